This is an optimization exercise on Yosys and OpenROAD, whose aim is small area, a short achievable clock period and few clock cycles, not a production implementation.
RTL that was checked went through simulation tests only; none was proved equivalent to the original.
The runs stand in the order in which they began. Some may have run side by side, so a run need not build on the results above it, and the first need not be the original design.
The series may have gaps, and a smaller design here may also do less where the tests do not look.
Function not checked in run 2: the RTL went through the layout flow alone.
Power is estimated from default activity; no workload was simulated.

==> flow/design.v <==
module rle_bool (
    input  wire         clk,
    input  wire         rst,         
    input  wire         hw_valid,
    input  wire [8:0]   hw_idx,
    input  wire         hw_val,
    output wire         idle,
    input  wire         lit_valid,
    input  wire [127:0] lit_data,
    output wire         lit_ready,
    output reg          rec_valid,
    output reg  [3:0]   rec_kind,    
    output reg  [8:0]   rec_idx,
    output reg          rec_val,
    output reg          seg_done,
    output reg  [2:0]   seg_task
);
    localparam [3:0] OP_AND = 4'h1, OP_OR = 4'h2, OP_EDGE = 4'h3,
                     OP_ASSIGN = 4'h5, OP_LATCH = 4'h6,
                     OP_MARK = 4'hC, OP_ARG = 4'hD, OP_END = 4'hE;
    reg [511:0] img;         
    reg [127:0] edg;         
    reg         busy;        
    reg [1:0]   pos;         
    reg         in_eq;
    reg [3:0]   h_op;
    reg [3:0]   h_mod;
    reg         h_neg;
    reg [8:0]   h_idx;
    reg         part2;       
    reg         p1_val;      
    reg         sum;         
    reg         term;        
    reg         has_term;    
    reg [6:0]   e_idx;
    reg [3:0]   e_mod;
    reg         e_neg;
    wire [31:0] lit   = lit_data[127 - 32*pos -: 32];
    wire [3:0]  l_op  = lit[31:28];
    wire        l_neg = lit[27];
    wire [3:0]  l_mod = lit[26:23];
    wire [8:0]  l_idx = lit[8:0];
    wire        take  = lit_valid;    
    assign idle      = !busy;
    assign lit_ready = lit_valid && ((pos == 2'd3) || (l_op == OP_END));
    wire part_val = sum | (has_term & term);
    wire src      = img[l_idx] ^ l_neg;           
    wire e_mem    = edg[e_idx];
    reg  e_fac;
    always @(*) begin
        case (e_mod[1:0])
            2'd0:    e_fac = src & ~e_mem;        
            2'd1:    e_fac = ~src & e_mem;        
            default: e_fac = src ^ e_mem;         
        endcase
    end
    wire s_val = part2 ? p1_val : part_val;
    wire r_val = part2 ? part_val : 1'b0;
    wire q_old = img[h_idx];
    reg  c_we;
    reg  c_val;
    always @(*) begin
        c_we  = 1'b0;
        c_val = 1'b0;
        if (h_op == OP_ASSIGN) begin
            case (h_mod)
                4'd0:    begin c_we = 1'b1;  c_val = s_val ^ h_neg; end
                4'd1:    begin c_we = s_val; c_val = 1'b1; end
                default: begin c_we = s_val; c_val = 1'b0; end
            endcase
        end else begin
            c_we = 1'b1;
            if (h_mod == 4'd0)
                c_val = r_val ? 1'b0 : (s_val ? 1'b1 : q_old);    
            else
                c_val = s_val ? 1'b1 : (r_val ? 1'b0 : q_old);    
        end
    end
    task add_factor(input f, input new_term);
        begin
            if (!has_term) begin
                term     <= f;
                has_term <= 1'b1;
            end else if (new_term) begin
                sum  <= sum | term;
                term <= f;
            end else begin
                term <= term & f;
            end
        end
    endtask
    always @(posedge clk) begin
        if (rst) begin
            img       <= 512'h0;
            edg       <= 128'h0;
            busy      <= 1'b0;
            pos       <= 2'd0;
            in_eq     <= 1'b0;
            h_op      <= 4'h0;
            h_mod     <= 4'h0;
            h_neg     <= 1'b0;
            h_idx     <= 9'h0;
            part2     <= 1'b0;
            p1_val    <= 1'b0;
            sum       <= 1'b0;
            term      <= 1'b0;
            has_term  <= 1'b0;
            e_idx     <= 7'h0;
            e_mod     <= 4'h0;
            e_neg     <= 1'b0;
            rec_valid <= 1'b0;
            rec_kind  <= 4'h0;
            rec_idx   <= 9'h0;
            rec_val   <= 1'b0;
            seg_done  <= 1'b0;
            seg_task  <= 3'h0;
        end else begin
            rec_valid <= 1'b0;
            seg_done  <= 1'b0;
            if (!busy && hw_valid)
                img[hw_idx] <= hw_val;
            if (take) begin
                pos <= lit_ready ? 2'd0 : pos + 2'd1;
                case (l_op)
                    OP_AND, OP_OR: begin
                        busy <= 1'b1;
                        add_factor(src, l_op == OP_OR);
                    end
                    OP_EDGE: begin
                        busy   <= 1'b1;
                        e_idx  <= lit[6:0];
                        e_mod  <= l_mod;
                        e_neg  <= l_neg;
                    end
                    OP_ARG: begin
                        busy   <= 1'b1;
                        edg[e_idx] <= src;
                        add_factor(e_fac ^ e_neg, e_mod[3]);
                        rec_valid <= 1'b1;
                        rec_kind  <= 4'h7;
                        rec_idx   <= {2'b00, e_idx};
                        rec_val   <= src;
                    end
                    OP_MARK: begin
                        busy     <= 1'b1;
                        part2    <= 1'b1;
                        p1_val   <= part_val;
                        sum      <= 1'b0;
                        term     <= 1'b0;
                        has_term <= 1'b0;
                    end
                    OP_ASSIGN, OP_LATCH, OP_END: begin
                        if (in_eq && c_we) begin
                            img[h_idx] <= c_val;
                            rec_valid  <= 1'b1;
                            rec_kind   <= 4'h1;
                            rec_idx    <= h_idx;
                            rec_val    <= c_val;
                        end
                        part2    <= 1'b0;
                        sum      <= 1'b0;
                        term     <= 1'b0;
                        has_term <= 1'b0;
                        if (l_op == OP_END) begin
                            busy     <= 1'b0;
                            in_eq    <= 1'b0;
                            seg_done <= 1'b1;
                            seg_task <= lit[2:0];
                        end else begin
                            busy  <= 1'b1;
                            in_eq <= 1'b1;
                            h_op  <= l_op;
                            h_mod <= l_mod;
                            h_neg <= l_neg;
                            h_idx <= l_idx;
                        end
                    end
                    default: ;
                endcase
            end
        end
    end
endmodule
==> flow/run.sh <==
#!/bin/bash
# synth_recipe.tcl (not shown) runs the flow's synth.tcl, then flattens the netlist and writes it again
# the make line also repeats each setting of config.mk as NAME=value (left out here)
make -C /OpenROAD-flow-scripts/flow DESIGN_CONFIG=/design/flow/config.mk WORK_HOME=/design/flow/orfs CLKGATE_MAP_FILE= SYNTH_SCRIPT=/design/flow/synth_recipe.tcl finish
==> flow/config.mk <==
export PLATFORM = sky130hd
export DESIGN_NAME = rle_bool
export DESIGN_NICKNAME = rle_bool
export VERILOG_FILES = /design/flow/design.v
export SDC_FILE = /design/flow/constraint.sdc
export NUM_CORES = 4
export LEC_CHECK = 0
export CAP_MARGIN = 20
export CORE_MARGIN = 2
export CORE_UTILIZATION = 30
export SLEW_MARGIN = 20
==> flow/constraint.sdc <==
create_clock -name core_clock -period 7.0 [get_ports {clk}]
set_input_delay 1.4000 -clock core_clock [delete_from_list [all_inputs] [get_ports {clk}]]
set_output_delay 1.4000 -clock core_clock [all_outputs]
set_load 0.01 [all_outputs]
==> results_dict.tcl, run 1 <==
set metrics [dict create \
    post_synth_num_cell_types 85 \
    rsz0062_at_grt "no" \
    maxSlewViolCount 0 \
    groute.usage.overall_pct 39.7 \
    p_per_area_nw_per_um2 223 \
    finalInstanceArea_sq_um 55100 \
    critPathKind "register to register" \
    ir_drop_v 0.000176 \
    tns_ns 0 \
    synth_top_flop_cell "dfxtp_1" \
    synth_cells 6328 \
    worstPathRequired_ns 7.58 \
    max_freq_ghz 0.149 \
    die-area_sq_um 161000 \
    grtUsageMet3_pct 16.4 \
    worstPathArrival_ns 7.30 \
    min_period_ns 6.72 \
    synth_area_leaders "dfxtp_1, mux4_2, mux2i_1" \
    drcViolationCount 0 \
    netlist_area_sq_um 47300 \
    clock_skew_ns 0.0551 \
    place_ws_ns -0.123 \
    hold_viol 0 \
    intPower_mw 7.45 \
    fin_cells 8452 \
    first_iter_violations 11225 \
    synth_fp_nets 6480 \
    layout_commonest_cell "nand2_1" \
    avgViaCountPerCell 6.98 \
    total_power_mw 12.3 \
    layout.nets 6451 \
    start_util_pct 30.3 \
    ys_seq_area_share_pct 29.4 \
    pwr-share-seq_pct 32.7 \
    grt_util_met2_pct 52.8 \
    relSlewSlack_pct 13.8 \
    synth_edf_count 0 \
    die_x_um 401 \
    dp_cells 8266 \
    ys_warn_count 1 \
    fin_util_pct 35.3 \
    routabilityCongestion 1.09 \
    drt-total-wl_mm 335 \
    grt_pass1_vias 52396 \
    clock-sinks 695 \
    core_area_sq_um 156000 \
    start_kind "register" \
    firstDrtPassIters 9 \
    pwr-share-comb_pct 28.1 \
    syn_area_per_cell_sq_um 7.48 \
    overflow 0 \
    use_met1_pct 50.1 \
    area_delta_synth_final_pct 16.5 \
    clockBufferDepth 3 \
    hold-worst-slack_ns 0.468 \
    synth_top_area_share_pct 29.4 \
    root_buffer "clkbuf_16" \
    ant_nets 0 \
    holdCritPathClass "register to register" \
    hpwl_mm 236 \
    drive_above_1_share_pct 12.7 \
    io_buffers 105 \
    clk_latency_ns 0.78 \
    async_reset_ff_share_pct 0 \
    rows 145 \
    max_cap_violations 0 \
    synth_top_cell_by_area "dfxtp_1" \
    power.share.clock_pct 39.3 \
    end_kind "register" \
    wl_per_cell_um 39.7 \
    swShare_pct 39.5 \
    cts_buffers 86 \
    worstPathMaxFanout 63 \
    layout_setup_ws_ns 0.281 \
    final_cell_mix "nand2_1, nor2_1, dfxtp_1" \
    vias 58962 \
    grt_max_degree 108 \
    fin_crit_sh_pct 96.0 \
    power.switching_mw 4.87 \
    busiest_layer "met2" \
    leakagePower_nw 17.0 \
    cts_tree "done" \
    grt_pass1_wl_mm 449 \
    clk_pin_slew_ns 0.06 \
    io_pins 163 \
    die_y_um 401 \
    finalSetupViolCount 0 \
    ys_ff_latch 695 \
    worstMarginPinSlew_ns 1.29 \
    post_dp_cell_area_sq_um 52100 \
    ctsHoldBuffers 0 \
    antenna_found_initial 41 \
    outcome "no timing/DRC/antenna violations" \
    htreeDepth 3 \
]
logic make-up after synthesis:
family	share of synthesized area [%]
simple gates	19.4
mux	15.1
compound gates	29.7
xor+xnor	0.500
other cells	0.00792
flops	29.4
fa+ha+maj	0.264
buf+inv	5.67
state kept, by name, summed over array words and instances (netlist names):
register   count
img          512
edg          128
h_idx          9
rec_idx        9
e_idx          7
h_mod          4
h_op           4
e_mod          3
seg_task       3
pos            2
rec_kind       2
busy           1
e_neg          1
h_neg          1
has_term       1
in_eq          1
p1_val         1
part2          1
rec_val        1
rec_valid      1
seg_done       1
sum            1
term           1
what timing repair did:
item	CTS	global route
setup buffers	0	0
endpoints found under the setup margin	0	69
resized for setup	0	1
cells in the mapped netlist (14+ instances only):
cell type,count
or2_2,14
buf_2,111
o31ai_1,19
o221ai_1,80
inv_1,31
nor3_1,79
a221oi_1,39
o22a_1,15
o2111ai_1,18
mux2i_1,351
a21oi_1,685
clkbuf_1,433
a211oi_1,167
a31oi_1,128
mux4_2,158
nand2_1,843
a32oi_1,21
nand4_1,16
nor4_1,21
buf_1,42
o21ai_0,670
or3_1,21
and3_1,40
a22oi_1,90
o211ai_1,29
o311a_1,52
xnor2_1,18
dfxtp_1,695
o22ai_1,17
and2_1,43
buf_4,26
nor2_1,806
a311oi_1,131
nand3_1,230
per-layer routing:
metal / up-vias / share of wire (%) / routed length, um
met1: 28613 / 37 / 125000
met2: 5348 / 38 / 127000
li1: 23478 / - / -
met3: 1499 / 15 / 50800
met4: 24 / 9.6 / 32300
met5: - / 0.097 / 326
final timing paths:
check,endpoint,slack (ns),startpoint,cells after the start
max,edg[24],0.28,pos[0],18
min,h_op[2],0.47,h_op[2],2
max reg2reg,edg[24],0.28,pos[0],18
min reg2reg,h_op[2],0.47,h_op[2],2
power by group through the flow:
| stage | Clock (mW) | Sequential, mW | Combinational (mW) |
|---|---|---|---|
| 2_1_floorplan | 0 | 4.07 | 1.54 |
| 3_3_place_gp | 0 | 4.11 | 3.15 |
| 3_5_place_dp | 0 | 4.11 | 3.16 |
| 4_1_cts | 4.83 | 4.02 | 3.17 |
| 5_1_grt | 4.96 | 4.02 | 3.35 |
| 6_report | 4.84 | 4.02 | 3.46 |
worst max-delay path, stage by stage, from the launching register on:
cell and delay (ns):
dfxtp_1 0.32, inv_1 0.16, ha_2 0.52, nor4bb_1 0.62, a211oi_4 0.23, nor2_1 0.63
buf_12 0.26, buf_4 0.25, a32o_1 0.32, o21ai_0 0.28, nor4bb_1 0.45, o311ai_0 0.22
buf_4 0.19, a222oi_1 0.30, buf_4 0.23, xnor2_2 0.16, buf_4 0.61, buf_4 0.49
a311oi_1 0.16
area by class of cell:
type / instances / area, sq um
clock inverters: 24 / 399
fillers: 16590 / 101000
repair buffers: 497 / 4400
well taps: 2058 / 2570
multi-input cells: 4985 / 31100
clock buffers: 132 / 2530
flip-flops and latches: 695 / 13900
diodes: 27 / 67.6
inverters: 34 / 128
Testbench counts, summed over its fixed seeds: cycles 40,614.
==> inputs of run 2 (changes only) <==
==> flow/design.v (replaced) <==
module rle_bool (
    input  wire         clk,
    input  wire         rst,         
    input  wire         hw_valid,
    input  wire [8:0]   hw_idx,
    input  wire         hw_val,
    output wire         idle,
    input  wire         lit_valid,
    input  wire [127:0] lit_data,
    output wire         lit_ready,
    output reg          rec_valid,
    output wire [3:0]   rec_kind,    
    output reg  [8:0]   rec_idx,
    output reg          rec_val,
    output reg          seg_done,
    output reg  [2:0]   seg_task
);
    localparam [3:0] OP_AND = 4'h1, OP_OR = 4'h2, OP_EDGE = 4'h3,
                     OP_ASSIGN = 4'h5, OP_LATCH = 4'h6,
                     OP_MARK = 4'hC, OP_ARG = 4'hD, OP_END = 4'hE;
    localparam integer QN = 8;       
    reg [511:0] img;         
    reg [127:0] edg;         
    reg         busy;        
    reg         rec_k;       
    assign idle     = !busy;
    assign rec_kind = {1'b0, rec_k, rec_k, 1'b1};
    reg [QN-1:0] q_k;
    reg [QN-1:0] q_nul;
    reg [QN-1:0] q_val;
    reg [8:0]    q_idx [0:QN-1];
    reg [3:0]    q_cnt;
    reg         a_v;
    reg [3:0]   a_op  [0:3];
    reg [3:0]   a_neg;
    reg [2:0]   a_md  [0:3];     
    reg [8:0]   a_idx [0:3];
    reg         b_v;
    reg [3:0]   b_op  [0:3];
    reg [3:0]   b_neg;
    reg [2:0]   b_md  [0:3];
    reg [8:0]   b_idx [0:3];
    reg [3:0]   b_pv;            
    reg [1:0]   b_pe;            
    reg [3:0]   b_mi  [0:3];     
    reg [3:0]   b_mh;            
    reg [3:0]   b_ml  [0:3];     
    reg [2:0]   b_kmax;
    reg [3:0]   l_we;
    reg [3:0]   l_val;
    reg         in_eq;
    reg         h_latch;
    reg [1:0]   h_mod;
    reg         h_neg;
    reg [8:0]   h_idx;
    reg         h_q;         
    reg         part2;
    reg         p1_val;
    reg         sum;
    reg         term;
    reg         has_term;
    reg [6:0]   e_idx;       
    reg [2:0]   e_md;
    reg         e_neg;
    reg         e_mem;
    reg         end_pend;    
    function is_commit(input [3:0] op);
        is_commit = (op == OP_ASSIGN) || (op == OP_LATCH) || (op == OP_END) || (op == OP_ARG);
    endfunction
    reg [2:0] a_kmax;
    integer ki;
    always @(*) begin
        a_kmax = 3'd0;
        for (ki = 0; ki < 4; ki = ki + 1)
            if (is_commit(a_op[ki]))
                a_kmax = a_kmax + 3'd1;
    end
    wire [4:0] k_pend = {1'b0, q_cnt} + (a_v ? {2'b00, a_kmax} : 5'd0)
                      + (b_v ? {2'b00, b_kmax} : 5'd0) - {4'd0, q_cnt != 4'd0};
    assign lit_ready = k_pend <= QN - 4;
    wire take = lit_valid && lit_ready;
    reg [3:0] a_pv;
    reg [3:0] cmp_b [0:3];       
    reg [3:0] cmp_h;             
    reg [3:0] n_mi [0:3];
    reg [3:0] n_mh;
    reg [3:0] n_ml [0:3];
    reg       b_live, b_head_any;
    reg [1:0] b_head_last;
    integer   aj, ak;
    always @(*) begin
        for (aj = 0; aj < 4; aj = aj + 1) begin
            a_pv[aj] = img[a_idx[aj]];
            if (rec_valid && !rec_k && rec_idx == a_idx[aj])
                a_pv[aj] = rec_val;
            for (ak = 0; ak < QN; ak = ak + 1)
                if (ak < q_cnt && !q_k[ak] && !q_nul[ak] && q_idx[ak] == a_idx[aj])
                    a_pv[aj] = q_val[ak];
            for (ak = 0; ak < 4; ak = ak + 1) begin
                cmp_b[aj][ak] = (a_idx[aj] == b_idx[ak]);
                n_mi[ak][aj]  = (ak < aj) && (a_idx[ak] == a_idx[aj]);
            end
            cmp_h[aj] = (a_idx[aj] == h_idx);
        end
        b_live = b_v;
        b_head_any = 1'b0;
        b_head_last = 2'd0;
        for (ak = 0; ak < 4; ak = ak + 1) begin
            for (aj = 0; aj < 4; aj = aj + 1)
                n_ml[aj][ak] = b_head_any ? cmp_b[aj][b_head_last] : cmp_h[aj];
            if (b_live && (b_op[ak] == OP_ASSIGN || b_op[ak] == OP_LATCH)) begin
                b_head_any  = 1'b1;
                b_head_last = ak[1:0];
            end
            if (b_op[ak] == OP_END)
                b_live = 1'b0;
        end
        for (aj = 0; aj < 4; aj = aj + 1)
            n_mh[aj] = b_head_any ? cmp_b[aj][b_head_last] : cmp_h[aj];
    end
    wire [6:0] a_eA = (a_op[0] == OP_EDGE) ? a_idx[0][6:0] : a_idx[1][6:0];
    wire [6:0] a_eB = (a_op[2] == OP_EDGE) ? a_idx[2][6:0] : a_idx[3][6:0];
    reg        n_in_eq, n_h_latch, n_h_neg, n_h_q, n_part2, n_p1, n_sum, n_term, n_has;
    reg [1:0]  n_h_mod;
    reg [8:0]  n_h_idx;
    reg [6:0]  n_e_idx;
    reg [2:0]  n_e_md;
    reg        n_e_neg, n_e_mem;
    reg        end_now;
    reg [2:0]  end_task;
    reg [3:0]  p_cap, p_k, p_nul, p_val, p_wb;
    reg [8:0]  p_idx [0:3];
    reg [3:0]  p_m   [0:3];      
    reg        alive, v, fac, nt, src, sv, rv, cwe, cval, pval, mem, isfac;
    reg        tcar;             
    reg [1:0]  tslot;            
    reg [3:0]  op;
    integer    j, i;
    always @(*) begin
        n_in_eq = in_eq; n_h_latch = h_latch; n_h_mod = h_mod; n_h_neg = h_neg;
        n_h_idx = h_idx; n_h_q = h_q; n_part2 = part2; n_p1 = p1_val;
        n_sum = sum; n_term = term; n_has = has_term;
        n_e_idx = e_idx; n_e_md = e_md; n_e_neg = e_neg; n_e_mem = e_mem;
        end_now = 1'b0; end_task = b_idx[0][2:0];
        p_cap = 4'd0; p_k = 4'd0; p_nul = 4'd0; p_val = 4'd0; p_wb = 4'd0;
        for (j = 0; j < 4; j = j + 1) begin
            p_idx[j] = 9'd0;
            p_m[j]   = 4'd0;
        end
        tcar  = 1'b1;
        tslot = 2'd0;
        alive = b_v;
        for (j = 0; j < 4; j = j + 1) begin
            op = b_op[j];
            v = b_pv[j];
            for (i = 0; i < 4; i = i + 1)
                if (b_ml[j][i] && l_we[i])
                    v = l_val[i];
            for (i = 0; i < j; i = i + 1)
                if (p_wb[i] && p_m[i][j])
                    v = p_val[i];
            mem = (j < 2) ? b_pe[0] : b_pe[1];
            isfac = 1'b0; fac = 1'b0; nt = 1'b0;
            if (alive) begin
                case (op)
                    OP_AND, OP_OR: begin
                        isfac = 1'b1;
                        fac   = v ^ b_neg[j];
                        nt    = (op == OP_OR);
                    end
                    OP_EDGE: begin
                        n_e_idx = b_idx[j][6:0];
                        n_e_md  = b_md[j];
                        n_e_neg = b_neg[j];
                        n_e_mem = mem;
                    end
                    OP_ARG: begin
                        src = v ^ b_neg[j];
                        case (n_e_md[1:0])
                            2'd0:    fac = src & ~n_e_mem;
                            2'd1:    fac = ~src & n_e_mem;
                            default: fac = src ^ n_e_mem;
                        endcase
                        fac      = fac ^ n_e_neg;
                        nt       = n_e_md[2];
                        isfac    = 1'b1;
                        p_cap[j] = 1'b1;
                        p_k[j]   = 1'b1;
                        p_idx[j] = {2'b00, n_e_idx};
                        p_val[j] = src;
                    end
                    OP_MARK: begin
                        n_p1    = n_sum | (n_has & n_term);
                        n_part2 = 1'b1;
                        n_sum   = 1'b0;
                        n_term  = 1'b0;
                        n_has   = 1'b0;
                    end
                    OP_ASSIGN, OP_LATCH, OP_END: begin
                        pval = n_sum | (n_has & n_term);
                        sv   = n_part2 ? n_p1 : pval;
                        rv   = n_part2 ? pval : 1'b0;
                        cwe  = 1'b0;
                        cval = 1'b0;
                        if (!n_h_latch) begin
                            case (n_h_mod)
                                2'd0:    begin cwe = 1'b1; cval = sv ^ n_h_neg; end
                                2'd1:    begin cwe = sv;   cval = 1'b1; end
                                default: begin cwe = sv;   cval = 1'b0; end
                            endcase
                        end else begin
                            cwe = 1'b1;
                            if (n_h_mod[0] == 1'b0)
                                cval = rv ? 1'b0 : (sv ? 1'b1 : n_h_q);
                            else
                                cval = sv ? 1'b1 : (rv ? 1'b0 : n_h_q);
                        end
                        if (n_in_eq) begin
                            p_cap[j] = 1'b1;
                            p_nul[j] = !cwe;
                            p_wb[j]  = cwe;
                            p_idx[j] = n_h_idx;
                            p_val[j] = cval;
                        end
                        for (i = 0; i < 4; i = i + 1)
                            p_m[j][i] = tcar ? b_mh[i] : b_mi[tslot][i];
                        n_part2 = 1'b0;
                        n_sum   = 1'b0;
                        n_term  = 1'b0;
                        n_has   = 1'b0;
                        if (op == OP_END) begin
                            n_in_eq  = 1'b0;
                            end_now  = 1'b1;
                            end_task = b_idx[j][2:0];
                            alive    = 1'b0;
                        end else begin
                            if (p_wb[j] && p_m[j][j])
                                v = p_val[j];
                            n_in_eq   = 1'b1;
                            n_h_latch = (op == OP_LATCH);
                            n_h_mod   = b_md[j][1:0];
                            n_h_neg   = b_neg[j];
                            n_h_idx   = b_idx[j];
                            n_h_q     = v;
                            tcar      = 1'b0;
                            tslot     = j[1:0];
                        end
                    end
                    default: ;
                endcase
                if (isfac) begin
                    if (!n_has) begin
                        n_term = fac;
                        n_has  = 1'b1;
                    end else if (nt) begin
                        n_sum  = n_sum | n_term;
                        n_term = fac;
                    end else begin
                        n_term = n_term & fac;
                    end
                end
            end
        end
    end
    reg [2:0]  pre [0:4];
    reg [4:0]  tot;
    reg        r_v, r_k, r_nul, r_val;
    reg [8:0]  r_idx;
    reg [QN-1:0] nq_k, nq_nul, nq_val;
    reg [8:0]  nq_idx [0:QN-1];
    integer    a, s;
    always @(*) begin
        pre[0] = 3'd0;
        for (s = 0; s < 4; s = s + 1)
            pre[s+1] = pre[s] + {2'b00, p_cap[s]};
        tot = {1'b0, q_cnt} + {2'b00, pre[4]};
        r_v = (tot != 5'd0);
        r_k = q_k[0]; r_nul = q_nul[0]; r_idx = q_idx[0]; r_val = q_val[0];
        if (q_cnt == 4'd0) begin
            r_k = 1'b0; r_nul = 1'b0; r_idx = 9'd0; r_val = 1'b0;
            for (s = 3; s >= 0; s = s - 1)
                if (p_cap[s] && pre[s] == 3'd0) begin
                    r_k = p_k[s]; r_nul = p_nul[s]; r_idx = p_idx[s]; r_val = p_val[s];
                end
        end
        for (a = 0; a < QN; a = a + 1) begin
            nq_k[a] = 1'b0; nq_nul[a] = 1'b0; nq_idx[a] = 9'd0; nq_val[a] = 1'b0;
            if (a + 1 < q_cnt) begin
                if (a + 1 < QN) begin
                    nq_k[a] = q_k[a+1]; nq_nul[a] = q_nul[a+1];
                    nq_idx[a] = q_idx[a+1]; nq_val[a] = q_val[a+1];
                end
            end else begin
                for (s = 0; s < 4; s = s + 1)
                    if (p_cap[s] && q_cnt + pre[s] == a + 1) begin
                        nq_k[a] = p_k[s]; nq_nul[a] = p_nul[s];
                        nq_idx[a] = p_idx[s]; nq_val[a] = p_val[s];
                    end
            end
        end
    end
    wire        wr_rec = rec_valid && !rec_k;
    wire        wr_img = wr_rec || (hw_valid && !busy);
    wire [8:0]  wr_idx = rec_valid ? rec_idx : hw_idx;
    wire        wr_val = (rec_valid ? rec_val : hw_val) && !rst;
    wire [15:0] wr_hi = ({16{wr_img}} & (16'd1 << wr_idx[8:5])) | {16{rst}};
    wire [31:0] wr_lo = (32'd1 << wr_idx[4:0]) | {32{rst}};
    wire        we_edg = rec_valid && rec_k;
    wire [3:0]  we_hi = ({4{we_edg}} & (4'd1 << wr_idx[6:5])) | {4{rst}};
    genvar gi;
    generate for (gi = 0; gi < 512; gi = gi + 1) begin : g_img
        always @(posedge clk)
            if (wr_hi[gi / 32] && wr_lo[gi % 32])
                img[gi] <= wr_val;
    end
    for (gi = 0; gi < 128; gi = gi + 1) begin : g_edg
        always @(posedge clk)
            if (we_hi[gi / 32] && wr_lo[gi % 32])
                edg[gi] <= wr_val;
    end endgenerate
    integer w;
    always @(posedge clk) begin
        for (w = 0; w < 4; w = w + 1) begin
            a_op[w]  <= lit_data[127 - 32*w -: 4];
            a_neg[w] <= lit_data[127 - 32*w - 4];
            a_md[w]  <= {lit_data[127 - 32*w - 5], lit_data[127 - 32*w - 7], lit_data[127 - 32*w - 8]};
            a_idx[w] <= lit_data[127 - 32*w - 23 -: 9];
            b_op[w]  <= a_op[w];
            b_md[w]  <= a_md[w];
            b_idx[w] <= a_idx[w];
            b_mi[w]  <= n_mi[w];
            b_ml[w]  <= n_ml[w];
        end
        b_neg  <= a_neg;
        b_pv   <= a_pv;
        b_pe   <= {edg[a_eB], edg[a_eA]};
        b_mh   <= n_mh;
        b_kmax <= a_kmax;
        l_val  <= p_val;
        q_k    <= nq_k;
        q_nul  <= nq_nul;
        q_val  <= nq_val;
        for (w = 0; w < QN; w = w + 1) q_idx[w] <= nq_idx[w];
        rec_k   <= r_k;
        rec_idx <= r_idx;
        rec_val <= r_val;
        if (end_now)
            seg_task <= end_task;
        if (rst) begin
            busy      <= 1'b0;
            a_v       <= 1'b0;
            b_v       <= 1'b0;
            l_we      <= 4'd0;
            q_cnt     <= 4'd0;
            in_eq     <= 1'b0;
            h_latch   <= 1'b0;
            h_mod     <= 2'd0;
            h_neg     <= 1'b0;
            h_idx     <= 9'd0;
            h_q       <= 1'b0;
            part2     <= 1'b0;
            p1_val    <= 1'b0;
            sum       <= 1'b0;
            term      <= 1'b0;
            has_term  <= 1'b0;
            e_idx     <= 7'd0;
            e_md      <= 3'd0;
            e_neg     <= 1'b0;
            e_mem     <= 1'b0;
            end_pend  <= 1'b0;
            rec_valid <= 1'b0;
            seg_done  <= 1'b0;
        end else begin
            a_v   <= take;
            b_v   <= a_v;
            l_we  <= p_wb;
            if (take)
                busy <= 1'b1;
            in_eq    <= n_in_eq;
            h_latch  <= n_h_latch;
            h_mod    <= n_h_mod;
            h_neg    <= n_h_neg;
            h_idx    <= n_h_idx;
            h_q      <= n_h_q;
            part2    <= n_part2;
            p1_val   <= n_p1;
            sum      <= n_sum;
            term     <= n_term;
            has_term <= n_has;
            e_idx    <= n_e_idx;
            e_md     <= n_e_md;
            e_neg    <= n_e_neg;
            e_mem    <= n_e_mem;
            q_cnt     <= tot[3:0] - {3'd0, r_v};
            rec_valid <= r_v && !r_nul;
            seg_done <= 1'b0;
            if ((end_now || end_pend) && tot <= 5'd1) begin
                seg_done <= 1'b1;
                end_pend <= 1'b0;
                busy     <= 1'b0;
            end else if (end_now) begin
                end_pend <= 1'b1;
            end
        end
    end
endmodule
==> run 2 against run 1 <==
Compared with the run above: clock skew increased by 0.023 ns; critical path depth grew 14; first-iteration DRC count shrank 35%; cell count fell by 0.63%; hold slack worse by 0.14 ns; setup slack improved by 0.019 ns; register-to-register slack better by 0.02 ns; global-route usage down 18 points; clock power rose by 21%; wire length decreased by 26%; sequential share of layout area increased by 10 points; count of clock-buffer cells in the layout decreased by 11.
==> results_dict.tcl, run 2 <==
set metrics [dict create \
    outcome "no timing/DRC/antenna violations" \
    multi_input_area_sq_um 37100 \
    max_cap_violations 0 \
    path_common_cell "buf_4" \
    fin_crit_sh_pct 95.7 \
    io_buffers 100 \
    cts_tree "done" \
    place_ws_ns 0.213 \
    post_synth_num_cell_types 92 \
    worstPathMaxFanout 9 \
    netlist_area_sq_um 65100 \
    avgViaCountPerCell 6.01 \
    regMostFlops "img" \
    synth_common_cells "nor2_1, mux4_2, edfxtp_1" \
    pwr-share-comb_pct 28.8 \
    clock_skew_ns 0.0786 \
    final_cell_mix "nor2_1, mux4_2, edfxtp_1" \
    hold_viol 0 \
    synth_top_cell_by_area "edfxtp_1" \
    grt_pass1_wl_mm 356 \
    grt_max_degree 250 \
    hpwl_mm 162 \
    synth_top_area_share_pct 29.6 \
    critPathTopFamily "compound AO/OA/AOI/OAI gates" \
    groute.usage.overall_pct 21.9 \
    synth_area_leaders "edfxtp_1, mux4_2, dfxtp_1" \
    clk_pin_slew_ns 0.07 \
    async_reset_ff_share_pct 0 \
    die_y_um 470 \
    ff2ff_setup_slack_ns 0.30 \
    intPower_mw 12.8 \
    n_fill_cell 21291 \
    cp_slowest_stage_delay_ns 0.39 \
    holdCritPathClass "register to register" \
    vias 50487 \
    clockBufferDepth 3 \
    synth_top_flop_cell "edfxtp_1" \
    routabilityCongestion 0.959 \
    wl_per_cell_um 29.7 \
    overflow 0 \
    first_iter_violations 7254 \
    syn_area_per_cell_sq_um 11.5 \
    ys_ff_latch 971 \
    top_regs "img x512, edg x128, q_idx x72" \
    synth_cells 5670 \
    layout_setup_ws_ns 0.301 \
    finalSetupViolCount 0 \
    clk_latency_ns 0.82 \
    worstMarginPinSlew_ns 1.17 \
    power.switching_mw 6.95 \
    layout_commonest_cell "nor2_1" \
    start_kind "register" \
    clock-sinks 971 \
    ctsHoldBuffers 0 \
    ant_nets 0 \
    root_buffer "clkbuf_16" \
    ys_seq_area_share_pct 39.7 \
    critPathSlowestCell "dfxtp_1" \
    p_per_area_nw_per_um2 270 \
    io_pins 163 \
    cts_buffers 105 \
    total_power_mw 19.8 \
    drive_above_1_share_pct 23.6 \
    synth_fp_nets 5857 \
    worstPathRequired_ns 7.61 \
    critPathKind "register to register" \
    core_area_sq_um 217000 \
    area_delta_synth_final_pct 12.7 \
    rows 171 \
    layout.nets 5641 \
    ys_warn_count 17 \
    htreeDepth 3 \
    grt_pass1_vias 49291 \
    synth_edf_count 643 \
    yosysMostFrequentCell "nor2_1" \
    seq_area_sq_um 26000 \
    largest_reg_flops 512 \
    pwr-share-seq_pct 41.7 \
    firstDrtPassIters 7 \
    maxSlewViolCount 0 \
    power.share.clock_pct 29.6 \
    worstPathArrival_ns 7.31 \
    die_x_um 470 \
    antenna_found_initial 6 \
    die-area_sq_um 221000 \
    leakagePower_nw 24.5 \
    cp.buffers_inverters 6 \
    drcViolationCount 0 \
    start_util_pct 30.1 \
    relSlewSlack_pct 21.3 \
    ir_drop_v 0.000244 \
    fin_util_pct 33.9 \
    end_kind "register" \
    max_freq_ghz 0.149 \
    min_period_ns 6.70 \
    drt-total-wl_mm 249 \
    swShare_pct 35.2 \
]
==> run 2: cell count changes after synthesis, moves of 131 or more <==
| cell | change |
|---|---|
| a21oi_1 | -426 |
| edfxtp_1 | +643 |
| nand2_1 | -582 |
| nand3_1 | -169 |
| xnor2_1 | +262 |
| dfxtp_1 | -367 |
| xor2_1 | +302 |
| mux4_2 | +586 |
| a311oi_1 | -131 |
| o21ai_0 | -540 |
| mux2i_1 | -228 |
==> run 2: power by group through the flow <==
stage               Clock (mW)  Sequential [mW]  Combinational, mW
floorplan                    0             7.65               4.05
global placement             0             8.24               5.48
detailed placement           0             8.31               5.55
CTS                       5.90             8.19               5.58
global route              6.12             8.32               6.03
finish                    5.85             8.24               5.69
==> run 2: final timing paths <==
kind / from / cells past startpoint / endpoint
worst min register to register: a_md[1][2] / 0 / b_md[1][2]
worst max register to register: l_we[2] / 32 / rec_valid
worst min-delay path: a_md[1][2] / 0 / b_md[1][2]
worst max-delay path: l_we[2] / 32 / rec_valid
==> run 2: area by class of cell <==
class | instances | share of cell area [%]
Tap cell | 2854 | 4.87
Antenna cell | 1 | 0.00341
Timing Repair Buffer | 326 | 3.99
Inverter | 68 | 0.348
Multi-Input combinational cell | 3982 | 50.6
Sequential cell | 971 | 35.4
Clock inverter | 76 | 1.10
Clock buffer | 121 | 3.75
==> run 2: what timing repair did <==
item                       in CTS  in global routing
setup endpoints to repair       0                 13
setup buffers                   0                  1
resized for setup               0                 14
==> run 2: logic make-up (layout without fill, tap and decap cells) <==
logic type	after synthesis	count (layout)	synth area share (%)
adder cells (fa/ha/maj)	45	45	0.968
flip-flops	971	971	39.7
other	2	3	0.0115
buffers and inverters	717	591	4.32
XOR/XNOR	591	591	7.95
AO/OA/AOI/OAI	818	818	7.94
multiplexers	895	895	28.1
AND/OR/NAND/NOR	1631	1631	11.0
==> run 2: layer usage <==
metal | share of wire (%) | global-route usage, % | wire [um]
met3 | 12 | 5.42 | 29000
met2 | 45 | 34.2 | 113000
met4 | 5.7 | 10.7 | 14100
met5 | 0.010 | 0 | 26
met1 | 37 | 28.4 | 93300
==> run 2: through the flow <==
stage / std cells / TNS, ns / area (sq um) / hold WS [ns]
after floorplan: 5670 / -773.36 / 65200 / 0.310
after global placement: 8200 / 0 / 69700 / 0.316
after detailed placement: 8200 / 0 / 69700 / 0.312
after CTS: 8397 / 0 / 73300 / 0.329
after global routing: 8398 / -0.0164 / 73400 / 0.337
final: 8399 / 0 / 73400 / 0.327
==> inputs of run 3 (changes only) <==
==> flow/design.v (replaced) <==
module rle_bool (
    input  wire         clk,
    input  wire         rst,         
    input  wire         hw_valid,
    input  wire [8:0]   hw_idx,
    input  wire         hw_val,
    output wire         idle,
    input  wire         lit_valid,
    input  wire [127:0] lit_data,
    output wire         lit_ready,
    output reg          rec_valid,
    output wire [3:0]   rec_kind,    
    output reg  [8:0]   rec_idx,
    output reg          rec_val,
    output reg          seg_done,
    output reg  [2:0]   seg_task
);
    localparam [3:0] OP_AND = 4'h1, OP_OR = 4'h2, OP_EDGE = 4'h3,
                     OP_ASSIGN = 4'h5, OP_LATCH = 4'h6,
                     OP_MARK = 4'hC, OP_ARG = 4'hD, OP_END = 4'hE;
    localparam integer QN = 8;       
    reg [511:0] img;         
    reg [127:0] edg;         
    reg         busy;        
    reg         rec_k;       
    assign idle     = !busy;
    assign rec_kind = {1'b0, rec_k, rec_k, 1'b1};
    reg [QN-1:0] q_k;
    reg [QN-1:0] q_nul;
    reg [QN-1:0] q_val;
    reg [8:0]    q_idx [0:QN-1];
    reg [QN:0]   q_n;
    reg [QN-1:0] q_full;     
    reg         a_v;
    reg [3:0]   a_op  [0:3];
    reg [3:0]   a_neg;
    reg [2:0]   a_md  [0:3];     
    reg [8:0]   a_idx [0:3];
    reg         b_v;
    reg [3:0]   b_neg;
    reg [2:0]   b_md  [0:3];
    reg [8:0]   b_idx [0:3];
    reg [3:0]   b_fac;           
    reg [3:0]   b_or;
    reg [3:0]   b_edge;
    reg [3:0]   b_arg;
    reg [3:0]   b_mark;
    reg [3:0]   b_head;          
    reg [3:0]   b_latch;
    reg [3:0]   b_end;
    reg [3:0]   b_lv;            
    reg [3:0]   b_cap;           
    reg [5:0]   b_hzp;           
    reg [3:0]   b_pv;            
    reg [1:0]   b_pe;            
    reg [3:0]   b_mi  [0:3];     
    reg [3:0]   b_ml  [0:3];     
    reg         b_nol;           
    reg [2:0]   b_kmax;
    reg [3:0]   l_we;
    reg [3:0]   l_val;
    reg         in_eq;
    reg         h_latch;
    reg [1:0]   h_mod;
    reg         h_neg;
    reg [8:0]   h_idx;
    reg         h_q;         
    reg         part2;
    reg         p1_val;
    reg         sum;
    reg         term;
    reg         has_term;
    reg [6:0]   e_idx;       
    reg [2:0]   e_md;
    reg         e_neg;
    reg         e_mem;
    reg         end_pend;    
    function integer hp(input integer c, input integer j);
        hp = (c == 0) ? j - 1 : (c == 1) ? j + 1 : 5;
    endfunction
    reg [3:0] hz, act, hzpre;
    reg [3:0] cap_now;           
    reg       stall;
    integer   cj, cc;
    always @(*) begin
        for (cj = 0; cj < 4; cj = cj + 1) begin
            hz[cj] = 1'b0;
            for (cc = 0; cc < cj; cc = cc + 1)
                if (b_hzp[hp(cc, cj)])
                    hz[cj] = 1'b1;
        end
        hzpre[0] = hz[0];
        for (cj = 1; cj < 4; cj = cj + 1)
            hzpre[cj] = hzpre[cj-1] | hz[cj];
        act     = b_lv & ~hzpre;
        cap_now = b_cap & ~hzpre;
        stall   = |(b_lv & hz);
    end
    reg [2:0] a_kmax;
    integer ki;
    always @(*) begin
        a_kmax = 3'd0;
        for (ki = 0; ki < 4; ki = ki + 1)
            if (a_op[ki] == OP_ASSIGN || a_op[ki] == OP_LATCH ||
                a_op[ki] == OP_END || a_op[ki] == OP_ARG)
                a_kmax = a_kmax + 3'd1;
    end
    reg [3:0] q_cnt;
    integer qi;
    always @(*) begin
        q_cnt = 4'd0;
        for (qi = 0; qi <= QN; qi = qi + 1)
            if (q_n[qi]) q_cnt = q_cnt | qi[3:0];
    end
    wire [4:0] k_pend = {1'b0, q_cnt} + (a_v ? {2'b00, a_kmax} : 5'd0)
                      + (b_v ? {2'b00, b_kmax} : 5'd0) - {4'd0, !q_n[0]};
    wire adv = !stall;               
    assign lit_ready = (!a_v || adv) && (k_pend <= QN - 4);
    wire take = lit_valid && lit_ready;
    reg [3:0] a_pv;
    reg [3:0] cmp_b [0:3];       
    reg [3:0] cmp_h;             
    reg [3:0] n_mi [0:3];        
    reg [3:0] n_mh;              
    reg [3:0] n_ml [0:3];
    reg [3:0] n_pm [0:3];        
    reg [3:0] n_fac, n_or, n_edge, n_arg, n_mark, n_head, n_latch, n_end, n_lv, n_cap;
    reg [5:0] n_hzp;
    reg       b_live, b_head_any, a_live, a_ineq, a_tcar;
    reg [1:0] b_head_last, a_tslot;
    integer   aj, ak;
    always @(*) begin
        for (aj = 0; aj < 4; aj = aj + 1) begin
            a_pv[aj] = img[a_idx[aj]];
            if (rec_valid && !rec_k && rec_idx == a_idx[aj])
                a_pv[aj] = rec_val;
            for (ak = 0; ak < QN; ak = ak + 1)
                if (q_full[ak] && !q_k[ak] && !q_nul[ak] && q_idx[ak] == a_idx[aj])
                    a_pv[aj] = q_val[ak];
            for (ak = 0; ak < 4; ak = ak + 1) begin
                cmp_b[aj][ak] = (a_idx[aj] == b_idx[ak]);
                n_mi[ak][aj]  = (ak < aj) && (a_idx[ak] == a_idx[aj]);
            end
            cmp_h[aj] = (a_idx[aj] == h_idx);
        end
        b_live = b_v;
        b_head_any = 1'b0;
        b_head_last = 2'd0;
        for (ak = 0; ak < 4; ak = ak + 1) begin
            for (aj = 0; aj < 4; aj = aj + 1)
                n_ml[aj][ak] = b_head_any ? cmp_b[aj][b_head_last] : cmp_h[aj];
            if (b_live && b_head[ak]) begin
                b_head_any  = 1'b1;
                b_head_last = ak[1:0];
            end
            if (b_end[ak])
                b_live = 1'b0;
        end
        for (aj = 0; aj < 4; aj = aj + 1)
            n_mh[aj] = b_head_any ? cmp_b[aj][b_head_last] : cmp_h[aj];
        a_live = 1'b1;
        a_ineq = b_head_any || in_eq;
        a_tcar = 1'b1;
        a_tslot = 2'd0;
        for (aj = 0; aj < 4; aj = aj + 1) begin
            n_fac[aj]   = (a_op[aj] == OP_AND) || (a_op[aj] == OP_OR) || (a_op[aj] == OP_ARG);
            n_or[aj]    = (a_op[aj] == OP_OR);
            n_edge[aj]  = (a_op[aj] == OP_EDGE);
            n_arg[aj]   = (a_op[aj] == OP_ARG);
            n_mark[aj]  = (a_op[aj] == OP_MARK);
            n_head[aj]  = (a_op[aj] == OP_ASSIGN) || (a_op[aj] == OP_LATCH);
            n_latch[aj] = (a_op[aj] == OP_LATCH);
            n_end[aj]   = (a_op[aj] == OP_END);
            n_lv[aj]    = a_live;
            n_cap[aj]   = a_live && (n_arg[aj] || ((n_head[aj] || n_end[aj]) && a_ineq));
            for (ak = 0; ak < 4; ak = ak + 1)
                n_pm[aj][ak] = a_tcar ? n_mh[ak] : n_mi[a_tslot][ak];
            if (a_live && n_head[aj]) begin
                a_ineq = 1'b1; a_tcar = 1'b0; a_tslot = aj[1:0];
            end
            if (n_end[aj])
                a_live = 1'b0;
        end
        for (aj = 1; aj < 4; aj = aj + 1)
            for (ak = 0; ak < aj; ak = ak + 1)
                n_hzp[hp(ak, aj)] = n_cap[ak] && !n_arg[ak] && n_pm[ak][aj] &&
                                    n_lv[aj] && n_fac[aj];
    end
    wire [6:0] a_eA = (a_op[0] == OP_EDGE) ? a_idx[0][6:0] : a_idx[1][6:0];
    wire [6:0] a_eB = (a_op[2] == OP_EDGE) ? a_idx[2][6:0] : a_idx[3][6:0];
    reg        n_in_eq, n_h_latch, n_h_neg, n_h_q, n_part2, n_p1, n_sum, n_term, n_has;
    reg [1:0]  n_h_mod;
    reg [8:0]  n_h_idx;
    reg [6:0]  n_e_idx;
    reg [2:0]  n_e_md;
    reg        n_e_neg, n_e_mem;
    reg        end_now;
    reg [2:0]  end_task;
    reg [3:0]  p_k, p_nul, p_val, p_wb;
    reg [8:0]  p_idx [0:3];
    reg [3:0]  base, fv;
    reg        v, fac, nt, src, sv, rv, cwe, cval, pval, mem;
    integer    j, i;
    always @(*) begin
        for (j = 0; j < 4; j = j + 1) begin
            base[j] = b_pv[j];
            if (!b_nol)
                for (i = 0; i < 4; i = i + 1)
                    if (b_ml[j][i] && l_we[i])
                        base[j] = l_val[i];
        end
        n_in_eq = in_eq; n_h_latch = h_latch; n_h_mod = h_mod; n_h_neg = h_neg;
        n_h_idx = h_idx; n_h_q = h_q; n_part2 = part2; n_p1 = p1_val;
        n_sum = sum; n_term = term; n_has = has_term;
        n_e_idx = e_idx; n_e_md = e_md; n_e_neg = e_neg; n_e_mem = e_mem;
        end_now = 1'b0; end_task = b_idx[3][2:0];
        p_k = 4'd0; p_nul = 4'd0; p_val = 4'd0; p_wb = 4'd0;
        for (j = 0; j < 4; j = j + 1)
            p_idx[j] = {2'b00, n_e_idx};
        for (j = 0; j < 4; j = j + 1) begin
            v   = base[j];
            mem = (j < 2) ? b_pe[0] : b_pe[1];
            pval = n_sum | (n_has & n_term);
            sv   = n_part2 ? n_p1 : pval;
            rv   = n_part2 ? pval : 1'b0;
            if (!n_h_latch) begin
                case (n_h_mod)
                    2'd0:    begin cwe = 1'b1; cval = sv ^ n_h_neg; end
                    2'd1:    begin cwe = sv;   cval = 1'b1; end
                    default: begin cwe = sv;   cval = 1'b0; end
                endcase
            end else begin
                cwe = 1'b1;
                if (n_h_mod[0] == 1'b0)
                    cval = rv ? 1'b0 : (sv ? 1'b1 : n_h_q);
                else
                    cval = sv ? 1'b1 : (rv ? 1'b0 : n_h_q);
            end
            src = v ^ b_neg[j];
            if (b_arg[j]) begin
                case (n_e_md[1:0])
                    2'd0:    fac = src & ~n_e_mem;
                    2'd1:    fac = ~src & n_e_mem;
                    default: fac = src ^ n_e_mem;
                endcase
                fac = fac ^ n_e_neg;
                nt  = n_e_md[2];
            end else begin
                fac = src;
                nt  = b_or[j];
            end
            if (b_arg[j]) begin
                p_k[j]   = 1'b1;
                p_idx[j] = {2'b00, n_e_idx};
                p_val[j] = src;
            end else begin
                p_idx[j] = n_h_idx;
                p_val[j] = cval;
                p_nul[j] = !cwe;
                p_wb[j]  = act[j] && (b_head[j] || b_end[j]) && n_in_eq && cwe;
            end
            if (act[j]) begin
                if (b_fac[j]) begin
                    if (!n_has) begin
                        n_term = fac;
                        n_has  = 1'b1;
                    end else if (nt) begin
                        n_sum  = n_sum | n_term;
                        n_term = fac;
                    end else begin
                        n_term = n_term & fac;
                    end
                end
                if (b_edge[j]) begin
                    n_e_idx = b_idx[j][6:0];
                    n_e_md  = b_md[j];
                    n_e_neg = b_neg[j];
                    n_e_mem = mem;
                end
                if (b_mark[j]) begin
                    n_p1    = pval;
                    n_part2 = 1'b1;
                    n_sum   = 1'b0;
                    n_term  = 1'b0;
                    n_has   = 1'b0;
                end
                if (b_head[j] || b_end[j]) begin
                    n_part2 = 1'b0;
                    n_sum   = 1'b0;
                    n_term  = 1'b0;
                    n_has   = 1'b0;
                end
                if (b_end[j]) begin
                    n_in_eq  = 1'b0;
                    end_now  = 1'b1;
                    end_task = b_idx[j][2:0];
                end
                if (b_head[j]) begin
                    for (i = 0; i <= j; i = i + 1)
                        if (p_wb[i] && b_mi[i][j])
                            v = p_val[i];
                    n_in_eq   = 1'b1;
                    n_h_latch = b_latch[j];
                    n_h_mod   = b_md[j][1:0];
                    n_h_neg   = b_neg[j];
                    n_h_idx   = b_idx[j];
                    n_h_q     = v;
                end
            end
        end
        for (j = 0; j < 4; j = j + 1) begin
            fv[j] = base[j];
            for (i = 0; i < j; i = i + 1)
                if (p_wb[i] && b_mi[i][j])
                    fv[j] = p_val[i];
        end
    end
    reg [4:0]  pre [0:3];        
    reg [4:0]  ncap;             
    reg        r_v, r_k, r_nul, r_val;
    reg [8:0]  r_idx;
    reg [QN-1:0] nq_k, nq_nul, nq_val;
    reg [8:0]  nq_idx [0:QN-1];
    reg [QN:0] nq_n;
    reg [QN-1:0] nq_full;
    reg        sel;
    reg        done_ok;
    integer    a, s, c, m;
    always @(*) begin
        pre[0] = 5'b00001;
        for (s = 0; s < 3; s = s + 1)
            pre[s+1] = b_cap[s] ? {pre[s][3:0], 1'b0} : pre[s];
        ncap = pre[0];
        for (s = 0; s < 4; s = s + 1)
            if (cap_now[s])
                ncap = {ncap[3:0], 1'b0};
        r_v = !(q_n[0] && ncap[0]);
        r_k = q_k[0]; r_nul = q_nul[0]; r_idx = q_idx[0]; r_val = q_val[0];
        if (q_n[0]) begin
            r_k = 1'b0; r_nul = 1'b0; r_idx = p_idx[0]; r_val = 1'b0;
            for (s = 3; s >= 0; s = s - 1)
                if (b_cap[s] && pre[s][0]) begin
                    r_k = p_k[s]; r_nul = p_nul[s]; r_idx = p_idx[s]; r_val = p_val[s];
                end
        end
        for (a = 0; a < QN; a = a + 1) begin
            nq_k[a]   = 1'b0;
            nq_nul[a] = 1'b0;
            nq_idx[a] = p_idx[0];
            nq_val[a] = 1'b0;
            if (a + 1 < QN && q_full[a+1]) begin
                nq_k[a] = q_k[a+1]; nq_nul[a] = q_nul[a+1];
                nq_idx[a] = q_idx[a+1]; nq_val[a] = q_val[a+1];
            end else begin
                for (s = 0; s < 4; s = s + 1) begin
                    sel = 1'b0;
                    for (c = 0; c <= a + 1; c = c + 1)
                        if (c <= QN && a + 1 - c <= 3)
                            sel = sel | (q_n[c] && pre[s][a + 1 - c]);
                    if (b_cap[s] && sel) begin
                        nq_k[a] = p_k[s]; nq_nul[a] = p_nul[s];
                        nq_idx[a] = p_idx[s]; nq_val[a] = p_val[s];
                    end
                end
            end
        end
        nq_n = {(QN+1){1'b0}};
        for (c = 0; c <= QN; c = c + 1)
            for (m = 0; m <= 4; m = m + 1)
                if (c + m == 0)
                    nq_n[0] = nq_n[0] | (q_n[c] && ncap[m]);
                else if (c + m - 1 <= QN)
                    nq_n[c + m - 1] = nq_n[c + m - 1] | (q_n[c] && ncap[m]);
        nq_full[QN-1] = nq_n[QN];
        for (a = QN - 2; a >= 0; a = a - 1)
            nq_full[a] = nq_full[a+1] | nq_n[a+1];
        done_ok = (q_n[0] && (ncap[0] || ncap[1])) || (q_n[1] && ncap[0]);
    end
    wire        wr_rec = rec_valid && !rec_k;
    wire        wr_img = wr_rec || (hw_valid && !busy);
    wire [8:0]  wr_idx = rec_valid ? rec_idx : hw_idx;
    wire        wr_val = (rec_valid ? rec_val : hw_val) && !rst;
    wire [15:0] wr_hi = ({16{wr_img}} & (16'd1 << wr_idx[8:5])) | {16{rst}};
    wire [31:0] wr_lo = (32'd1 << wr_idx[4:0]) | {32{rst}};
    wire        we_edg = rec_valid && rec_k;
    wire [3:0]  we_hi = ({4{we_edg}} & (4'd1 << wr_idx[6:5])) | {4{rst}};
    genvar gi;
    generate for (gi = 0; gi < 512; gi = gi + 1) begin : g_img
        always @(posedge clk)
            if (wr_hi[gi / 32] && wr_lo[gi % 32])
                img[gi] <= wr_val;
    end
    for (gi = 0; gi < 128; gi = gi + 1) begin : g_edg
        always @(posedge clk)
            if (we_hi[gi / 32] && wr_lo[gi % 32])
                edg[gi] <= wr_val;
    end endgenerate
    integer w;
    always @(posedge clk) begin
        if (!a_v || adv)
            for (w = 0; w < 4; w = w + 1) begin
                a_op[w]  <= lit_data[127 - 32*w -: 4];
                a_neg[w] <= lit_data[127 - 32*w - 4];
                a_md[w]  <= {lit_data[127 - 32*w - 5], lit_data[127 - 32*w - 7], lit_data[127 - 32*w - 8]};
                a_idx[w] <= lit_data[127 - 32*w - 23 -: 9];
            end
        if (adv) begin
            for (w = 0; w < 4; w = w + 1) begin
                b_md[w]  <= a_md[w];
                b_idx[w] <= a_idx[w];
                b_mi[w]  <= n_pm[w];
                b_ml[w]  <= n_ml[w];
            end
            b_neg   <= a_neg;
            b_fac   <= n_fac;
            b_or    <= n_or;
            b_edge  <= n_edge;
            b_arg   <= n_arg;
            b_mark  <= n_mark;
            b_head  <= n_head;
            b_latch <= n_latch;
            b_end   <= n_end;
            b_pv    <= a_pv;
            b_pe    <= {edg[a_eB], edg[a_eA]};
            b_kmax  <= a_kmax;
            b_nol   <= 1'b0;
        end else begin
            b_pv    <= fv;
            b_nol   <= 1'b1;
        end
        l_val   <= p_val;
        q_k     <= nq_k;
        q_nul   <= nq_nul;
        q_val   <= nq_val;
        for (w = 0; w < QN; w = w + 1) q_idx[w] <= nq_idx[w];
        rec_k   <= r_k;
        rec_idx <= r_idx;
        rec_val <= r_val;
        if (end_now)
            seg_task <= end_task;
        if (rst) begin
            busy      <= 1'b0;
            a_v       <= 1'b0;
            b_v       <= 1'b0;
            b_lv      <= 4'd0;
            b_cap     <= 4'd0;
            b_hzp     <= 6'd0;
            l_we      <= 4'd0;
            q_n       <= {{QN{1'b0}}, 1'b1};
            q_full    <= {QN{1'b0}};
            in_eq     <= 1'b0;
            h_latch   <= 1'b0;
            h_mod     <= 2'd0;
            h_neg     <= 1'b0;
            h_idx     <= 9'd0;
            h_q       <= 1'b0;
            part2     <= 1'b0;
            p1_val    <= 1'b0;
            sum       <= 1'b0;
            term      <= 1'b0;
            has_term  <= 1'b0;
            e_idx     <= 7'd0;
            e_md      <= 3'd0;
            e_neg     <= 1'b0;
            e_mem     <= 1'b0;
            end_pend  <= 1'b0;
            rec_valid <= 1'b0;
            seg_done  <= 1'b0;
        end else begin
            if (!a_v || adv)
                a_v <= take;
            if (adv) begin
                b_v   <= a_v;
                b_lv  <= a_v ? n_lv  : 4'd0;
                b_cap <= a_v ? n_cap : 4'd0;
                b_hzp <= a_v ? n_hzp : 6'd0;
            end else begin
                b_lv  <= b_lv  & hzpre;
                b_cap <= b_cap & hzpre;
                b_hzp <= b_hzp & {hzpre[2], hzpre[1], hzpre[1], hzpre[0], hzpre[0], hzpre[0]};
            end
            l_we  <= p_wb;
            if (take)
                busy <= 1'b1;
            in_eq    <= n_in_eq;
            h_latch  <= n_h_latch;
            h_mod    <= n_h_mod;
            h_neg    <= n_h_neg;
            h_idx    <= n_h_idx;
            h_q      <= n_h_q;
            part2    <= n_part2;
            p1_val   <= n_p1;
            sum      <= n_sum;
            term     <= n_term;
            has_term <= n_has;
            e_idx    <= n_e_idx;
            e_md     <= n_e_md;
            e_neg    <= n_e_neg;
            e_mem    <= n_e_mem;
            q_n       <= nq_n;
            q_full    <= nq_full;
            rec_valid <= r_v && !r_nul;
            seg_done <= 1'b0;
            if ((end_now || end_pend) && done_ok) begin
                seg_done <= 1'b1;
                end_pend <= 1'b0;
                busy     <= 1'b0;
            end else if (end_now) begin
                end_pend <= 1'b1;
            end
        end
    end
endmodule
==> run 3 against run 2 <==
Compared with the run above: still clean; flip-flop and latch count increased by 43; die area grew 5.6%; synthesized area is 5.7% higher; combinational power shrank 46%; fmax up 0.10%; synthesized cell count increased by 10%; total power fell by 16%; cell area is 5.4% higher; global-route usage up 0.65 points; sequential share of layout area up 1.6 points; hold slack gained 0.091 ns; highest routed layer unchanged.
==> results_dict.tcl, run 3 <==
set metrics [dict create \
    outcome "no timing/DRC/antenna violations" \
    hold_viol 0 \
    synth_fp_nets 6424 \
    synth-xor-area-share_pct 7.33 \
    start_kind "register" \
    area_delta_synth_final_pct 12.3 \
    antenna_found_initial 10 \
    clockBufferDepth 3 \
    routabilityCongestion 0.956 \
    synth_edf_count 826 \
    min_to "b_md[2][1]" \
    io_buffers 100 \
    clock_skew_ns 0.0396 \
    clk_latency_ns 0.81 \
    max_cap_violations 0 \
    syn_area_per_cell_sq_um 11.0 \
    holdPathStages 0 \
    ys_ff_latch 1014 \
    die_x_um 483 \
    min_period_ns 6.69 \
    firstDrtPassIters 9 \
    leakagePower_nw 26.3 \
    worstReg2RegStart "b_nol" \
    rows 175 \
    die-area_sq_um 233000 \
    worstMarginPinSlew_ns 1.40 \
    hpwl_mm 180 \
    avgViaCountPerCell 6.08 \
    netlist_area_sq_um 68800 \
    cts_buffers 116 \
    place_ws_ns 0.541 \
    r2r_cells 20 \
    start_util_pct 30.2 \
    worstPathArrival_ns 5.29 \
    worstPathMaxFanout 4 \
    drcViolationCount 0 \
    ctsHoldBuffers 0 \
    finalSetupViolCount 0 \
    synth_common_cells "nor2_1, edfxtp_1, mux4_2" \
    ys_seq_area_share_pct 41.5 \
    yosysMostFrequentCell "nor2_1" \
    post_synth_num_cell_types 86 \
    fin_crit_sh_pct 95.6 \
    io_pins 163 \
    die_y_um 483 \
    clock-sinks 1014 \
    synth_top_cell_by_area "edfxtp_1" \
    async_reset_ff_share_pct 0 \
    relSlewSlack_pct 6.47 \
    top_regs "img x512, edg x128, q_idx x72" \
    maxSlewViolCount 0 \
    cts_tree "done" \
    ys_warn_count 20 \
    synth-compound-area-share_pct 9.51 \
    post_dp_cell_area_sq_um 73300 \
    drive_above_1_share_pct 19.0 \
    ant_nets 0 \
    grt_pass1_wl_mm 388 \
    layout_setup_ws_ns 0.307 \
    synth_fa_ha_area_share_pct 0.534 \
    first_iter_violations 8283 \
    critPathKind "register to primary output" \
    overflow 0 \
    groute.usage.overall_pct 22.6 \
    htreeDepth 3 \
    wl_per_cell_um 29.9 \
    ff2ff_setup_slack_ns 1.07 \
    end_kind "primary output" \
    largest_reg_flops 512 \
    finalInstanceArea_sq_um 77300 \
    synth_area_leaders "edfxtp_1, mux4_2, dfxtp_1" \
    vias 55431 \
    core_area_sq_um 228000 \
    total_power_mw 16.7 \
    drt-total-wl_mm 272 \
    ir_drop_v 0.000207 \
    worstPathRequired_ns 5.60 \
    clk_pin_slew_ns 0.06 \
    worstReg2RegEnd "rec_val" \
    synth.mux.area_fraction_pct 24.7 \
    synth_top_flop_cell "edfxtp_1" \
    layout.nets 6176 \
    grt_pass1_vias 53401 \
    hold-worst-slack_ns 0.418 \
    regMostFlops "img" \
    root_buffer "clkbuf_16" \
    synth_cells 6255 \
    p_per_area_nw_per_um2 216 \
    synth_top_area_share_pct 36.0 \
    final_cell_mix "nor2_1, edfxtp_1, mux4_2" \
    holdCritPathClass "register to register" \
    yosys.area_share.simple_pct 12.1 \
    holdCritStartpoint "a_md[2][1]" \
    grt_max_degree 242 \
    rsz0062_at_grt "no" \
    synth_comb_area_leader "multiplexers" \
    max_freq_ghz 0.149 \
    layout_commonest_cell "nor2_1" \
    n_fill_cell 22413 \
]
[run 3: cell count changes after synthesis, sizes merged, moves of 69 or more]
cell	change
xor2	-72
edfxtp	+183
mux4	-149
mux2i	+170
nand2	+148
o21ai	+107
o22ai	-85
a22oi	+69
dfxtp	-140
[run 3: final cells by class]
type                            count  area, sq um  area share, %
Multi-Input combinational cell   4478        37800           48.9
Tap cell                         3009         3760           4.87
Antenna cell                        6         15.0         0.0194
Inverter                           75          284          0.367
Sequential cell                  1014        28600           36.9
Clock inverter                     72          786           1.02
Clock buffer                      145         3130           4.04
Timing Repair Buffer              322         2940           3.81
[run 3: layer usage]
layer	part of all wire, %	up-vias	global-route usage (%)
li1	-	22946	-
met1	36	27927	28.0
met2	46	3666	36.3
met3	11	886	4.77
met4	6.8	6	13.2
met5	0.018	-	0
[run 3: through the flow]
step	TNS [ns]	std cells	util (%)
2_1_floorplan	-802.84	6255	-
3_3_place_gp	0	8892	32.2
4_1_cts	0	9111	33.9
5_1_grt	0	9117	34.0
3_5_place_dp	0	8894	32.2
6_report	0	9121	34.0
[run 3: power by group]
group	switching [mW]	leakage (nW)	internal [mW]	total, mW
Combinational	1.79	14.7	1.26	3.05
Sequential	0.391	9.75	6.88	7.27
Clock	2.75	1.89	3.62	6.37
Total	4.93	26.3	11.8	16.7
[run 3: critical path, cell delays in order, from the launching register on]
cell and delay [ns]:
edfxtp_1 0.42, nand2b_1 0.22, nand2_1 0.09, nand2_1 0.13, inv_1 0.09, ha_1 0.27, xnor2_2 0.23, ha_1 0.19
nand3_1 0.12, xnor2_2 0.20, nand2_1 0.07, ha_1 0.33, fa_1 0.60, inv_1 0.06, ha_1 0.30, a21o_1 0.19
a21oi_1 0.17, xnor2_1 0.10, a2111oi_2 0.38, dlygate4sd2_1 0.31
[run 3: cell families after synthesis]
family | count (synthesis)
compound gates | 1028
other cells | 2
flops | 1014
xor+xnor | 576
mux | 945
simple gates | 1900
fa+ha+maj | 27
buf+inv | 763
[run 3: worst max-delay path by stage]
stage                     slack, ns       start         to
final                          0.31  a_op[0][1]  lit_ready
after global routing          0.006  a_op[1][1]  lit_ready
after CTS                      0.19  a_op[1][1]  lit_ready
after detailed placement       0.54  a_op[1][0]  lit_ready
after global placement         0.49  a_op[1][1]  lit_ready
after floorplan               -1.25         rst     edg[0]
[run 3: repair_timing]
action | 4_1_cts | 5_1_grt
setup buffers | 0 | 1
endpoints found under the setup margin | 1 | 1
gates resized for setup | 4 | 3
cloned | 0 | 0
Testbench counts for the RTL of run 3, summed over its fixed seeds: cycles 13,687.
==> inputs of run 4 (changes only) <==
--- a/flow/design.v
+++ b/flow/design.v
@@ -54,11 +54,7 @@
     reg [3:0]   b_pv;            
     reg [1:0]   b_pe;            
     reg [3:0]   b_mi  [0:3];     
-    reg [3:0]   b_ml  [0:3];     
-    reg         b_nol;           
     reg [2:0]   b_kmax;
-    reg [3:0]   l_we;
-    reg [3:0]   l_val;
     reg         in_eq;
     reg         h_latch;
     reg [1:0]   h_mod;
@@ -96,33 +92,28 @@
         cap_now = b_cap & ~hzpre;
         stall   = |(b_lv & hz);
     end
-    reg [2:0] a_kmax;
+    reg       lit_rdy;
+    reg [2:0] a_kmax;            
+    reg [2:0] in_kmax;
     integer ki;
     always @(*) begin
-        a_kmax = 3'd0;
+        in_kmax = 3'd0;
         for (ki = 0; ki < 4; ki = ki + 1)
-            if (a_op[ki] == OP_ASSIGN || a_op[ki] == OP_LATCH ||
-                a_op[ki] == OP_END || a_op[ki] == OP_ARG)
-                a_kmax = a_kmax + 3'd1;
+            case (lit_data[127 - 32*ki -: 4])
+                OP_ASSIGN, OP_LATCH, OP_END, OP_ARG: in_kmax = in_kmax + 3'd1;
+                default: ;
+            endcase
     end
-    reg [3:0] q_cnt;
-    integer qi;
-    always @(*) begin
-        q_cnt = 4'd0;
-        for (qi = 0; qi <= QN; qi = qi + 1)
-            if (q_n[qi]) q_cnt = q_cnt | qi[3:0];
-    end
-    wire [4:0] k_pend = {1'b0, q_cnt} + (a_v ? {2'b00, a_kmax} : 5'd0)
-                      + (b_v ? {2'b00, b_kmax} : 5'd0) - {4'd0, !q_n[0]};
-    wire adv = !stall;               
-    assign lit_ready = (!a_v || adv) && (k_pend <= QN - 4);
-    wire take = lit_valid && lit_ready;
+    assign lit_ready = lit_rdy;
+    wire adv    = !stall;            
+    wire a_load = !a_v || adv;       
+    wire take   = lit_valid && lit_rdy;
     reg [3:0] a_pv;
     reg [3:0] cmp_b [0:3];       
     reg [3:0] cmp_h;             
     reg [3:0] n_mi [0:3];        
     reg [3:0] n_mh;              
-    reg [3:0] n_ml [0:3];
+    reg [3:0] n_ml [0:3];        
     reg [3:0] n_pm [0:3];        
     reg [3:0] n_fac, n_or, n_edge, n_arg, n_mark, n_head, n_latch, n_end, n_lv, n_cap;
     reg [5:0] n_hzp;
@@ -198,17 +189,11 @@
     reg [2:0]  end_task;
     reg [3:0]  p_k, p_nul, p_val, p_wb;
     reg [8:0]  p_idx [0:3];
-    reg [3:0]  base, fv;
+    reg [3:0]  base, fv, av;
     reg        v, fac, nt, src, sv, rv, cwe, cval, pval, mem;
     integer    j, i;
     always @(*) begin
-        for (j = 0; j < 4; j = j + 1) begin
-            base[j] = b_pv[j];
-            if (!b_nol)
-                for (i = 0; i < 4; i = i + 1)
-                    if (b_ml[j][i] && l_we[i])
-                        base[j] = l_val[i];
-        end
+        base = b_pv;
         n_in_eq = in_eq; n_h_latch = h_latch; n_h_mod = h_mod; n_h_neg = h_neg;
         n_h_idx = h_idx; n_h_q = h_q; n_part2 = part2; n_p1 = p1_val;
         n_sum = sum; n_term = term; n_has = has_term;
@@ -314,9 +299,16 @@
                 if (p_wb[i] && b_mi[i][j])
                     fv[j] = p_val[i];
         end
+        for (j = 0; j < 4; j = j + 1) begin
+            av[j] = a_pv[j];
+            for (i = 0; i < 4; i = i + 1)
+                if (p_wb[i] && n_ml[j][i])
+                    av[j] = p_val[i];
+        end
     end
     reg [4:0]  pre [0:3];        
     reg [4:0]  ncap;             
+    reg        skip;
     reg        r_v, r_k, r_nul, r_val;
     reg [8:0]  r_idx;
     reg [QN-1:0] nq_k, nq_nul, nq_val;
@@ -325,7 +317,9 @@
     reg [QN-1:0] nq_full;
     reg        sel;
     reg        done_ok;
-    integer    a, s, c, m;
+    reg [2:1]  ck, cnul, cv;
+    reg [8:0]  cidx [1:2];
+    integer    a, s, c, m, d, n;
     always @(*) begin
         pre[0] = 5'b00001;
         for (s = 0; s < 3; s = s + 1)
@@ -334,47 +328,94 @@
         for (s = 0; s < 4; s = s + 1)
             if (cap_now[s])
                 ncap = {ncap[3:0], 1'b0};
-        r_v = !(q_n[0] && ncap[0]);
-        r_k = q_k[0]; r_nul = q_nul[0]; r_idx = q_idx[0]; r_val = q_val[0];
-        if (q_n[0]) begin
-            r_k = 1'b0; r_nul = 1'b0; r_idx = p_idx[0]; r_val = 1'b0;
-            for (s = 3; s >= 0; s = s - 1)
-                if (b_cap[s] && pre[s][0]) begin
-                    r_k = p_k[s]; r_nul = p_nul[s]; r_idx = p_idx[s]; r_val = p_val[s];
-                end
+        skip = !q_n[0] && q_nul[0];
+        r_k = 1'b0; r_nul = 1'b0; r_idx = p_idx[0]; r_val = 1'b0;
+        if (!skip) begin
+            r_v = !(q_n[0] && ncap[0]);
+            if (!q_n[0]) begin
+                r_k = q_k[0]; r_nul = q_nul[0]; r_idx = q_idx[0]; r_val = q_val[0];
+            end else begin
+                for (s = 3; s >= 0; s = s - 1)
+                    if (b_cap[s] && pre[s][0]) begin
+                        r_k = p_k[s]; r_nul = p_nul[s]; r_idx = p_idx[s]; r_val = p_val[s];
+                    end
+            end
+        end else begin
+            r_v = !(q_n[1] && ncap[0]);
+            if (!q_n[1]) begin
+                r_k = q_k[1]; r_nul = q_nul[1]; r_idx = q_idx[1]; r_val = q_val[1];
+            end else begin
+                for (s = 3; s >= 0; s = s - 1)
+                    if (b_cap[s] && pre[s][0]) begin
+                        r_k = p_k[s]; r_nul = p_nul[s]; r_idx = p_idx[s]; r_val = p_val[s];
+                    end
+            end
         end
         for (a = 0; a < QN; a = a + 1) begin
-            nq_k[a]   = 1'b0;
-            nq_nul[a] = 1'b0;
-            nq_idx[a] = p_idx[0];
-            nq_val[a] = 1'b0;
-            if (a + 1 < QN && q_full[a+1]) begin
-                nq_k[a] = q_k[a+1]; nq_nul[a] = q_nul[a+1];
-                nq_idx[a] = q_idx[a+1]; nq_val[a] = q_val[a+1];
-            end else begin
-                for (s = 0; s < 4; s = s + 1) begin
-                    sel = 1'b0;
-                    for (c = 0; c <= a + 1; c = c + 1)
-                        if (c <= QN && a + 1 - c <= 3)
-                            sel = sel | (q_n[c] && pre[s][a + 1 - c]);
-                    if (b_cap[s] && sel) begin
-                        nq_k[a] = p_k[s]; nq_nul[a] = p_nul[s];
-                        nq_idx[a] = p_idx[s]; nq_val[a] = p_val[s];
+            for (d = 1; d <= 2; d = d + 1) begin
+                n = a + d;
+                ck[d] = 1'b0; cnul[d] = 1'b0; cidx[d] = p_idx[0]; cv[d] = 1'b0;
+                if (n < QN && q_full[n]) begin
+                    ck[d] = q_k[n]; cnul[d] = q_nul[n];
+                    cidx[d] = q_idx[n]; cv[d] = q_val[n];
+                end else begin
+                    for (s = 0; s < 4; s = s + 1) begin
+                        sel = 1'b0;
+                        for (c = 0; c <= a + d; c = c + 1)
+                            if (c <= QN && a + d - c <= 3)
+                                sel = sel | (q_n[c] && pre[s][a + d - c]);
+                        if (b_cap[s] && sel) begin
+                            ck[d] = p_k[s]; cnul[d] = p_nul[s];
+                            cidx[d] = p_idx[s]; cv[d] = p_val[s];
+                        end
                     end
                 end
             end
+            nq_k[a]   = skip ? ck[2]   : ck[1];
+            nq_nul[a] = skip ? cnul[2] : cnul[1];
+            nq_idx[a] = skip ? cidx[2] : cidx[1];
+            nq_val[a] = skip ? cv[2] : cv[1];
         end
         nq_n = {(QN+1){1'b0}};
         for (c = 0; c <= QN; c = c + 1)
-            for (m = 0; m <= 4; m = m + 1)
-                if (c + m == 0)
-                    nq_n[0] = nq_n[0] | (q_n[c] && ncap[m]);
-                else if (c + m - 1 <= QN)
-                    nq_n[c + m - 1] = nq_n[c + m - 1] | (q_n[c] && ncap[m]);
+            for (m = 0; m <= 4; m = m + 1) begin
+                n = (c + m > 1) ? c + m - 1 : 0;
+                if (n <= QN)
+                    nq_n[n] = nq_n[n] | (!skip && q_n[c] && ncap[m]);
+                n = (c + m > 2) ? c + m - 2 : 0;
+                if (n <= QN)
+                    nq_n[n] = nq_n[n] | (skip && q_n[c] && ncap[m]);
+            end
         nq_full[QN-1] = nq_n[QN];
         for (a = QN - 2; a >= 0; a = a - 1)
             nq_full[a] = nq_full[a+1] | nq_n[a+1];
-        done_ok = (q_n[0] && (ncap[0] || ncap[1])) || (q_n[1] && ncap[0]);
+        done_ok = (q_n[0] && (ncap[0] || ncap[1])) || (q_n[1] && ncap[0]) ||
+                  (skip && ((q_n[1] && ncap[1]) || (q_n[2] && ncap[0])));
+    end
+    reg [2:0] kA_n, kB_n;
+    reg [3:0] kAB;
+    reg       a_v_n, stall_n, rdy_n;
+    reg [3:0] hz_n;
+    reg [5:0] hzp_n;
+    integer   li, lc;
+    always @(*) begin
+        a_v_n = a_load ? take : a_v;
+        kA_n  = a_load ? (take ? in_kmax : 3'd0) : a_kmax;
+        kB_n  = adv ? (a_v ? a_kmax : 3'd0) : b_kmax;
+        kAB   = {1'b0, kA_n} + {1'b0, kB_n};
+        hzp_n = adv ? (a_v ? n_hzp : 6'd0)
+                    : (b_hzp & {hzpre[2], hzpre[1], hzpre[1], hzpre[0], hzpre[0], hzpre[0]});
+        for (li = 0; li < 4; li = li + 1) begin
+            hz_n[li] = 1'b0;
+            for (lc = 0; lc < li; lc = lc + 1)
+                if (hzp_n[hp(lc, li)])
+                    hz_n[li] = 1'b1;
+        end
+        stall_n = |hz_n;
+        rdy_n = 1'b0;
+        for (li = 0; li <= QN - 3; li = li + 1)
+            if (nq_n[li] && kAB <= QN - 4 - li + (li > 0 ? 1 : 0))
+                rdy_n = 1'b1;
     end
     wire        wr_rec = rec_valid && !rec_k;
     wire        wr_img = wr_rec || (hw_valid && !busy);
@@ -397,19 +438,20 @@
     end endgenerate
     integer w;
     always @(posedge clk) begin
-        if (!a_v || adv)
+        if (a_load) begin
+            a_kmax <= in_kmax;
             for (w = 0; w < 4; w = w + 1) begin
                 a_op[w]  <= lit_data[127 - 32*w -: 4];
                 a_neg[w] <= lit_data[127 - 32*w - 4];
                 a_md[w]  <= {lit_data[127 - 32*w - 5], lit_data[127 - 32*w - 7], lit_data[127 - 32*w - 8]};
                 a_idx[w] <= lit_data[127 - 32*w - 23 -: 9];
             end
+        end
         if (adv) begin
             for (w = 0; w < 4; w = w + 1) begin
                 b_md[w]  <= a_md[w];
                 b_idx[w] <= a_idx[w];
                 b_mi[w]  <= n_pm[w];
-                b_ml[w]  <= n_ml[w];
             end
             b_neg   <= a_neg;
             b_fac   <= n_fac;
@@ -420,15 +462,12 @@
             b_head  <= n_head;
             b_latch <= n_latch;
             b_end   <= n_end;
-            b_pv    <= a_pv;
+            b_pv    <= av;
             b_pe    <= {edg[a_eB], edg[a_eA]};
             b_kmax  <= a_kmax;
-            b_nol   <= 1'b0;
         end else begin
             b_pv    <= fv;
-            b_nol   <= 1'b1;
         end
-        l_val   <= p_val;
         q_k     <= nq_k;
         q_nul   <= nq_nul;
         q_val   <= nq_val;
@@ -440,12 +479,12 @@
             seg_task <= end_task;
         if (rst) begin
             busy      <= 1'b0;
+            lit_rdy   <= 1'b1;
             a_v       <= 1'b0;
             b_v       <= 1'b0;
             b_lv      <= 4'd0;
             b_cap     <= 4'd0;
             b_hzp     <= 6'd0;
-            l_we      <= 4'd0;
             q_n       <= {{QN{1'b0}}, 1'b1};
             q_full    <= {QN{1'b0}};
             in_eq     <= 1'b0;
@@ -467,8 +506,9 @@
             rec_valid <= 1'b0;
             seg_done  <= 1'b0;
         end else begin
-            if (!a_v || adv)
+            if (a_load)
                 a_v <= take;
+            lit_rdy <= (!a_v_n || !stall_n) && rdy_n;
             if (adv) begin
                 b_v   <= a_v;
                 b_lv  <= a_v ? n_lv  : 4'd0;
@@ -479,7 +519,6 @@
                 b_cap <= b_cap & hzpre;
                 b_hzp <= b_hzp & {hzpre[2], hzpre[1], hzpre[1], hzpre[0], hzpre[0], hzpre[0]};
             end
-            l_we  <= p_wb;
             if (take)
                 busy <= 1'b1;
             in_eq    <= n_in_eq;
--- a/flow/config.mk
+++ b/flow/config.mk
@@ -8,4 +8,5 @@
 export CAP_MARGIN = 20
 export CORE_MARGIN = 2
 export CORE_UTILIZATION = 30
+export SETUP_SLACK_MARGIN = 3.0
 export SLEW_MARGIN = 20
==> run 4 against run 3 <==
Compared with the run above: fmax rose by 60%; sequential power fell by 2%; hold slack improved by 0.0043 ns; register-to-register slack improved by 1.7 ns; via count rose by 4.5%; largest cell class unchanged; die area rose by 0.99%; count of clock-buffer cells in the layout fell by 10; flip-flop and latch count fell by 21; critical path depth fell by 5; synthesized cell count rose by 1.0%; sequential share of layout area fell by 2.3 points.
==> results_dict.tcl, run 4 <==
set metrics [dict create \
    outcome "no timing/DRC/antenna violations" \
    die_y_um 485 \
    ant_nets 0 \
    synth_fp_nets 6480 \
    cp_slowest_stage_delay_ns 0.62 \
    clockBufferDepth 3 \
    start_kind "register" \
    hpwl_mm 182 \
    layout.nets 6323 \
    rsz0062_at_grt "yes" \
    syn_area_per_cell_sq_um 11.0 \
    min_period_ns 4.18 \
    hold_viol 0 \
    holdCritPathClass "register to register" \
    clock_skew_ns 0.0966 \
    maxSlewViolCount 0 \
    max_cap_violations 0 \
    end_kind "register" \
    clk_pin_slew_ns 0.06 \
    vias 57911 \
    crit_chain "buf_12 > buf_12 > buf_16 > mux4_2 > mux4_2 > nand2_1 > nand4b_1 > nand4_1 > nand3_1 > o211ai_1 > mux2_4 > nand2_2 > o2111ai_2 > o221ai_2" \
    cp.buffers_inverters 3 \
    final_cell_mix "nor2_1, edfxtp_1, mux4_2" \
    async_reset_ff_share_pct 0 \
    leakagePower_nw 27.4 \
    layout_commonest_cell "nor2_1" \
    grt_max_degree 236 \
    worstPathArrival_ns 4.80 \
    critPathKind "register to register" \
    synth_top_flop_cell "edfxtp_1" \
    ys_seq_area_share_pct 40.3 \
    post_dp_cell_area_sq_um 73900 \
    synth_edf_count 814 \
    rows 176 \
    drt-total-wl_mm 285 \
    grt_pass1_wl_mm 399 \
    wl_per_cell_um 30.6 \
    synth_cells 6320 \
    synth_top_cell_by_area "edfxtp_1" \
    io_buffers 100 \
    cts_tree "done" \
    regMostFlops "img" \
    largest_reg_flops 512 \
    core_area_sq_um 230000 \
    post_synth_num_cell_types 105 \
    htreeDepth 3 \
    antenna_found_initial 24 \
    grt_pass1_vias 55005 \
    ys_ff_latch 993 \
    yosysMostFrequentCell "nor2_1" \
    finalSetupViolCount 0 \
    worstPathRequired_ns 7.62 \
    groute.usage.overall_pct 23.1 \
    clk_latency_ns 0.83 \
    worstPathMaxFanout 6 \
    area_delta_synth_final_pct 16.3 \
    drive_above_1_share_pct 23.4 \
    synth_common_cells "nor2_1, edfxtp_1, mux4_2" \
    firstDrtPassIters 6 \
    ir_drop_v 0.000239 \
    io_pins 163 \
    ys_warn_count 16 \
    die-area_sq_um 236000 \
    clock-sinks 993 \
    critPathSlowestCell "o211ai_1" \
    root_buffer "clkbuf_16" \
    fin_cells 9292 \
    routabilityCongestion 0.985 \
    top_regs "img x512, edg x128, q_idx x72" \
    die_x_um 485 \
    max_freq_ghz 0.239 \
    cts_buffers 108 \
    overflow 0 \
    worstMarginPinSlew_ns 1.27 \
    synth_area_leaders "edfxtp_1, mux4_2, nor2_1" \
    dp_cells 8935 \
    first_iter_violations 8420 \
    drcViolationCount 0 \
    critPathTopFamily "multiplexers" \
    relSlewSlack_pct 14.9 \
    netlist_area_sq_um 69500 \
    finalInstanceArea_sq_um 80900 \
    p_per_area_nw_per_um2 206 \
    start_util_pct 30.2 \
    avgViaCountPerCell 6.23 \
    fin_crit_sh_pct 59.7 \
    synth_top_area_share_pct 35.2 \
]
run 4: cell count changes in the layout (fill, tap and decap cells not counted), moves of 25 or more:
cell / before / now
a211oi_1: 109 / 73
o21ai_0: 234 / 165
mux4_2: 595 / 649
nand2_1: 407 / 317
xor2_1: 239 / 197
buf_16: 2 / 27
mux2i_1: 285 / 210
o211ai_1: 28 / 90
xnor2_1: 335 / 376
a21oi_1: 260 / 345
buf_4: 199 / 239
nor2_1: 964 / 1030
run 4: metal layers:
| metal | track usage, % | routed length, um |
|---|---|---|
| met1 | 29.4 | 103000 |
| met2 | 35.5 | 126000 |
| met3 | 5.69 | 34800 |
| met4 | 13.7 | 20000 |
| met5 | 0 | 40 |
run 4: what timing repair did:
item	4_1_cts	5_1_grt
gates resized for setup	168	130
setup endpoints to repair	121	35
gates cloned	18	16
hold buffers	0	0
setup buffers	53	56
pin swaps	44	48
run 4: worst reg2reg max path, cell delays in order (launching register included):
cell       delay [ns]
edfxtp_1         0.37
buf_12           0.14
buf_12           0.18
buf_16           0.20
mux4_2           0.53
mux4_2           0.54
nand2_1          0.10
nand4b_1         0.27
nand4_1          0.42
nand3_1          0.13
o211ai_1         0.62
mux2_4           0.28
nand2_2          0.05
o2111ai_2        0.09
o221ai_2         0.11
run 4: kinds of logic (layout without fill, tap and decap cells):
group | count (synthesis) | count (layout) | share of synthesized area, %
multiplexers | 924 | 925 | 25.1
flip-flops | 993 | 993 | 40.3
AO/OA/AOI/OAI | 1128 | 1129 | 10.5
adder cells (fa/ha/maj) | 18 | 18 | 0.335
other | 2 | 11 | 0.0108
XOR/XNOR | 579 | 579 | 7.34
buffers and inverters | 776 | 709 | 4.38
AND/OR/NAND/NOR | 1900 | 1902 | 12.0
run 4: power by group:
group	switching, mW	internal, mW
Clock	2.69	3.51
Sequential	0.367	6.75
Combinational	1.88	1.45
run 4: through the flow:
stage               utilization, %  worst slack [ns]  hold WS [ns]  setup TNS, ns  power, mW
detailed placement            32.1              1.76         0.408              0       10.2
floorplan                        -             -1.09         0.400        -694.50       9.06
CTS                           34.5              2.91         0.426              0       16.5
finish                        35.1              2.82         0.423              0       16.6
global placement              32.1              1.79         0.407              0       10.1
global route                  35.1              2.87         0.436              0       17.1
run 4: layout make-up:
cell class                      count  area (sq um)
Tap cell                         3026          3790
Sequential cell                   993         28000
Clock inverter                     69           902
Timing Repair Buffer              443          4990
Fill cell                       22349        149000
Inverter                           60           251
Antenna cell                        9          22.5
Multi-Input combinational cell   4555         40000
Timing Repair inverter              2          10.0
Clock buffer                      135          2860
run 4: path summary, 6_finish.rpt:
path               start  slack, ns    endpoint  cells past startpoint
max reg2reg  a_idx[1][0]       2.82     b_pv[1]                     14
min           a_md[2][2]       0.42  b_md[2][2]                      0
max          a_idx[1][0]       2.82     b_pv[1]                     14
min reg2reg   a_md[2][2]       0.42  b_md[2][2]                      0
Testbench counts for the RTL of run 4, summed over its fixed seeds: cycles 13,273.
==> inputs of run 5 (changes only) <==
--- a/flow/config.mk
+++ b/flow/config.mk
@@ -8,5 +8,5 @@
 export CAP_MARGIN = 20
 export CORE_MARGIN = 2
 export CORE_UTILIZATION = 30
-export SETUP_SLACK_MARGIN = 3.0
+export SETUP_SLACK_MARGIN = 4.0
 export SLEW_MARGIN = 20
==> run 5 against run 4 <==
Compared with the run above: count of clock-buffer cells in the layout is 8 lower; fmax is 0.78% higher; clock power is 3% lower; synthesized cell count stayed put; largest power group unchanged; cell area is 2.2% higher; flip-flop and latch count stayed put; global-route usage is 0.58 points higher; still clean on timing, DRC and antenna; critical path depth stayed put; largest cell class unchanged; core utilization is 0.78 points higher; sequential share of layout area is 0.68 points lower; wire length is 1.7% higher; setup slack better by 0.033 ns.
==> results_dict.tcl, run 5 <==
set metrics [dict create \
    outcome "no timing/DRC/antenna violations" \
    groute.usage.overall_pct 23.7 \
    avgViaCountPerCell 6.21 \
    synth.mux.area_fraction_pct 25.1 \
    area_delta_synth_final_pct 18.9 \
    p_per_area_nw_per_um2 201 \
    synth_cells 6320 \
    async_reset_ff_share_pct 0 \
    layout_setup_ws_ns 2.85 \
    io_buffers 100 \
    cts_tree "done" \
    ant_nets 0 \
    htreeDepth 3 \
    hold_viol 0 \
    cp_slowest_stage_delay_ns 0.56 \
    critPathKind "register to register" \
    clock-sinks 993 \
    die-area_sq_um 236000 \
    yosysMostFrequentCell "nor2_1" \
    worstPathMaxFanout 17 \
    die_x_um 485 \
    n_fill_cell 22223 \
    place_ws_ns 1.74 \
    synth-compound-area-share_pct 10.5 \
    start_kind "register" \
    worstPathRequired_ns 7.63 \
    maxSlewViolCount 0 \
    drcViolationCount 0 \
    synth_edf_count 814 \
    holdCritPathClass "register to register" \
    ys_seq_area_share_pct 40.3 \
    clk_latency_ns 0.81 \
    synth_fp_nets 6480 \
    wl_per_cell_um 30.9 \
    rows 176 \
    synth_area_leaders "edfxtp_1, mux4_2, nor2_1" \
    netlist_area_sq_um 69500 \
    io_pins 163 \
    synth_comb_area_leader "multiplexers" \
    synth_top_area_share_pct 35.2 \
    post_synth_num_cell_types 105 \
    relSlewSlack_pct 20.1 \
    hold-worst-slack_ns 0.422 \
    worstMarginPinSlew_ns 1.20 \
    antenna_found_initial 13 \
    finalSetupViolCount 0 \
    grt_pass1_wl_mm 407 \
    first_iter_violations 8598 \
    layout_commonest_cell "nor2_1" \
    root_buffer "clkbuf_16" \
    routabilityCongestion 0.973 \
    clk_pin_slew_ns 0.07 \
    ir_drop_v 0.000202 \
    max_freq_ghz 0.241 \
    synth_fa_ha_area_share_pct 0.335 \
    ys_warn_count 16 \
    fin_crit_sh_pct 59.3 \
    die_y_um 485 \
    synth-xor-area-share_pct 7.34 \
    drt-total-wl_mm 289 \
    final_cell_mix "nor2_1, edfxtp_1, mux4_2" \
    synth_top_cell_by_area "edfxtp_1" \
    layout.nets 6420 \
    min_period_ns 4.15 \
    path_common_cell "mux4_2" \
    ys_ff_latch 993 \
    yosys.area_share.simple_pct 12.0 \
    drive_above_1_share_pct 26.6 \
    clock_skew_ns 0.0848 \
    max_cap_violations 0 \
    largest_reg_flops 512 \
    crit_chain "buf_12 > buf_4 > buf_16 > mux4_2 > mux4_2 > a211oi_1 > a22o_1 > a21o_1 > nor4b_1 > o211ai_1 > mux2_4 > nand2_1 > o2111ai_2 > o221ai_2" \
    top_regs "img x512, edg x128, q_idx x72" \
    overflow 0 \
    grt_max_degree 176 \
    syn_area_per_cell_sq_um 11.0 \
    regMostFlops "img" \
    vias 58270 \
    hpwl_mm 177 \
    firstDrtPassIters 6 \
    clockBufferDepth 3 \
    worstPathArrival_ns 4.78 \
    core_area_sq_um 230000 \
    synth_top_flop_cell "edfxtp_1" \
    end_kind "register" \
    cts_buffers 106 \
    leakagePower_nw 28.4 \
    grt_pass1_vias 55743 \
    synth_common_cells "nor2_1, edfxtp_1, mux4_2" \
    critPathSlowestCell "mux4_2" \
    start_util_pct 30.2 \
    rsz0062_at_grt "yes" \
]
-- run 5: cell counts after synthesis --
Identical to the previous run, type by type.
-- run 5: cell families after synthesis --
kind of cell | count (synthesis)
simple gates | 1900
compound gates | 1128
flops | 993
mux | 924
buf+inv | 776
xor+xnor | 579
fa+ha+maj | 18
other cells | 2
-- run 5: final timing paths --
check,from,to,slack (ns),cells past startpoint
min,a_md[1][2],b_md[1][2],0.42,0
max,a_idx[1][0],b_pv[1],2.85,14
min reg2reg,a_md[1][2],b_md[1][2],0.42,0
max reg2reg,a_idx[1][0],b_pv[1],2.85,14
-- run 5: cell type report --
cell class	count	area (sq um)	area share, %
antenna	2	5.00	0.00606
clock buffer	127	2780	3.37
clock inverter	70	846	1.02
inverter	60	269	0.325
multi-input combinational	4554	40600	49.2
sequential	993	28100	34.0
tap	3026	3790	4.58
timing repair buffer	543	6220	7.53
timing repair inverter	2	13.8	0.0167
-- run 5: power by group --
part | leakage (nW) | switching (mW) | internal (mW)
sequential | 9.55 | 0.342 | 6.75
clock | 1.74 | 2.71 | 3.32
combinational | 17.1 | 1.96 | 1.53
-- run 5: routing by layer --
| metal | GRT usage, % | up-vias | routed length (um) |
|---|---|---|---|
| met5 | 0 | - | 53 |
| met4 | 14.1 | 8 | 21400 |
| met1 | 29.6 | 29057 | 104000 |
| met3 | 7.43 | 1079 | 38600 |
| met2 | 35.8 | 4383 | 125000 |
| li1 | - | 23743 | - |
-- run 5: worst max-delay path, delay by kind of cell (launching register included) --
kind | cells | cell delay, ns
AOI/OAI and AO/OA | 6 | 1.49
muxes | 3 | 1.34
buffers and inverters | 3 | 0.54
DFF | 1 | 0.37
and+or+nand+nor | 2 | 0.21
-- run 5: metrics by stage --
stage	util (%)	TNS [ns]	std cells	instance area, sq um	power, mW
6_report	35.9	0	9377	82600	16.6
5_1_grt	35.9	0	9375	82600	17.0
4_1_cts	35.4	0	9313	81400	16.5
3_5_place_dp	32.2	0	8932	74100	10.2
3_3_place_gp	32.2	0	8931	74000	10.1
2_1_floorplan	-	-694.50	6320	69900	9.08
-- run 5: timing repair --
action,4_1_cts,5_1_grt
hold endpoints to repair,0,0
endpoints found under the setup margin,965,783
pin swaps,86,73
setup buffers,151,57
cloned,33,5
gates resized for setup,405,140
hold buffers,0,0
==> inputs of run 6 (changes only) <==
--- a/flow/config.mk
+++ b/flow/config.mk
@@ -7,6 +7,6 @@
 export LEC_CHECK = 0
 export CAP_MARGIN = 20
 export CORE_MARGIN = 2
-export CORE_UTILIZATION = 30
-export SETUP_SLACK_MARGIN = 4.0
+export CORE_UTILIZATION = 60
+export SETUP_SLACK_MARGIN = 3.8
 export SLEW_MARGIN = 20
==> run 6 against run 5 <==
Compared with the run above: largest power group unchanged; die area shrank 50%; non-clock buffer count is 36 lower; synthesized cell count stayed put; still clean on timing, DRC and antenna; cell count down 16%; largest cell class unchanged; cell area is 2.9% lower; first-iteration DRC count is 11% higher.
==> results_dict.tcl, run 6 <==
set metrics [dict create \
    outcome "no timing/DRC/antenna violations" \
    synth_cells 6320 \
    routabilityCongestion 0.989 \
    syn_area_per_cell_sq_um 11.0 \
    power.switching_mw 4.93 \
    die_x_um 344 \
    worstMarginPinSlew_ns 1.15 \
    grt_max_degree 308 \
    largest_reg_flops 512 \
    synth_common_cells "nor2_1, edfxtp_1, mux4_2" \
    grt_pass1_vias 56287 \
    max_freq_ghz 0.225 \
    avgViaCountPerCell 7.56 \
    ys_warn_count 16 \
    htreeDepth 3 \
    hpwl_mm 173 \
    max_cap_violations 0 \
    io_pins 163 \
    end_kind "register" \
    first_iter_violations 9563 \
    clock-sinks 993 \
    synth_top_cell_by_area "edfxtp_1" \
    relSlewSlack_pct 23.2 \
    antenna_found_initial 13 \
    cts_buffers 110 \
    wl_per_cell_um 36.5 \
    ir_drop_v 0.000226 \
    min_period_ns 4.45 \
    top_regs "img x512, edg x128, q_idx x72" \
    drt-total-wl_mm 286 \
    ys_seq_area_share_pct 40.3 \
    worstPathArrival_ns 5.08 \
    die-area_sq_um 119000 \
    ant_nets 0 \
    critPathKind "register to register" \
    drive_above_1_share_pct 25.5 \
    fin_crit_sh_pct 63.6 \
    rows 124 \
    worstPathRequired_ns 7.63 \
    root_buffer "clkbuf_16" \
    rsz0062_at_grt "yes" \
    netlist_area_sq_um 69500 \
    clock_skew_ns 0.0733 \
    power.share.clock_pct 36.5 \
    async_reset_ff_share_pct 0 \
    swShare_pct 29.5 \
    ys_ff_latch 993 \
    fin_util_pct 70.0 \
    finalSetupViolCount 0 \
    synth_fp_nets 6480 \
    core_area_sq_um 115000 \
    firstDrtPassIters 8 \
    holdCritPathClass "register to register" \
    die_y_um 344 \
    yosysMostFrequentCell "nor2_1" \
    p_per_area_nw_per_um2 208 \
    vias 59193 \
    groute.usage.overall_pct 48.0 \
    clk_pin_slew_ns 0.06 \
    leakagePower_nw 28.1 \
    synth_edf_count 814 \
    layout.nets 6386 \
    area_delta_synth_final_pct 15.4 \
    grt_pass1_wl_mm 404 \
    pwr-share-comb_pct 20.9 \
    fin_cells 7834 \
    regMostFlops "img" \
    synth_area_leaders "edfxtp_1, mux4_2, nor2_1" \
    layout_commonest_cell "nor2_1" \
    io_buffers 100 \
    worstPathMaxFanout 8 \
    final_cell_mix "nor2_1, edfxtp_1, mux4_2" \
    post_synth_num_cell_types 105 \
    hold_viol 0 \
    overflow 0 \
    start_util_pct 60.6 \
    drcViolationCount 0 \
    clockBufferDepth 3 \
    maxSlewViolCount 0 \
    dp_cells 7400 \
    intPower_mw 11.7 \
    start_kind "register" \
    pwr-share-seq_pct 42.6 \
    synth_top_flop_cell "edfxtp_1" \
    synth_top_area_share_pct 35.2 \
    ctsHoldBuffers 0 \
    cts_tree "done" \
    clk_latency_ns 0.79 \
]
## run 6: cell count changes in the layout (fill, tap and decap cells not counted), sizes merged, moves of 2 or more
| cell | previous run | this run |
|---|---|---|
| buf | 432 | 394 |
| bufbuf | 16 | 14 |
| bufinv | 13 | 15 |
| clkbuf | 130 | 142 |
| clkdlybuf4s50 | 72 | 84 |
| clkinvlp | 14 | 11 |
| dlygate4sd2 | 19 | 5 |
| dlymetal6s2s | 0 | 6 |
| inv | 58 | 55 |
## run 6: final timing paths
path,start,endpoint,slack (ns),depth (start not counted)
max,a_idx[1][0],b_pv[1],2.55,13
min,a_md[1][0],b_md[1][0],0.42,0
max reg2reg,a_idx[1][0],b_pv[1],2.55,13
min reg2reg,a_md[1][0],b_md[1][0],0.42,0
## run 6: cells by family (layout without fill, tap and decap cells)
kind of cell | Yosys count | in the layout | share of synthesized area, %
AND/OR/NAND/NOR | 1900 | 1900 | 12.0
AO/OA/AOI/OAI | 1128 | 1130 | 10.5
flip-flops | 993 | 993 | 40.3
multiplexers | 924 | 924 | 25.1
buffers and inverters | 776 | 773 | 4.38
XOR/XNOR | 579 | 579 | 7.34
adder cells (fa/ha/maj) | 18 | 18 | 0.335
other | 2 | 5 | 0.0108
## run 6: metal layers
layer  vias up  track usage [%]  routed length, um
met2      5084             68.8             120000
met4        14             34.8              26500
met3      1436             17.2              43800
li1      23694                -                  -
met5         -            0.280                127
met1     28965             60.3              95000
## run 6: per-stage QoR
step / TNS [ns] / setup slack (ns) / power (mW) / hold WS, ns / area, sq um
after floorplan: -694.50 / -1.09 / 9.07 / 0.400 / 69900
after global routing: 0 / 2.61 / 17.0 / 0.426 / 80200
after CTS: 0 / 3.00 / 16.4 / 0.419 / 79400
after detailed placement: 0 / 1.73 / 10.2 / 0.405 / 72100
final: 0 / 2.55 / 16.7 / 0.418 / 80200
after global placement: 0 / 1.78 / 10.1 / 0.403 / 72100
## run 6: layout make-up
class / count / area, sq um
Timing Repair Buffer: 507 / 5790
Multi-Input combinational cell: 4553 / 40500
Clock buffer: 138 / 2940
Clock inverter: 67 / 772
Timing Repair inverter: 1 / 5.00
Inverter: 60 / 272
Fill cell: 8333 / 34400
Sequential cell: 993 / 28100
Tap cell: 1512 / 1890
Antenna cell: 3 / 7.51
## run 6: what timing repair did
action	in CTS	in global routing
gates cloned	36	3
setup buffers	151	35
setup endpoints to repair	626	816
resized for setup	298	111
pin swaps	89	58
## run 6: worst max-delay path, stage by stage, from the launching register on
cell       delay (ns)
edfxtp_1         0.42
buf_8            0.21
buf_16           0.18
mux4_2           0.52
mux4_2           0.52
a22oi_2          0.17
nand4b_1         0.40
nand4_1          0.57
nand3_1          0.19
o211ai_1         0.58
mux2_4           0.29
nand2_2          0.05
o2111ai_2        0.08
o221ai_2         0.11
## run 6: power groups by stage
stage	Clock (mW)	Sequential (mW)	Combinational, mW
final	6.09	7.10	3.48
after global routing	6.29	7.13	3.55
after CTS	6.07	7.08	3.26
after detailed placement	0	7.24	2.91
after global placement	0	7.21	2.88
after floorplan	0	7.02	2.05
==> inputs of run 7 (changes only) <==
--- a/flow/config.mk
+++ b/flow/config.mk
@@ -7,6 +7,6 @@
 export LEC_CHECK = 0
 export CAP_MARGIN = 20
 export CORE_MARGIN = 2
-export CORE_UTILIZATION = 60
-export SETUP_SLACK_MARGIN = 3.8
+export CORE_UTILIZATION = 45
+export SETUP_SLACK_MARGIN = 3.4
 export SLEW_MARGIN = 20
==> run 7 against run 6 <==
Compared with the run above: the layout now fails its checks (max-slew violations); register-to-register slack better by 0.26 ns; highest routed layer unchanged; setup slack improved by 0.26 ns; global-route usage fell by 12 points; synthesized cell count unchanged; cell area up 0.44%; wire length is 0.15% lower; die area grew 33%; sequential power barely moved; critical endpoint unchanged; synthesized area stayed put; fmax grew 6.2%; count of clock-buffer cells in the layout is 1 higher.
==> results_dict.tcl, run 7 <==
set metrics [dict create \
    synth_top_area_share_pct 35.2 \
    area_delta_synth_final_pct 15.9 \
    layout.nets 6384 \
    grt_max_degree 281 \
    ctsHoldBuffers 0 \
    failed_checks "max-slew violations" \
    maxSlewViolCount 158 \
    io_buffers 100 \
    synth_top_cell_by_area "edfxtp_1" \
    die_x_um 397 \
    clock_skew_ns 0.106 \
    first_iter_violations 9163 \
    ys_seq_area_share_pct 40.3 \
    avgViaCountPerCell 6.96 \
    critPathKind "register to register" \
    top_regs "img x512, edg x128, q_idx x72" \
    drive_above_1_share_pct 24.8 \
    core_area_sq_um 154000 \
    hpwl_mm 177 \
    die-area_sq_um 158000 \
    antenna_found_initial 10 \
    max_freq_ghz 0.239 \
    start_kind "register" \
    regMostFlops "img" \
    ys_ff_latch 993 \
    groute.usage.overall_pct 35.5 \
    fin_crit_sh_pct 59.8 \
    place_ws_ns 1.66 \
    drt-total-wl_mm 285 \
    synth_area_leaders "edfxtp_1, mux4_2, nor2_1" \
    cts_buffers 113 \
    async_reset_ff_share_pct 0 \
    finalSetupViolCount 0 \
    hold_viol 0 \
    outcome "failed layout checks" \
    clockBufferDepth 3 \
    worstMarginPinSlew_ns 1.63 \
    worstPathArrival_ns 4.83 \
    drcViolationCount 0 \
    synth_common_cells "nor2_1, edfxtp_1, mux4_2" \
    vias 58238 \
    ir_drop_v 0.000215 \
    worstPathRequired_ns 7.64 \
    leakagePower_nw 27.9 \
    ff2ff_setup_slack_ns 2.81 \
    rsz0062_at_grt "yes" \
    ant_nets 0 \
    synth_top_flop_cell "edfxtp_1" \
    relSlewSlack_pct -8.91 \
    end_kind "register" \
    layout_setup_ws_ns 2.81 \
    yosysMostFrequentCell "nor2_1" \
    largest_reg_flops 512 \
    worstPathMaxFanout 11 \
    grt_pass1_vias 55233 \
    holdCritPathClass "register to register" \
    layout_commonest_cell "nor2_1" \
    wl_per_cell_um 34.1 \
    synth_edf_count 814 \
    synth_cells 6320 \
    htreeDepth 3 \
    die_y_um 397 \
    syn_area_per_cell_sq_um 11.0 \
    grt_pass1_wl_mm 403 \
    io_pins 163 \
    clk_pin_slew_ns 0.06 \
    root_buffer "clkbuf_16" \
    start_util_pct 45.2 \
    max_cap_violations 0 \
    ys_warn_count 16 \
    p_per_area_nw_per_um2 209 \
    clock-sinks 993 \
    min_period_ns 4.19 \
    final_cell_mix "nor2_1, edfxtp_1, mux4_2" \
    firstDrtPassIters 6 \
    dp_cells 7969 \
    fin_cells 8370 \
    rows 144 \
    synth_fp_nets 6480 \
    post_synth_num_cell_types 105 \
    clk_latency_ns 0.81 \
    routabilityCongestion 0.978 \
    netlist_area_sq_um 69500 \
    overflow 0 \
    cts_tree "done" \
]
run 7: cell counts after synthesis:
Identical to the previous run, type by type.
run 7: what timing repair did:
action | in CTS | in global routing
gates cloned | 32 | 2
setup endpoints to repair | 167 | 255
setup buffers | 125 | 25
pin swaps | 74 | 37
gates resized for setup | 252 | 82
run 7: cell families after synthesis:
logic type	share of synthesized area, %
flip-flops	40.3
XOR/XNOR	7.34
buffers and inverters	4.38
adder cells (fa/ha/maj)	0.335
AND/OR/NAND/NOR	12.0
multiplexers	25.1
AO/OA/AOI/OAI	10.5
other	0.0108
run 7: worst paths after layout:
| kind | from | to | depth (start not counted) |
|---|---|---|---|
| max reg2reg | a_idx[1][0] | b_pv[1] | 14 |
| max | a_idx[1][0] | b_pv[1] | 14 |
| min reg2reg | a_md[0][0] | b_md[0][0] | 0 |
| min | a_md[0][0] | b_md[0][0] | 0 |
run 7: report_power, final:
group          leakage [nW]  switching [mW]  internal, mW
registers              9.54           0.335          6.76
clock network          1.90            2.70          3.64
logic                  16.5            1.94          1.49
run 7: cell type report:
class / count / area (sq um)
repair inverters: 2 / 10.0
inverters: 60 / 258
repair buffers: 500 / 5710
clock inverters: 75 / 900
fillers: 13202 / 73100
flip-flops and latches: 993 / 28000
diodes: 3 / 7.51
multi-input cells: 4554 / 40100
well taps: 2044 / 2560
clock buffers: 139 / 3020
run 7: through the flow:
stage	hold slack [ns]	power [mW]	utilization (%)	setup TNS, ns	area [sq um]
2_1_floorplan	0.400	9.06	-	-694.50	69700
3_3_place_gp	0.405	10.1	47.4	0	72800
3_5_place_dp	0.405	10.2	47.4	0	72800
4_1_cts	0.414	16.7	52.0	0	79900
5_1_grt	0.425	17.2	52.4	0	80600
6_report	0.414	16.9	52.4	0	80600
run 7: metal layers:
layer  global-route usage [%]  share of wire, %  up-vias
li1                         -                 -    23679
met1                     45.8                36    29044
met3                     9.72                13     1072
met2                     54.3                44     4435
met4                     19.7               7.0        8
met5                        0             0.019        -
run 7: worst max-delay path, cell delays in order, from the launching register on:
cell and delay (ns):
edfxtp_1 0.38, buf_12 0.23, bufbuf_16 0.37, mux4_2 0.53, mux2i_2 0.37, o221ai_1 0.16
a21oi_1 0.32, a22oi_1 0.15, nand4_1 0.27, nand3_1 0.11, o211ai_1 0.59, mux2_4 0.27
nand2_1 0.06, o2111ai_1 0.12, o221ai_2 0.11
==> inputs of run 8 (changes only) <==
--- a/flow/config.mk
+++ b/flow/config.mk
@@ -8,5 +8,5 @@
 export CAP_MARGIN = 20
 export CORE_MARGIN = 2
 export CORE_UTILIZATION = 45
-export SETUP_SLACK_MARGIN = 3.4
+export SETUP_SLACK_MARGIN = 3.8
 export SLEW_MARGIN = 20
==> run 8 against run 7 <==
Compared with the run above: the run now finishes clean; synthesized area unchanged; cell count increased by 0.23%; first-iteration DRC count decreased by 6.3%; wire length decreased by 1.6%; largest cell class unchanged; largest power group unchanged.
==> results_dict.tcl, run 8 <==
set metrics [dict create \
    outcome "no timing/DRC/antenna violations" \
    syn_area_per_cell_sq_um 11.0 \
    rsz0062_at_grt "yes" \
    maxSlewViolCount 0 \
    n_fill_cell 13314 \
    ys_seq_area_share_pct 40.3 \
    max_freq_ghz 0.248 \
    routabilityCongestion 0.994 \
    wirelength_met1_mm 100 \
    largest_reg_flops 512 \
    fin_util_pct 52.6 \
    post_synth_num_cell_types 105 \
    max_cap_violations 0 \
    relSlewSlack_pct 22.8 \
    vias 57693 \
    htreeDepth 3 \
    start_kind "register" \
    tns_ns 0 \
    die_y_um 397 \
    wl_met3_mm 36.2 \
    start_util_pct 45.2 \
    wl_met2_mm 125 \
    avgViaCountPerCell 6.88 \
    dp_cells 7956 \
    layout.nets 6410 \
    synth_top_area_share_pct 35.2 \
    drt-total-wl_mm 281 \
    clk_latency_ns 0.79 \
    root_buffer "clkbuf_16" \
    synth_top_flop_cell "edfxtp_1" \
    wl_per_cell_um 33.4 \
    final_cell_mix "nor2_1, edfxtp_1, mux4_2" \
    synth_area_leaders "edfxtp_1, mux4_2, nor2_1" \
    worstPathMaxFanout 13 \
    worstReg2RegStart "a_idx[1][0]" \
    ir_drop_v 0.000227 \
    synth_fp_nets 6480 \
    async_reset_ff_share_pct 0 \
    holdCritPathClass "register to register" \
    synth_cells 6320 \
    drcViolationCount 0 \
    hold_viol 0 \
    fin_cells 8389 \
    ant_nets 0 \
    area_delta_synth_final_pct 16.3 \
    hold-worst-slack_ns 0.369 \
    synth_top_cell_by_area "edfxtp_1" \
    ys_warn_count 16 \
    clk_pin_slew_ns 0.07 \
    clock_skew_ns 0.0906 \
    min_period_ns 4.03 \
    layout_commonest_cell "nor2_1" \
    finalInstanceArea_sq_um 80900 \
    post_dp_cell_area_sq_um 72800 \
    firstDrtPassIters 8 \
    netlist_area_sq_um 69500 \
    core_area_sq_um 154000 \
    holdCritStartpoint "a_neg[1]" \
    p_per_area_nw_per_um2 202 \
    groute.usage.overall_pct 34.8 \
    worstPathArrival_ns 4.67 \
    first_iter_violations 8584 \
    die-area_sq_um 158000 \
    leakagePower_nw 28.0 \
    worstPathRequired_ns 7.64 \
    cts_tree "done" \
    top_layer "met5" \
    rows 144 \
    cts_buffers 112 \
    antenna_found_initial 9 \
    clock-sinks 993 \
    yosysMostFrequentCell "nor2_1" \
    grt_pass1_vias 54893 \
    ctsHoldBuffers 0 \
    die_x_um 397 \
    end_kind "register" \
    regMostFlops "img" \
    worstMarginPinSlew_ns 1.16 \
    synth_edf_count 814 \
    grt_max_degree 253 \
    io_buffers 100 \
    fin_crit_sh_pct 57.6 \
    hpwl_mm 174 \
    finalSetupViolCount 0 \
    critPathKind "register to register" \
    top_regs "img x512, edg x128, q_idx x72" \
    layout_setup_ws_ns 2.97 \
    grt_pass1_wl_mm 396 \
    overflow 0 \
    cp-startpoint "a_idx[1][0]" \
    total_power_mw 16.3 \
    clockBufferDepth 3 \
    place_ws_ns 1.80 \
    ys_ff_latch 993 \
    drive_above_1_share_pct 25.6 \
    io_pins 163 \
    synth_common_cells "nor2_1, edfxtp_1, mux4_2" \
]
[run 8: cell counts after synthesis]
Identical to the previous run, type by type.
[run 8: kinds of logic after synthesis]
| family | share of synthesized area [%] |
|---|---|
| AO/OA/AOI/OAI | 10.5 |
| XOR/XNOR | 7.34 |
| adder cells (fa/ha/maj) | 0.335 |
| buffers and inverters | 4.38 |
| flip-flops | 40.3 |
| multiplexers | 25.1 |
| other | 0.0108 |
| AND/OR/NAND/NOR | 12.0 |
[run 8: power by group]
group          internal (mW)  leakage, nW  switching [mW]  total [mW]
Sequential              6.75         9.54           0.318        7.07
Combinational           1.51         16.8            1.95        3.46
Clock                   3.22         1.71            2.58        5.81
Total                   11.5         28.0            4.85        16.3
[run 8: worst paths after layout]
check	end	slack, ns	cells after the start
worst min-delay path	b_neg[1]	0.37	0
worst min register to register	b_neg[1]	0.37	0
worst max register to register	b_pv[1]	2.97	14
worst max-delay path	b_pv[1]	2.97	14
[run 8: critical path, cell delays in order (launching register included)]
cell and delay (ns):
edfxtp_1 0.37, buf_12 0.16, buf_12 0.16, clkbuf_16 0.22, mux4_2 0.54, mux4_2 0.50
a21oi_1 0.29, a22oi_1 0.16, nand4_1 0.25, nand3_1 0.11, o211ai_1 0.64, mux2_4 0.29
nand2_2 0.05, o2111ai_2 0.09, o221ai_2 0.11
[run 8: cell type report]
type	instances	area (sq um)	share of cell area, %
inverters	60	258	0.319
flip-flops and latches	993	28100	34.7
multi-input cells	4554	40400	50.0
well taps	2044	2560	3.16
diodes	5	12.5	0.0155
repair buffers	526	6010	7.43
clock inverters	56	513	0.634
clock buffers	148	3000	3.71
repair inverters	3	18.8	0.0232
[run 8: repair_timing]
item,in CTS,in global routing
pin swaps,70,44
resized for setup,342,105
setup buffers,149,36
endpoints found under the setup margin,698,209
cloned,28,11
[run 8: layer usage]
metal  track usage (%)  vias to the layer above
met5                 0                        -
met4              20.2                        8
met3              9.35                     1007
met2              52.9                     4162
met1              44.7                    28788
li1                  -                    23728

## static timing again, ports no longer ideal
How much do the figures lean on ideal ports? The routed layouts below were timed once more, with nothing changed but the port constraints. Step 1 sets driving cells, clkbuf_16 on the clock port and buf_2 on the other inputs (assumed; they add their load-dependent delay and slew). Step 2 also shifts input and output timing later by t, the mid clock arrival at the registers, as if the neighbouring blocks saw the same clock. Slacks: no drivers / after step 1 / after step 2; pairs: no drivers / after step 1.
run | t (ns) | setup WS [ns] | hold WS [ns]
run 1 | 0.835 | 0.281 / 0.281 / -0.491 | 0.468 / 0.468 / 0.468
run 2 | 0.862 | 0.301 / 0.301 / 0.301 | 0.327 / 0.327 / 0.327
run 3 | 0.890 | 0.307 / 0.216 / 1.065 | 0.418 / 0.418 / 0.418
run 4 | 0.872 | 2.818 / 2.818 / 2.311 | 0.423 / 0.423 / 0.423
run 5 | 0.854 | 2.851 / 2.851 / 2.449 | 0.422 / 0.422 / 0.422
run 6 | 0.832 | 2.551 / 2.551 / 2.382 | 0.418 / 0.418 / 0.418
run 7 | 0.846 | 2.811 / 2.811 / 2.244 | 0.414 / 0.414 / 0.414
run 8 | 0.829 | 2.967 / 2.967 / 2.337 | 0.369 / 0.369 / 0.369
Met with ideal ports but missed after step 2: setup timing in run 1. For run 1, which loses most, drivers alone change the setup slack by 0.000 ns; drivers and shift together by -0.772 ns.
